This design comes from an exercise in tuning for small area on the open sky130 flow, not from production work.
In this exercise RTL edits were held to simulation tests only and were not proved equivalent to the original.
The runs stand in the order in which they began. Some may have run side by side, so a run need not build on the results above it, and the first need not be the original design.
Some runs may be left out. An edit can pass the tests and still lose a function that they never use.
Power and IR drop assume default switching activity.

[flow/config.mk]
export PLATFORM = sky130hd
export DESIGN_NAME = lf_biquad
export DESIGN_NICKNAME = lf_biquad
export VERILOG_FILES = /design/flow/design.v
export SDC_FILE = /design/flow/constraint.sdc
export NUM_CORES = 4
export LEC_CHECK = 0
export CAP_MARGIN = 20
export CORE_MARGIN = 2
export CORE_UTILIZATION = 40
export SLEW_MARGIN = 20
[flow/constraint.sdc]
create_clock -name core_clock -period 27.0 [get_ports {clk}]
set_input_delay 5.4000 -clock core_clock [delete_from_list [all_inputs] [get_ports {clk}]]
set_output_delay 5.4000 -clock core_clock [all_outputs]
set_load 0.01 [all_outputs]
[flow/design.v]
module bq_term (
    input  wire signed [31:0] m,
    input  wire signed [31:0] v,
    input  wire signed [5:0]  e,
    output wire signed [63:0] t
);
    wire signed [63:0] p = m * v;
    wire signed [94:0] p_wide = {{31{p[63]}}, p};
    wire signed [94:0] a      = p_wide <<< e[4:0];
    wire               ovf    = (a[94:63] != {32{a[94]}});
    wire signed [63:0] a_sat  = ovf ? {a[94], {63{~a[94]}}} : a[63:0];
    wire signed [63:0] a_rsh  = {{1{a[94]}}, a[94:32]};
    assign t = e[5] ? a_rsh : a_sat;
endmodule
module lf_biquad (
    input  wire        clk,
    input  wire        rst,
    input  wire        in_valid,
    output wire        in_ready,
    input  wire [31:0] in_x,
    input  wire        in_clear,
    input  wire        in_bypass,
    input  wire [31:0] b0_m,
    input  wire [5:0]  b0_e,
    input  wire [31:0] b1_m,
    input  wire [5:0]  b1_e,
    input  wire [31:0] b2_m,
    input  wire [5:0]  b2_e,
    input  wire [31:0] a1_m,
    input  wire [5:0]  a1_e,
    input  wire [31:0] a2_m,
    input  wire [5:0]  a2_e,
    output reg         out_valid,
    output wire [31:0] out_y,
    output reg         out_sat
);
    reg  [31:0] x1, x2, y1, y2;
    reg  [66:0] acc;
    reg         p0, p1, p2, p3;    
    reg         byp;
    wire idle   = ~(p0 | p1 | p2 | p3);
    assign in_ready = idle;
    wire accept = in_valid & idle;
    wire        zero_v = idle & in_clear;
    wire [31:0] v = ((idle | p0) & ~zero_v) ? x2 :
                    p1 ? x1 :
                    p2 ? y1 :
                    p3 ? y2 : 32'd0;
    wire [31:0] m = idle ? b2_m : p0 ? b1_m : p1 ? b0_m : p2 ? a1_m : a2_m;
    wire [5:0]  e = idle ? b2_e : p0 ? b1_e : p1 ? b0_e : p2 ? a1_e : a2_e;
    wire        neg = p2 | p3;
    wire signed [63:0] t;
    bq_term u_term (.m(m), .v(v), .e(e), .t(t));
    wire [66:0] t_ext = {{3{t[63]}}, t};
    wire [66:0] base  = idle ? 67'd0 : acc;
    wire [66:0] sum   = base + (neg ? ~t_ext : t_ext) + {66'd0, neg};
    wire signed [35:0] q     = sum[66:31];
    wire               half  = sum[30];
    wire               rest  = |sum[29:0];
    wire               up    = half & (rest | q[0]);
    wire signed [36:0] q_rnd = q + $signed({1'b0, up});
    wire               pos_ovf = ~q_rnd[36] & (|q_rnd[35:31]);
    wire               neg_ovf =  q_rnd[36] & ~(&q_rnd[35:31]);
    wire        [31:0] y_filt  = pos_ovf ? 32'h7fff_ffff :
                                 neg_ovf ? 32'h8000_0000 : q_rnd[31:0];
    wire        [31:0] y_new   = byp ? x1 : y_filt;
    wire               sat_new = ~byp & (pos_ovf | neg_ovf);
    assign out_y = y1;
    always @(posedge clk) begin
        acc <= sum;
        if (rst) begin
            x1 <= 32'd0; x2 <= 32'd0; y1 <= 32'd0; y2 <= 32'd0;
            p0 <= 1'b0; p1 <= 1'b0; p2 <= 1'b0; p3 <= 1'b0;
            out_valid <= 1'b0;
            out_sat   <= 1'b0;
        end else begin
            p0 <= accept;
            p1 <= p0;
            p2 <= p1;
            p3 <= p2;
            out_valid <= p3;
            if (accept) begin
                byp <= in_bypass;
                x1  <= in_x;
                x2  <= in_clear ? 32'd0 : x1;
                if (in_clear) begin
                    y1 <= 32'd0;
                    y2 <= 32'd0;
                end
            end
            if (p3) begin
                y1      <= y_new;
                y2      <= y1;
                out_sat <= sat_new;
            end
        end
    end
endmodule
[flow/run.sh]
#!/bin/bash
# synth_recipe.tcl (not shown) runs the flow's synth.tcl, then flattens the netlist and writes it again
# the make line also repeats each setting of config.mk as NAME=value (left out here)
make -C /OpenROAD-flow-scripts/flow DESIGN_CONFIG=/design/flow/config.mk WORK_HOME=/design/flow/orfs CLKGATE_MAP_FILE= SYNTH_SCRIPT=/design/flow/synth_recipe.tcl finish
==> flow_summary_export.csv, run 1 <==
group,metric,value,unit
clocking,tritoncts,"built",
pwr,p_sw_share,57.3,%
grt,grt_usage,30.4,%
routing,wl_per_cell,24.8,um
grt,grt_pass1_wl,352000,um
clocking,cts.repair.resized,0,
routing,drt_iter0_markers,5314,
worst_setup_path,cp-start-kind,"input pin",
final_layout,nets,9033,
floorplanning,dieHeight,390,um
logic_synthesis,synth-seq-cells,202,
worst_setup_path,path_class,"input pin to flip-flop",
clocking,clk_pin_slew,60,ps
flow_run,cap_viol_max_count,0,
sta,fin_hold_ws,453,ps
worst_setup_path,slowest_delay,870,ps
placement,dp_cells,9374,
clocking,cts_buffer_depth,3,
pwr,peakVddDrop,0.0000613,V
sta,worst_slew_pin_slew,1150,ps
logic_synthesis,synth_seq_area_share,6.80,%
placement,place.gp.congestion,1.01,
logic_synthesis,syn_area,59700,um2
floorplanning,start_util,40.3,%
sta,rsz0062_at_grt,"false",
pwr,clockPowerShare,11.4,%
routing,antenna_left,0,
placement,place_ws,1170,ps
sta,final_hold_viol_count,0,
logic_synthesis,synth-async-reset-ratio,0,%
placement,dp_hpwl,192000,um
sta,finalSetupViolCount,0,
logic_synthesis,ys.flop_type,"dfxtp_1",
logic_synthesis,syn_area_per_cell,7.94,um2
worst_setup_path,crit_top_cell,"fa_1",
grt,grt_overflow,0,
sta,fmax,0.0392,GHz
grt,grt_max_degree,82,
floorplanning,core,148000,um2
worst_setup_path,worstPathRequired,27470,ps
pwr,p_per_area,47.5,nW/um2
sta,tns,0,ps
worst_setup_path,crit_slowest_cell,"nor3_1",
routing,drc,0,
final_layout,finalNonFillerCells,9423,
routing,num_vias,55100,
sta,report.final.slew_viol_count,0,
sta,fin_ws,1520,ps
worst_setup_path,cp.arrival,25950,ps
floorplanning,die-area,152000,um2
pwr,combPwrFrac,76.1,%
clocking,hold_buffers,0,
pwr,seqPwrFrac,12.4,%
grt,antenna_found_initial,3,
pwr,switching_power,1.77,mW
routing,finalWirelength,234000,um
sta,slew_headroom,22.8,%
final_layout,syn2layout_area_growth,8.95,%
outcome,outcome,"complete, no violations",
pwr,p_int,1.32,mW
floorplanning,ios,262,
floorplanning,fp-row-count,141,
clocking,cts_setup_buffers,0,
sta,clock_skew,27.5,ps
pwr,p_leak,29.3,nW
sta,layout_min_cycle_time,25480,ps
worst_setup_path,worstPathMaxFanout,38,
logic_synthesis,ys_types,135,
routing,vias_per_cell,5.84,
grt,first_global_vias,55100,
logic_synthesis,synth_edf_count,1,
logic_synthesis,syn_nets,9073,
sta,min_period_over_period,94.4,%
logic_synthesis,yosys_warnings,1,
logic_synthesis,synthCells,7512,
clocking,cts_num_sinks,202,
placement,port_buffers,261,
worst_hold_path,hp-class,"flip-flop to flip-flop",
clocking,numCtsBuffers,26,
clocking,insertion_delay,570,ps
final_layout,drive_above_1_share,5.25,%
clocking,cts_root_buffer,"clkbuf_16",
clocking,htreeDepth,1,
placement,dpl-instance-area,64100,um2
routing,first_pass_iters,6,
final_layout,final_area,65000,um2
worst_setup_path,critPathCaptureType,"flip-flop",
floorplanning,die_w,390,um
[cells in the final DEF (no fill, tap or decap), types with 70 or more instances in the layout]
cell,instances
clkdlybuf4s50_1,260
nand2_1,1009
inv_1,1031
ha_1,251
fa_1,1083
o21ai_0,184
o21ai_1,75
nor3_1,80
mux2i_1,131
a21o_1,70
buf_4,134
nor2_1,886
nand3_1,98
nor2b_1,79
dfxtp_1,197
o21a_1,85
nand4_1,72
xnor2_1,140
a21oi_1,529
[state kept, by name, summed over array words and instances, names as in the netlist]
| name | cells |
|---|---|
| p2 | 1 |
| byp | 1 |
| acc | 67 |
| p1 | 1 |
| y1 | 32 |
| p0 | 1 |
| x2 | 32 |
| y2 | 32 |
| x1 | 32 |
| out_valid | 1 |
| out_sat | 1 |
| p3 | 1 |
[metrics by stage]
step                      power, mW  utilization, %
after global routing           3.26            44.0
after global placement         2.67            43.4
after detailed placement       2.67            43.4
final                          3.09            44.0
after floorplan                1.91               -
after CTS                      3.04            44.0
[area by class of cell]
cell class / count / area (um2)
clock inverter: 13 / 153
fill: 14900 / 82800
inverter: 1035 / 3880
tap: 1930 / 2410
clock buffer: 35 / 704
multi-input combinational: 5810 / 50100
timing repair buffer: 397 / 3650
sequential: 202 / 4070
antenna: 1 / 2.50
[cell usage after synthesis (88+ instances only)]
library cell / count / share of area, %
nand3_1: 98 / 0.82
o21a_1: 88 / 1.1
o21ai_0: 200 / 1.7
mux2i_1: 131 / 2.2
xnor2_1: 140 / 2.1
fa_1: 1083 / 36
nor2_1: 889 / 5.6
a21oi_1: 536 / 4.5
inv_1: 1031 / 6.5
dfxtp_1: 201 / 6.7
nand2_1: 1011 / 6.4
ha_1: 251 / 5.3
clkbuf_1: 359 / 2.3
[path summary, 6_finish.rpt]
check	startpoint	end	slack, ps	cells after the start
worst max-delay path	in_clear	y1[9]	1520	59
worst min-delay path	x2[5]	x2[5]	450	2
worst max register to register	p1	y1[9]	5350	60
worst min register to register	x2[5]	x2[5]	450	2
[power groups by stage]
| stage | sequential (mW) | combinational [mW] | clock, mW |
|---|---|---|---|
| after floorplan | 0.379 | 1.53 | 0 |
| after global placement | 0.389 | 2.28 | 0 |
| after detailed placement | 0.389 | 2.28 | 0 |
| after CTS | 0.384 | 2.30 | 0.358 |
| after global routing | 0.390 | 2.51 | 0.368 |
| final | 0.384 | 2.35 | 0.354 |
[critical path: cells and delay by family]
kind / cells / cell delay, ps
AOI/OAI and AO/OA: 25 / 8390
adders and majority gates: 10 / 5440
buffers and inverters: 8 / 2290
muxes: 1 / 390
and+or+nand+nor: 15 / 3940
[routing by layer]
metal  vias up  share of wire, %  GRT usage (%)
li1      24300                 -              -
met1     27800                41           41.2
met2      2519                46           48.8
met3       475               7.7           3.53
met4         4               5.4           13.6
met5         -             0.010              0
[kinds of logic (layout without fill, tap and decap cells)]
group | Yosys count | in the layout | synth area share, %
mux | 147 | 147 | 2.54
other cells | 0 | 1 | 0
buf+inv | 1500 | 1480 | 9.65
flops | 202 | 202 | 6.80
compound gates | 1514 | 1514 | 16.7
fa+ha+maj | 1334 | 1334 | 41.6
simple gates | 2605 | 2605 | 19.6
xor+xnor | 210 | 210 | 3.10
--- run 2: outline of the changes from run 1 ---
flow/design.v: 98 -> 1641 lines; modules unchanged: 0
  bq_term: edited, 14 -> 15 lines
  bq_mul: new, 1545 lines, shown in part
  lf_biquad: edited, 84 -> 81 lines
==> module bq_term, changes in run 2 <==
@@ -6,3 +6,4 @@
 );
-    wire signed [63:0] p = m * v;
+    wire signed [63:0] p;
+    bq_mul u_mul (.m(m), .v(v), .p(p));
     wire signed [94:0] p_wide = {{31{p[63]}}, p};
==> module bq_mul as of run 2, first 35 of 1545 lines <==
module bq_mul (
    input  wire [31:0] m,
    input  wire [31:0] v,
    output wire [63:0] p
);
    wire one0 = v[0] ^ 1'b0;
    wire two0 = (v[1] & ~v[0] & ~1'b0) | (~v[1] & v[0] & 1'b0);
    wire neg0 = v[1];
    wire pp0_0 = (one0 & m[0]) ^ neg0;
    wire pp0_1 = ((one0 & m[1]) | (two0 & m[0])) ^ neg0;
    wire pp0_2 = ((one0 & m[2]) | (two0 & m[1])) ^ neg0;
    wire pp0_3 = ((one0 & m[3]) | (two0 & m[2])) ^ neg0;
    wire pp0_4 = ((one0 & m[4]) | (two0 & m[3])) ^ neg0;
    wire pp0_5 = ((one0 & m[5]) | (two0 & m[4])) ^ neg0;
    wire pp0_6 = ((one0 & m[6]) | (two0 & m[5])) ^ neg0;
    wire pp0_7 = ((one0 & m[7]) | (two0 & m[6])) ^ neg0;
    wire pp0_8 = ((one0 & m[8]) | (two0 & m[7])) ^ neg0;
    wire pp0_9 = ((one0 & m[9]) | (two0 & m[8])) ^ neg0;
    wire pp0_10 = ((one0 & m[10]) | (two0 & m[9])) ^ neg0;
    wire pp0_11 = ((one0 & m[11]) | (two0 & m[10])) ^ neg0;
    wire pp0_12 = ((one0 & m[12]) | (two0 & m[11])) ^ neg0;
    wire pp0_13 = ((one0 & m[13]) | (two0 & m[12])) ^ neg0;
    wire pp0_14 = ((one0 & m[14]) | (two0 & m[13])) ^ neg0;
    wire pp0_15 = ((one0 & m[15]) | (two0 & m[14])) ^ neg0;
    wire pp0_16 = ((one0 & m[16]) | (two0 & m[15])) ^ neg0;
    wire pp0_17 = ((one0 & m[17]) | (two0 & m[16])) ^ neg0;
    wire pp0_18 = ((one0 & m[18]) | (two0 & m[17])) ^ neg0;
    wire pp0_19 = ((one0 & m[19]) | (two0 & m[18])) ^ neg0;
    wire pp0_20 = ((one0 & m[20]) | (two0 & m[19])) ^ neg0;
    wire pp0_21 = ((one0 & m[21]) | (two0 & m[20])) ^ neg0;
    wire pp0_22 = ((one0 & m[22]) | (two0 & m[21])) ^ neg0;
    wire pp0_23 = ((one0 & m[23]) | (two0 & m[22])) ^ neg0;
    wire pp0_24 = ((one0 & m[24]) | (two0 & m[23])) ^ neg0;
    wire pp0_25 = ((one0 & m[25]) | (two0 & m[24])) ^ neg0;
    wire pp0_26 = ((one0 & m[26]) | (two0 & m[25])) ^ neg0;
==> module lf_biquad as of run 2 <==
module lf_biquad (
    input  wire        clk,
    input  wire        rst,
    input  wire        in_valid,
    output wire        in_ready,
    input  wire [31:0] in_x,
    input  wire        in_clear,
    input  wire        in_bypass,
    input  wire [31:0] b0_m,
    input  wire [5:0]  b0_e,
    input  wire [31:0] b1_m,
    input  wire [5:0]  b1_e,
    input  wire [31:0] b2_m,
    input  wire [5:0]  b2_e,
    input  wire [31:0] a1_m,
    input  wire [5:0]  a1_e,
    input  wire [31:0] a2_m,
    input  wire [5:0]  a2_e,
    output reg         out_valid,
    output wire [31:0] out_y,
    output reg         out_sat
);
    reg  [31:0] x1, x2, y1, y2;
    reg  [66:0] acc;
    reg         p0, p1, p2, p3, p4, p5;    
    reg         byp;
    wire idle   = ~(p0 | p1 | p2 | p3 | p4 | p5);
    assign in_ready = idle;
    wire accept = in_valid & idle;
    wire        sel_x2 = (idle & ~in_clear) | p0;
    wire [31:0] v = ({32{sel_x2}} & x2) | ({32{p1}} & x1) |
                    ({32{p2}} & y1) | ({32{p3}} & y2);
    wire [31:0] m = p0 ? b1_m : p1 ? b0_m : p2 ? a1_m : p3 ? a2_m : b2_m;
    wire [5:0]  e = p0 ? b1_e : p1 ? b0_e : p2 ? a1_e : p3 ? a2_e : b2_e;
    wire        neg = p2 | p3;
    wire signed [63:0] t;
    bq_term u_term (.m(m), .v(v), .e(e), .t(t));
    wire [66:0] t_ext = {{3{t[63]}}, t} ^ {67{neg}};
    wire [66:0] opb   = t_ext | {37'd0, {30{p4}}};
    wire [66:0] base  = idle ? 67'd0 : acc;
    wire        cin   = neg | (p4 & acc[31]);
    wire [66:0] sum   = base + opb + {66'd0, cin};
    wire               pos_ovf = ~acc[66] & (|acc[65:62]);
    wire               neg_ovf =  acc[66] & ~(&acc[65:62]);
    wire        [31:0] y_filt  = pos_ovf ? 32'h7fff_ffff :
                                 neg_ovf ? 32'h8000_0000 : acc[62:31];
    wire        [31:0] y_new   = byp ? x1 : y_filt;
    wire               sat_new = ~byp & (pos_ovf | neg_ovf);
    assign out_y = y1;
    always @(posedge clk) begin
        acc <= sum;
        if (rst) begin
            x1 <= 32'd0; x2 <= 32'd0; y1 <= 32'd0; y2 <= 32'd0;
            p0 <= 1'b0; p1 <= 1'b0; p2 <= 1'b0; p3 <= 1'b0; p4 <= 1'b0; p5 <= 1'b0;
            out_valid <= 1'b0;
            out_sat   <= 1'b0;
        end else begin
            p0 <= accept;
            p1 <= p0;
            p2 <= p1;
            p3 <= p2;
            p4 <= p3;
            p5 <= p4;
            out_valid <= p5;
            if (accept) begin
                byp <= in_bypass;
                x1  <= in_x;
                x2  <= in_clear ? 32'd0 : x1;
                if (in_clear) begin
                    y1 <= 32'd0;
                    y2 <= 32'd0;
                end
            end
            if (p5) begin
                y1      <= y_new;
                y2      <= y1;
                out_sat <= sat_new;
            end
        end
    end
endmodule
--- a/flow/config.mk
+++ b/flow/config.mk
@@ -7,2 +7,3 @@
 export LEC_CHECK = 0
+export ABC_AREA = 1
 export CAP_MARGIN = 20
==> run 2 against run 1 <==
Still clean on timing, DRC and antenna. Register-to-register slack better by 3600 ps. Non-clock buffer count fell by 8. Critical path type unchanged. Clock power shrank 19%. Largest power group unchanged. Cell count down 15%. Critical path depth up 8.
==> flow_summary_export.csv, run 2 <==
group,metric,value,unit
sta,finalSetupViolCount,0,
logic_synthesis,synth_top_area_cell,"fa_1",
grt,grt_overflow,0,
worst_setup_path,cp-start-kind,"input pin",
grt,grt_pass1_wl,283000,um
final_layout,syn2layout_area_growth,10.4,%
worst_setup_path,worstPathRequired,27410,ps
logic_synthesis,yosys_warnings,1,
final_layout,layout_common_cells,"1,296 x nand2_1, 907 x inv_1, 514 x xor2_1, 503 x o22ai_1, 473 x nand3_1",
pwr,peakVddDrop,0.000129,V
logic_synthesis,synth_commonest_cells,"1,300 x nand2_1, 912 x inv_1, 514 x xor2_1",
routing,drc,0,
routing,highest_layer,"met5",
worst_setup_path,slowest_delay,800,ps
final_layout,drive_above_1_share,5.67,%
clocking,cts_buffer_depth,3,
routing,wl_per_cell,23.2,um
logic_synthesis,yosysMostFrequentCell,"nand2_1",
logic_synthesis,syn_area,44500,um2
clocking,clk_pin_slew,70,ps
clocking,cts_num_sinks,204,
clocking,cts_setup_buffers,0,
grt,antenna_found_initial,4,
worst_setup_path,critPathCaptureType,"flip-flop",
routing,drt-met1-wl,79500,um
grt,first_global_vias,45700,
sta,clock_skew,18.9,ps
floorplanning,start_util,40.3,%
logic_synthesis,synth_seq_area_share,9.20,%
placement,port_buffers,261,
logic_synthesis,synth-seq-cells,204,
floorplanning,dieHeight,338,um
sta,slew_headroom,28.1,%
sta,min_period_over_period,85.1,%
sta,report.final.slew_viol_count,0,
routing,met3_length,16600,um
flow_run,cap_viol_max_count,0,
clocking,hold_buffers,0,
worst_setup_path,crit_top_cell,"nand2_1",
clocking,insertion_delay,540,ps
routing,vias_per_cell,5.87,
clocking,numCtsBuffers,20,
outcome,outcome,"complete, no violations",
grt,grt_max_degree,83,
worst_setup_path,path_class,"input pin to flip-flop",
routing,finalWirelength,187000,um
logic_synthesis,synth_top_area_share,18.7,%
clocking,tritoncts,"built",
worst_setup_path,cp.arrival,23380,ps
logic_synthesis,syn_area_per_cell,6.71,um2
sta,fin_hold_ws,466,ps
final_layout,nets,7371,
clocking,cts.repair.resized,0,
logic_synthesis,synth_edf_count,1,
routing,first_pass_iters,8,
worst_hold_path,hp-class,"flip-flop to flip-flop",
final_layout,top_register,"acc",
sta,fmax,0.0435,GHz
placement,place.gp.congestion,1.01,
routing,antenna_left,0,
logic_synthesis,syn_nets,7456,
logic_synthesis,ys.flop_type,"dfxtp_1",
worst_setup_path,crit_slowest_cell,"inv_1",
sta,layout_min_cycle_time,22970,ps
worst_setup_path,worstPathMaxFanout,63,
clocking,htreeDepth,1,
clocking,cts_root_buffer,"clkbuf_16",
routing,wl_met2,82100,um
logic_synthesis,synthTopCellsByArea,"fa_1 19%, nand2_1 11%, xor2_1 10%",
routing,drt_iter0_markers,5656,
sta,rsz0062_at_grt,"false",
grt,grt_usage,32.1,%
sta,worst_slew_pin_slew,1080,ps
routing,num_vias,47200,
placement,dp_hpwl,139000,um
floorplanning,ios,262,
logic_synthesis,synth-async-reset-ratio,0,%
final_layout,layout_commonest_cell,"nand2_1",
sta,final_hold_viol_count,0,
pwr,p_leak,23.2,nW
floorplanning,fp-row-count,122,
pwr,p_per_area,121,nW/um2
floorplanning,die_w,338,um
sta,tns,0,ps
logic_synthesis,ys_types,64,
floorplanning,die-area,114000,um2
logic_synthesis,synthCells,6629,
final_layout,largest_register_ffs,67,
floorplanning,core,111000,um2
[run 2: cell count changes in the layout (fill, tap and decap cells not counted), sizes merged, moves of 62 or more]
cell | previous run | this run
o21ai | 300 | 365
nand3 | 98 | 514
a21o | 70 | 7
nor2 | 892 | 318
nand2 | 1016 | 1324
inv | 1034 | 931
fa | 1083 | 415
nor3 | 89 | 27
mux2i | 131 | 6
ha | 251 | 185
nor2b | 79 | 0
a21oi | 562 | 339
o22ai | 10 | 503
xor2 | 70 | 514
[run 2: critical path: cells and delay by family]
kind / cells / cell delay, ps
and+or+nand+nor: 28 / 6700
AOI/OAI and AO/OA: 21 / 4620
xor gates and xnor gates: 2 / 370
adders and majority gates: 8 / 3640
buffers and inverters: 8 / 2560
[run 2: logic make-up (layout without fill, tap and decap cells)]
logic type / Yosys count / after routing / share of synthesized area [%]
xor gates and xnor gates: 618 / 618 / 12.2
AOI/OAI and AO/OA: 1459 / 1459 / 19.6
other: 0 / 1 / 0
DFF: 204 / 204 / 9.20
muxes: 6 / 6 / 0.135
buffers and inverters: 1429 / 1356 / 12.5
and+or+nand+nor: 2313 / 2313 / 22.5
adders and majority gates: 600 / 600 / 23.9
[run 2: area by class of cell]
| cell class | count | area (um2) |
|---|---|---|
| antenna | 1 | 2.50 |
| tap | 1488 | 1860 |
| inverter | 933 | 3510 |
| clock inverter | 6 | 68.8 |
| clock buffer | 28 | 571 |
| fill | 11800 | 61400 |
| multi-input combinational | 4996 | 35500 |
| sequential | 204 | 4100 |
| timing repair buffer | 389 | 3570 |
[run 2: path summary, 6_finish.rpt]
check	to	cells after the start	startpoint	slack, ps
setup / recovery	acc[64]	67	in_clear	4030
hold reg to reg	x2[23]	2	x2[23]	470
setup reg to reg	acc[64]	67	p5	8970
hold / removal	x2[23]	2	x2[23]	470
[run 2: metrics by stage]
step | utilization (%) | instance area (um2) | power [mW] | instances | worst slack [ps]
floorplan | - | 44500 | 3.96 | 6629 | 9480
global placement | 43.9 | 48500 | 5.56 | 8010 | 4250
detailed placement | 43.9 | 48500 | 5.56 | 8010 | 3950
CTS | 44.5 | 49100 | 5.87 | 8044 | 4500
global route | 44.5 | 49100 | 6.53 | 8045 | 3060
finish | 44.5 | 49100 | 5.97 | 8045 | 4030
[run 2: routing by layer]
| layer | GRT usage (%) | vias to the layer above |
|---|---|---|
| met5 | 0 | - |
| met3 | 5.12 | 470 |
| met1 | 43.8 | 22600 |
| met2 | 50.6 | 2499 |
| met4 | 12.9 | 6 |
| li1 | - | 21600 |
[run 2: report_power, final]
group / total [mW] / switching (mW) / internal [mW]
combinational: 5.27 / 3.64 / 1.63
clock: 0.285 / 0.128 / 0.158
sequential: 0.419 / 0.0481 / 0.371
total: 5.97 / 3.81 / 2.16
==> run 3: too many edits to list; what changed since run 2 <==
flow/design.v: 1641 -> 2167 lines; modules unchanged: 1
  bq_mul: edited, 1545 -> 1545 lines, shown in part
  bq_fa: new, 4 lines
  bq_ha: new, 4 lines
  bq_add64: new, 254 lines
  bq_add67: new, 262 lines
  lf_biquad: edited, 81 -> 83 lines
==> module bq_mul as of run 3, first 35 of 1545 lines <==
module bq_mul (
    input  wire [31:0] m,
    input  wire [31:0] v,
    output wire [63:0] p
);
    wire one0 = v[0] ^ 1'b0;
    wire two0 = (v[1] & ~v[0] & ~1'b0) | (~v[1] & v[0] & 1'b0);
    wire neg0 = v[1];
    wire pp0_0 = (one0 & m[0]) ^ neg0;
    wire pp0_1 = ((one0 & m[1]) | (two0 & m[0])) ^ neg0;
    wire pp0_2 = ((one0 & m[2]) | (two0 & m[1])) ^ neg0;
    wire pp0_3 = ((one0 & m[3]) | (two0 & m[2])) ^ neg0;
    wire pp0_4 = ((one0 & m[4]) | (two0 & m[3])) ^ neg0;
    wire pp0_5 = ((one0 & m[5]) | (two0 & m[4])) ^ neg0;
    wire pp0_6 = ((one0 & m[6]) | (two0 & m[5])) ^ neg0;
    wire pp0_7 = ((one0 & m[7]) | (two0 & m[6])) ^ neg0;
    wire pp0_8 = ((one0 & m[8]) | (two0 & m[7])) ^ neg0;
    wire pp0_9 = ((one0 & m[9]) | (two0 & m[8])) ^ neg0;
    wire pp0_10 = ((one0 & m[10]) | (two0 & m[9])) ^ neg0;
    wire pp0_11 = ((one0 & m[11]) | (two0 & m[10])) ^ neg0;
    wire pp0_12 = ((one0 & m[12]) | (two0 & m[11])) ^ neg0;
    wire pp0_13 = ((one0 & m[13]) | (two0 & m[12])) ^ neg0;
    wire pp0_14 = ((one0 & m[14]) | (two0 & m[13])) ^ neg0;
    wire pp0_15 = ((one0 & m[15]) | (two0 & m[14])) ^ neg0;
    wire pp0_16 = ((one0 & m[16]) | (two0 & m[15])) ^ neg0;
    wire pp0_17 = ((one0 & m[17]) | (two0 & m[16])) ^ neg0;
    wire pp0_18 = ((one0 & m[18]) | (two0 & m[17])) ^ neg0;
    wire pp0_19 = ((one0 & m[19]) | (two0 & m[18])) ^ neg0;
    wire pp0_20 = ((one0 & m[20]) | (two0 & m[19])) ^ neg0;
    wire pp0_21 = ((one0 & m[21]) | (two0 & m[20])) ^ neg0;
    wire pp0_22 = ((one0 & m[22]) | (two0 & m[21])) ^ neg0;
    wire pp0_23 = ((one0 & m[23]) | (two0 & m[22])) ^ neg0;
    wire pp0_24 = ((one0 & m[24]) | (two0 & m[23])) ^ neg0;
    wire pp0_25 = ((one0 & m[25]) | (two0 & m[24])) ^ neg0;
    wire pp0_26 = ((one0 & m[26]) | (two0 & m[25])) ^ neg0;
==> module bq_fa as of run 3 <==
module bq_fa (input wire a, input wire b, input wire c, output wire s, output wire co);
    assign s  = a ^ b ^ c;
    assign co = (a & b) | (a & c) | (b & c);
endmodule
==> module bq_ha as of run 3 <==
module bq_ha (input wire a, input wire b, output wire s, output wire co);
    assign s  = a ^ b;
    assign co = a & b;
endmodule
==> module bq_add64 as of run 3 <==
module bq_add64 (
    input  wire [63:0] a,
    input  wire [63:0] b,
    input  wire        cin,
    output wire [63:0] s
);
    wire [63:0] p = a ^ b;
    wire [63:0] g = a & b;
    wire g0c = g[0] | (p[0] & cin);
    wire gg0 = g[1] | (p[1] & g0c);
    wire gg1 = g[3] | (p[3] & g[2]);
    wire pp1 = p[3] & p[2];
    wire gg2 = g[5] | (p[5] & g[4]);
    wire pp2 = p[5] & p[4];
    wire gg3 = g[7] | (p[7] & g[6]);
    wire pp3 = p[7] & p[6];
    wire gg4 = g[9] | (p[9] & g[8]);
    wire pp4 = p[9] & p[8];
    wire gg5 = g[11] | (p[11] & g[10]);
    wire pp5 = p[11] & p[10];
    wire gg6 = g[13] | (p[13] & g[12]);
    wire pp6 = p[13] & p[12];
    wire gg7 = g[15] | (p[15] & g[14]);
    wire pp7 = p[15] & p[14];
    wire gg8 = g[17] | (p[17] & g[16]);
    wire pp8 = p[17] & p[16];
    wire gg9 = g[19] | (p[19] & g[18]);
    wire pp9 = p[19] & p[18];
    wire gg10 = g[21] | (p[21] & g[20]);
    wire pp10 = p[21] & p[20];
    wire gg11 = g[23] | (p[23] & g[22]);
    wire pp11 = p[23] & p[22];
    wire gg12 = g[25] | (p[25] & g[24]);
    wire pp12 = p[25] & p[24];
    wire gg13 = g[27] | (p[27] & g[26]);
    wire pp13 = p[27] & p[26];
    wire gg14 = g[29] | (p[29] & g[28]);
    wire pp14 = p[29] & p[28];
    wire gg15 = g[31] | (p[31] & g[30]);
    wire pp15 = p[31] & p[30];
    wire gg16 = g[33] | (p[33] & g[32]);
    wire pp16 = p[33] & p[32];
    wire gg17 = g[35] | (p[35] & g[34]);
    wire pp17 = p[35] & p[34];
    wire gg18 = g[37] | (p[37] & g[36]);
    wire pp18 = p[37] & p[36];
    wire gg19 = g[39] | (p[39] & g[38]);
    wire pp19 = p[39] & p[38];
    wire gg20 = g[41] | (p[41] & g[40]);
    wire pp20 = p[41] & p[40];
    wire gg21 = g[43] | (p[43] & g[42]);
    wire pp21 = p[43] & p[42];
    wire gg22 = g[45] | (p[45] & g[44]);
    wire pp22 = p[45] & p[44];
    wire gg23 = g[47] | (p[47] & g[46]);
    wire pp23 = p[47] & p[46];
    wire gg24 = g[49] | (p[49] & g[48]);
    wire pp24 = p[49] & p[48];
    wire gg25 = g[51] | (p[51] & g[50]);
    wire pp25 = p[51] & p[50];
    wire gg26 = g[53] | (p[53] & g[52]);
    wire pp26 = p[53] & p[52];
    wire gg27 = g[55] | (p[55] & g[54]);
    wire pp27 = p[55] & p[54];
    wire gg28 = g[57] | (p[57] & g[56]);
    wire pp28 = p[57] & p[56];
    wire gg29 = g[59] | (p[59] & g[58]);
    wire pp29 = p[59] & p[58];
    wire gg30 = g[61] | (p[61] & g[60]);
    wire pp30 = p[61] & p[60];
    wire gg31 = g[63] | (p[63] & g[62]);
    wire pp31 = p[63] & p[62];
    wire gg32 = gg1 | (pp1 & gg0);
    wire gg33 = gg3 | (pp3 & gg2);
    wire pp33 = pp3 & pp2;
    wire gg34 = gg5 | (pp5 & gg4);
    wire pp34 = pp5 & pp4;
    wire gg35 = gg7 | (pp7 & gg6);
    wire pp35 = pp7 & pp6;
    wire gg36 = gg9 | (pp9 & gg8);
    wire pp36 = pp9 & pp8;
    wire gg37 = gg11 | (pp11 & gg10);
    wire pp37 = pp11 & pp10;
    wire gg38 = gg13 | (pp13 & gg12);
    wire pp38 = pp13 & pp12;
    wire gg39 = gg15 | (pp15 & gg14);
    wire pp39 = pp15 & pp14;
    wire gg40 = gg17 | (pp17 & gg16);
    wire pp40 = pp17 & pp16;
    wire gg41 = gg19 | (pp19 & gg18);
    wire pp41 = pp19 & pp18;
    wire gg42 = gg21 | (pp21 & gg20);
    wire pp42 = pp21 & pp20;
    wire gg43 = gg23 | (pp23 & gg22);
    wire pp43 = pp23 & pp22;
    wire gg44 = gg25 | (pp25 & gg24);
    wire pp44 = pp25 & pp24;
    wire gg45 = gg27 | (pp27 & gg26);
    wire pp45 = pp27 & pp26;
    wire gg46 = gg29 | (pp29 & gg28);
    wire pp46 = pp29 & pp28;
    wire gg47 = gg31 | (pp31 & gg30);
    wire pp47 = pp31 & pp30;
    wire gg48 = gg33 | (pp33 & gg32);
    wire gg49 = gg35 | (pp35 & gg34);
    wire pp49 = pp35 & pp34;
    wire gg50 = gg37 | (pp37 & gg36);
    wire pp50 = pp37 & pp36;
    wire gg51 = gg39 | (pp39 & gg38);
    wire pp51 = pp39 & pp38;
    wire gg52 = gg41 | (pp41 & gg40);
    wire pp52 = pp41 & pp40;
    wire gg53 = gg43 | (pp43 & gg42);
    wire pp53 = pp43 & pp42;
    wire gg54 = gg45 | (pp45 & gg44);
    wire pp54 = pp45 & pp44;
    wire gg55 = gg47 | (pp47 & gg46);
    wire pp55 = pp47 & pp46;
    wire gg56 = gg49 | (pp49 & gg48);
    wire gg57 = gg51 | (pp51 & gg50);
    wire pp57 = pp51 & pp50;
    wire gg58 = gg53 | (pp53 & gg52);
    wire pp58 = pp53 & pp52;
    wire gg59 = gg55 | (pp55 & gg54);
    wire pp59 = pp55 & pp54;
    wire gg60 = gg57 | (pp57 & gg56);
    wire gg61 = gg59 | (pp59 & gg58);
    wire pp61 = pp59 & pp58;
    wire gg62 = gg61 | (pp61 & gg60);
    wire gg63 = gg58 | (pp58 & gg60);
    wire gg64 = gg50 | (pp50 & gg56);
    wire gg65 = gg52 | (pp52 & gg60);
    wire gg66 = gg54 | (pp54 & gg63);
    wire gg67 = gg34 | (pp34 & gg48);
    wire gg68 = gg36 | (pp36 & gg56);
    wire gg69 = gg38 | (pp38 & gg64);
    wire gg70 = gg40 | (pp40 & gg60);
    wire gg71 = gg42 | (pp42 & gg65);
    wire gg72 = gg44 | (pp44 & gg63);
    wire gg73 = gg46 | (pp46 & gg66);
    wire gg74 = gg2 | (pp2 & gg32);
    wire gg75 = gg4 | (pp4 & gg48);
    wire gg76 = gg6 | (pp6 & gg67);
    wire gg77 = gg8 | (pp8 & gg56);
    wire gg78 = gg10 | (pp10 & gg68);
    wire gg79 = gg12 | (pp12 & gg64);
    wire gg80 = gg14 | (pp14 & gg69);
    wire gg81 = gg16 | (pp16 & gg60);
    wire gg82 = gg18 | (pp18 & gg70);
    wire gg83 = gg20 | (pp20 & gg65);
    wire gg84 = gg22 | (pp22 & gg71);
    wire gg85 = gg24 | (pp24 & gg63);
    wire gg86 = gg26 | (pp26 & gg72);
    wire gg87 = gg28 | (pp28 & gg66);
    wire gg88 = gg30 | (pp30 & gg73);
    wire gg89 = g[2] | (p[2] & gg0);
    wire gg90 = g[4] | (p[4] & gg32);
    wire gg91 = g[6] | (p[6] & gg74);
    wire gg92 = g[8] | (p[8] & gg48);
    wire gg93 = g[10] | (p[10] & gg75);
    wire gg94 = g[12] | (p[12] & gg67);
    wire gg95 = g[14] | (p[14] & gg76);
    wire gg96 = g[16] | (p[16] & gg56);
    wire gg97 = g[18] | (p[18] & gg77);
    wire gg98 = g[20] | (p[20] & gg68);
    wire gg99 = g[22] | (p[22] & gg78);
    wire gg100 = g[24] | (p[24] & gg64);
    wire gg101 = g[26] | (p[26] & gg79);
    wire gg102 = g[28] | (p[28] & gg69);
    wire gg103 = g[30] | (p[30] & gg80);
    wire gg104 = g[32] | (p[32] & gg60);
    wire gg105 = g[34] | (p[34] & gg81);
    wire gg106 = g[36] | (p[36] & gg70);
    wire gg107 = g[38] | (p[38] & gg82);
    wire gg108 = g[40] | (p[40] & gg65);
    wire gg109 = g[42] | (p[42] & gg83);
    wire gg110 = g[44] | (p[44] & gg71);
    wire gg111 = g[46] | (p[46] & gg84);
    wire gg112 = g[48] | (p[48] & gg63);
    wire gg113 = g[50] | (p[50] & gg85);
    wire gg114 = g[52] | (p[52] & gg72);
    wire gg115 = g[54] | (p[54] & gg86);
    wire gg116 = g[56] | (p[56] & gg66);
    wire gg117 = g[58] | (p[58] & gg87);
    wire gg118 = g[60] | (p[60] & gg73);
    wire gg119 = g[62] | (p[62] & gg88);
    wire [64:0] c;
    assign c[0] = cin;
    assign c[1] = g0c;
    assign c[2] = gg0;
    assign c[3] = gg89;
    assign c[4] = gg32;
    assign c[5] = gg90;
    assign c[6] = gg74;
    assign c[7] = gg91;
    assign c[8] = gg48;
    assign c[9] = gg92;
    assign c[10] = gg75;
    assign c[11] = gg93;
    assign c[12] = gg67;
    assign c[13] = gg94;
    assign c[14] = gg76;
    assign c[15] = gg95;
    assign c[16] = gg56;
    assign c[17] = gg96;
    assign c[18] = gg77;
    assign c[19] = gg97;
    assign c[20] = gg68;
    assign c[21] = gg98;
    assign c[22] = gg78;
    assign c[23] = gg99;
    assign c[24] = gg64;
    assign c[25] = gg100;
    assign c[26] = gg79;
    assign c[27] = gg101;
    assign c[28] = gg69;
    assign c[29] = gg102;
    assign c[30] = gg80;
    assign c[31] = gg103;
    assign c[32] = gg60;
    assign c[33] = gg104;
    assign c[34] = gg81;
    assign c[35] = gg105;
    assign c[36] = gg70;
    assign c[37] = gg106;
    assign c[38] = gg82;
    assign c[39] = gg107;
    assign c[40] = gg65;
    assign c[41] = gg108;
    assign c[42] = gg83;
    assign c[43] = gg109;
    assign c[44] = gg71;
    assign c[45] = gg110;
    assign c[46] = gg84;
    assign c[47] = gg111;
    assign c[48] = gg63;
    assign c[49] = gg112;
    assign c[50] = gg85;
    assign c[51] = gg113;
    assign c[52] = gg72;
    assign c[53] = gg114;
    assign c[54] = gg86;
    assign c[55] = gg115;
    assign c[56] = gg66;
    assign c[57] = gg116;
    assign c[58] = gg87;
    assign c[59] = gg117;
    assign c[60] = gg73;
    assign c[61] = gg118;
    assign c[62] = gg88;
    assign c[63] = gg119;
    assign c[64] = gg62;
    assign s = p ^ c[63:0];
endmodule
==> module bq_add67 as of run 3 <==
module bq_add67 (
    input  wire [66:0] a,
    input  wire [66:0] b,
    input  wire        cin,
    output wire [66:0] s
);
    wire [66:0] p = a ^ b;
    wire [66:0] g = a & b;
    wire g0c = g[0] | (p[0] & cin);
    wire gg0 = g[1] | (p[1] & g0c);
    wire gg1 = g[3] | (p[3] & g[2]);
    wire pp1 = p[3] & p[2];
    wire gg2 = g[5] | (p[5] & g[4]);
    wire pp2 = p[5] & p[4];
    wire gg3 = g[7] | (p[7] & g[6]);
    wire pp3 = p[7] & p[6];
    wire gg4 = g[9] | (p[9] & g[8]);
    wire pp4 = p[9] & p[8];
    wire gg5 = g[11] | (p[11] & g[10]);
    wire pp5 = p[11] & p[10];
    wire gg6 = g[13] | (p[13] & g[12]);
    wire pp6 = p[13] & p[12];
    wire gg7 = g[15] | (p[15] & g[14]);
    wire pp7 = p[15] & p[14];
    wire gg8 = g[17] | (p[17] & g[16]);
    wire pp8 = p[17] & p[16];
    wire gg9 = g[19] | (p[19] & g[18]);
    wire pp9 = p[19] & p[18];
    wire gg10 = g[21] | (p[21] & g[20]);
    wire pp10 = p[21] & p[20];
    wire gg11 = g[23] | (p[23] & g[22]);
    wire pp11 = p[23] & p[22];
    wire gg12 = g[25] | (p[25] & g[24]);
    wire pp12 = p[25] & p[24];
    wire gg13 = g[27] | (p[27] & g[26]);
    wire pp13 = p[27] & p[26];
    wire gg14 = g[29] | (p[29] & g[28]);
    wire pp14 = p[29] & p[28];
    wire gg15 = g[31] | (p[31] & g[30]);
    wire pp15 = p[31] & p[30];
    wire gg16 = g[33] | (p[33] & g[32]);
    wire pp16 = p[33] & p[32];
    wire gg17 = g[35] | (p[35] & g[34]);
    wire pp17 = p[35] & p[34];
    wire gg18 = g[37] | (p[37] & g[36]);
    wire pp18 = p[37] & p[36];
    wire gg19 = g[39] | (p[39] & g[38]);
    wire pp19 = p[39] & p[38];
    wire gg20 = g[41] | (p[41] & g[40]);
    wire pp20 = p[41] & p[40];
    wire gg21 = g[43] | (p[43] & g[42]);
    wire pp21 = p[43] & p[42];
    wire gg22 = g[45] | (p[45] & g[44]);
    wire pp22 = p[45] & p[44];
    wire gg23 = g[47] | (p[47] & g[46]);
    wire pp23 = p[47] & p[46];
    wire gg24 = g[49] | (p[49] & g[48]);
    wire pp24 = p[49] & p[48];
    wire gg25 = g[51] | (p[51] & g[50]);
    wire pp25 = p[51] & p[50];
    wire gg26 = g[53] | (p[53] & g[52]);
    wire pp26 = p[53] & p[52];
    wire gg27 = g[55] | (p[55] & g[54]);
    wire pp27 = p[55] & p[54];
    wire gg28 = g[57] | (p[57] & g[56]);
    wire pp28 = p[57] & p[56];
    wire gg29 = g[59] | (p[59] & g[58]);
    wire pp29 = p[59] & p[58];
    wire gg30 = g[61] | (p[61] & g[60]);
    wire pp30 = p[61] & p[60];
    wire gg31 = g[63] | (p[63] & g[62]);
    wire pp31 = p[63] & p[62];
    wire gg32 = g[65] | (p[65] & g[64]);
    wire pp32 = p[65] & p[64];
    wire gg33 = gg1 | (pp1 & gg0);
    wire gg34 = gg3 | (pp3 & gg2);
    wire pp34 = pp3 & pp2;
    wire gg35 = gg5 | (pp5 & gg4);
    wire pp35 = pp5 & pp4;
    wire gg36 = gg7 | (pp7 & gg6);
    wire pp36 = pp7 & pp6;
    wire gg37 = gg9 | (pp9 & gg8);
    wire pp37 = pp9 & pp8;
    wire gg38 = gg11 | (pp11 & gg10);
    wire pp38 = pp11 & pp10;
    wire gg39 = gg13 | (pp13 & gg12);
    wire pp39 = pp13 & pp12;
    wire gg40 = gg15 | (pp15 & gg14);
    wire pp40 = pp15 & pp14;
    wire gg41 = gg17 | (pp17 & gg16);
    wire pp41 = pp17 & pp16;
    wire gg42 = gg19 | (pp19 & gg18);
    wire pp42 = pp19 & pp18;
    wire gg43 = gg21 | (pp21 & gg20);
    wire pp43 = pp21 & pp20;
    wire gg44 = gg23 | (pp23 & gg22);
    wire pp44 = pp23 & pp22;
    wire gg45 = gg25 | (pp25 & gg24);
    wire pp45 = pp25 & pp24;
    wire gg46 = gg27 | (pp27 & gg26);
    wire pp46 = pp27 & pp26;
    wire gg47 = gg29 | (pp29 & gg28);
    wire pp47 = pp29 & pp28;
    wire gg48 = gg31 | (pp31 & gg30);
    wire pp48 = pp31 & pp30;
    wire gg49 = gg34 | (pp34 & gg33);
    wire gg50 = gg36 | (pp36 & gg35);
    wire pp50 = pp36 & pp35;
    wire gg51 = gg38 | (pp38 & gg37);
    wire pp51 = pp38 & pp37;
    wire gg52 = gg40 | (pp40 & gg39);
    wire pp52 = pp40 & pp39;
    wire gg53 = gg42 | (pp42 & gg41);
    wire pp53 = pp42 & pp41;
    wire gg54 = gg44 | (pp44 & gg43);
    wire pp54 = pp44 & pp43;
    wire gg55 = gg46 | (pp46 & gg45);
    wire pp55 = pp46 & pp45;
    wire gg56 = gg48 | (pp48 & gg47);
    wire pp56 = pp48 & pp47;
    wire gg57 = gg50 | (pp50 & gg49);
    wire gg58 = gg52 | (pp52 & gg51);
    wire pp58 = pp52 & pp51;
    wire gg59 = gg54 | (pp54 & gg53);
    wire pp59 = pp54 & pp53;
    wire gg60 = gg56 | (pp56 & gg55);
    wire pp60 = pp56 & pp55;
    wire gg61 = gg58 | (pp58 & gg57);
    wire gg62 = gg60 | (pp60 & gg59);
    wire pp62 = pp60 & pp59;
    wire gg63 = gg62 | (pp62 & gg61);
    wire gg64 = gg59 | (pp59 & gg61);
    wire gg65 = gg51 | (pp51 & gg57);
    wire gg66 = gg53 | (pp53 & gg61);
    wire gg67 = gg55 | (pp55 & gg64);
    wire gg68 = gg35 | (pp35 & gg49);
    wire gg69 = gg37 | (pp37 & gg57);
    wire gg70 = gg39 | (pp39 & gg65);
    wire gg71 = gg41 | (pp41 & gg61);
    wire gg72 = gg43 | (pp43 & gg66);
    wire gg73 = gg45 | (pp45 & gg64);
    wire gg74 = gg47 | (pp47 & gg67);
    wire gg75 = gg2 | (pp2 & gg33);
    wire gg76 = gg4 | (pp4 & gg49);
    wire gg77 = gg6 | (pp6 & gg68);
    wire gg78 = gg8 | (pp8 & gg57);
    wire gg79 = gg10 | (pp10 & gg69);
    wire gg80 = gg12 | (pp12 & gg65);
    wire gg81 = gg14 | (pp14 & gg70);
    wire gg82 = gg16 | (pp16 & gg61);
    wire gg83 = gg18 | (pp18 & gg71);
    wire gg84 = gg20 | (pp20 & gg66);
    wire gg85 = gg22 | (pp22 & gg72);
    wire gg86 = gg24 | (pp24 & gg64);
    wire gg87 = gg26 | (pp26 & gg73);
    wire gg88 = gg28 | (pp28 & gg67);
    wire gg89 = gg30 | (pp30 & gg74);
    wire gg90 = gg32 | (pp32 & gg63);
    wire gg91 = g[2] | (p[2] & gg0);
    wire gg92 = g[4] | (p[4] & gg33);
    wire gg93 = g[6] | (p[6] & gg75);
    wire gg94 = g[8] | (p[8] & gg49);
    wire gg95 = g[10] | (p[10] & gg76);
    wire gg96 = g[12] | (p[12] & gg68);
    wire gg97 = g[14] | (p[14] & gg77);
    wire gg98 = g[16] | (p[16] & gg57);
    wire gg99 = g[18] | (p[18] & gg78);
    wire gg100 = g[20] | (p[20] & gg69);
    wire gg101 = g[22] | (p[22] & gg79);
    wire gg102 = g[24] | (p[24] & gg65);
    wire gg103 = g[26] | (p[26] & gg80);
    wire gg104 = g[28] | (p[28] & gg70);
    wire gg105 = g[30] | (p[30] & gg81);
    wire gg106 = g[32] | (p[32] & gg61);
    wire gg107 = g[34] | (p[34] & gg82);
    wire gg108 = g[36] | (p[36] & gg71);
    wire gg109 = g[38] | (p[38] & gg83);
    wire gg110 = g[40] | (p[40] & gg66);
    wire gg111 = g[42] | (p[42] & gg84);
    wire gg112 = g[44] | (p[44] & gg72);
    wire gg113 = g[46] | (p[46] & gg85);
    wire gg114 = g[48] | (p[48] & gg64);
    wire gg115 = g[50] | (p[50] & gg86);
    wire gg116 = g[52] | (p[52] & gg73);
    wire gg117 = g[54] | (p[54] & gg87);
    wire gg118 = g[56] | (p[56] & gg67);
    wire gg119 = g[58] | (p[58] & gg88);
    wire gg120 = g[60] | (p[60] & gg74);
    wire gg121 = g[62] | (p[62] & gg89);
    wire gg122 = g[64] | (p[64] & gg63);
    wire gg123 = g[66] | (p[66] & gg90);
    wire [67:0] c;
    assign c[0] = cin;
    assign c[1] = g0c;
    assign c[2] = gg0;
    assign c[3] = gg91;
    assign c[4] = gg33;
    assign c[5] = gg92;
    assign c[6] = gg75;
    assign c[7] = gg93;
    assign c[8] = gg49;
    assign c[9] = gg94;
    assign c[10] = gg76;
    assign c[11] = gg95;
    assign c[12] = gg68;
    assign c[13] = gg96;
    assign c[14] = gg77;
    assign c[15] = gg97;
    assign c[16] = gg57;
    assign c[17] = gg98;
    assign c[18] = gg78;
    assign c[19] = gg99;
    assign c[20] = gg69;
    assign c[21] = gg100;
    assign c[22] = gg79;
    assign c[23] = gg101;
    assign c[24] = gg65;
    assign c[25] = gg102;
    assign c[26] = gg80;
    assign c[27] = gg103;
    assign c[28] = gg70;
    assign c[29] = gg104;
    assign c[30] = gg81;
    assign c[31] = gg105;
    assign c[32] = gg61;
    assign c[33] = gg106;
    assign c[34] = gg82;
    assign c[35] = gg107;
    assign c[36] = gg71;
    assign c[37] = gg108;
    assign c[38] = gg83;
    assign c[39] = gg109;
    assign c[40] = gg66;
    assign c[41] = gg110;
    assign c[42] = gg84;
    assign c[43] = gg111;
    assign c[44] = gg72;
    assign c[45] = gg112;
    assign c[46] = gg85;
    assign c[47] = gg113;
    assign c[48] = gg64;
    assign c[49] = gg114;
    assign c[50] = gg86;
    assign c[51] = gg115;
    assign c[52] = gg73;
    assign c[53] = gg116;
    assign c[54] = gg87;
    assign c[55] = gg117;
    assign c[56] = gg67;
    assign c[57] = gg118;
    assign c[58] = gg88;
    assign c[59] = gg119;
    assign c[60] = gg74;
    assign c[61] = gg120;
    assign c[62] = gg89;
    assign c[63] = gg121;
    assign c[64] = gg63;
    assign c[65] = gg122;
    assign c[66] = gg90;
    assign c[67] = gg123;
    assign s = p ^ c[66:0];
endmodule
==> module lf_biquad, changes in run 3 <==
@@ -29,6 +29,7 @@
     wire accept = in_valid & idle;
-    wire        sel_x2 = (idle & ~in_clear) | p0;
-    wire [31:0] v = ({32{sel_x2}} & x2) | ({32{p1}} & x1) |
+    wire        sel_b2 = idle & ~in_clear;
+    wire [31:0] v = ({32{idle | p0}} & x2) | ({32{p1}} & x1) |
                     ({32{p2}} & y1) | ({32{p3}} & y2);
-    wire [31:0] m = p0 ? b1_m : p1 ? b0_m : p2 ? a1_m : p3 ? a2_m : b2_m;
+    wire [31:0] m = ({32{sel_b2}} & b2_m) | ({32{p0}} & b1_m) | ({32{p1}} & b0_m) |
+                    ({32{p2}} & a1_m) | ({32{p3}} & a2_m);
     wire [5:0]  e = p0 ? b1_e : p1 ? b0_e : p2 ? a1_e : p3 ? a2_e : b2_e;
@@ -41,3 +42,4 @@
     wire        cin   = neg | (p4 & acc[31]);
-    wire [66:0] sum   = base + opb + {66'd0, cin};
+    wire [66:0] sum;
+    bq_add67 u_acc (.a(base), .b(opb), .cin(cin), .s(sum));
     wire               pos_ovf = ~acc[66] & (|acc[65:62]);
==> run 3 against run 2 <==
Sequential share of layout area rose by 0.43 points. Global-route usage down 1.4 points. Synthesized area decreased by 5.5%. Utilization up 0.56 points. Count of clock-buffer cells in the layout up 2. Largest cell class unchanged. Clock power rose by 19%. Die area fell by 5.4%. Highest routed layer unchanged. Largest power group unchanged. Clock skew increased by 14 ps. Worst hold slack lost 1.9 ps.
==> flow_summary_export.csv, run 3 <==
group,metric,value,unit
routing,first_pass_iters,6,
final_layout,syn2layout_area_growth,11.2,%
logic_synthesis,yosysMostFrequentCell,"nand2_1",
final_layout,largest_register_ffs,67,
floorplanning,fp-row-count,118,
routing,vias_per_cell,5.80,
sta,final_hold_viol_count,0,
logic_synthesis,synth_top_area_cell,"fa_1",
grt,grt_usage,30.8,%
flow_run,cap_viol_max_count,0,
floorplanning,core,104000,um2
floorplanning,ios,262,
routing,finalWirelength,169000,um
worst_setup_path,slowest_delay,640,ps
final_layout,layout_common_cells,"1,306 x nand2_1, 828 x inv_1, 526 x nand3_1, 499 x o22ai_1, 480 x fa_1",
routing,wl_per_cell,23.1,um
logic_synthesis,synth_seq_area_share,9.73,%
worst_setup_path,critPathCaptureType,"flip-flop",
pwr,p_per_area,88.5,nW/um2
logic_synthesis,syn_area,42100,um2
floorplanning,start_util,40.5,%
logic_synthesis,yosys_warnings,1,
floorplanning,dieHeight,328,um
sta,report.final.slew_viol_count,0,
logic_synthesis,synth_edf_count,1,
logic_synthesis,synth_top_area_share,22.8,%
logic_synthesis,synth_commonest_cells,"1,315 x nand2_1, 829 x inv_1, 528 x nand3_1",
logic_synthesis,syn_area_per_cell,6.99,um2
sta,layout_min_cycle_time,20810,ps
logic_synthesis,yosys.area_share.simple,21.2,%
clocking,cts.repair.resized,0,
placement,port_buffers,261,
routing,antenna_left,0,
clocking,cts_buffer_depth,3,
placement,dp_hpwl,118000,um
sta,worst_slew_pin_slew,1280,ps
logic_synthesis,synth-async-reset-ratio,0,%
clocking,hold_buffers,0,
placement,place.gp.congestion,0.942,
routing,drc,0,
grt,grt_overflow,0,
clocking,cts_setup_buffers,0,
worst_setup_path,path_class,"input pin to flip-flop",
final_layout,layout_commonest_cell,"nand2_1",
worst_setup_path,cp.arrival,21260,ps
clocking,numCtsBuffers,23,
grt,grt_pass1_wl,256000,um
final_layout,final_util,45.0,%
sta,clock_skew,33.3,ps
logic_synthesis,muxShareOfSynthArea,0.193,%
sta,tns,0,ps
pwr,peakVddDrop,0.0000820,V
logic_synthesis,ys_types,58,
sta,min_period_over_period,77.1,%
sta,rsz0062_at_grt,"false",
worst_setup_path,path_delay_family,"simple AND/OR/NAND/NOR gates",
logic_synthesis,synthCells,6021,
logic_synthesis,synthXorXnorAreaFrac,11.8,%
placement,dp_cells,7306,
grt,first_global_vias,41900,
worst_setup_path,cp-start-kind,"input pin",
clocking,insertion_delay,560,ps
final_layout,top_register,"acc",
clocking,cts_root_buffer,"clkbuf_16",
clocking,cts_num_sinks,204,
final_layout,drive_above_1_share,5.28,%
worst_setup_path,crit_top_cell,"nand2_1",
grt,grt_max_degree,90,
grt,antenna_found_initial,4,
clocking,clk_pin_slew,60,ps
outcome,outcome,"complete, no violations",
worst_setup_path,worstPathRequired,27450,ps
logic_synthesis,synthAdderAreaFrac,28.2,%
sta,fmax,0.0481,GHz
final_layout,finalNonFillerCells,7348,
worst_hold_path,hp-class,"flip-flop to flip-flop",
logic_synthesis,synth-seq-cells,204,
clocking,tritoncts,"built",
routing,drt_iter0_markers,4592,
final_layout,nets,6839,
sta,slew_headroom,14.1,%
logic_synthesis,ys.flop_type,"dfxtp_1",
worst_setup_path,crit_slowest_cell,"buf_4",
logic_synthesis,synth_comb_area_leader,"adder cells",
logic_synthesis,synthTopCellsByArea,"fa_1 23%, nand2_1 12%, dfxtp_1 9.7%",
floorplanning,die-area,108000,um2
worst_setup_path,path_buf_inv,15,
logic_synthesis,synth_compound_gate_area_share,16.4,%
routing,num_vias,42600,
floorplanning,die_w,328,um
sta,finalSetupViolCount,0,
pwr,p_total,4.14,mW
clocking,htreeDepth,1,
worst_setup_path,r2r_slack,9580,ps
logic_synthesis,syn_nets,6909,
worst_setup_path,worstPathMaxFanout,64,
pwr,p_leak,21.3,nW
## run 3: changes by cell type after synthesis, sizes merged, moves of 31 or more
| cell | change |
|---|---|
| a21oi | -192 |
| inv | -80 |
| o21ai | -72 |
| nand3 | +31 |
| xor2 | -66 |
| nor2 | -173 |
| fa | +65 |
## run 3: final cells by class
cell class,count,area (um2)
fill,10900,57100
multi-input combinational,4476,33400
sequential,204,4100
timing repair buffer,388,3560
inverter,858,3230
tap,1380,1730
clock buffer,30,662
clock inverter,11,139
antenna,1,2.50
## run 3: power by group
part,internal [mW],switching (mW),total [mW]
registers,0.369,0.0368,0.406
logic,1.14,2.26,3.40
clock network,0.201,0.137,0.338
total,1.71,2.43,4.14
## run 3: final timing paths
check	start	cells past startpoint	endpoint
max reg2reg	p1	76	acc[54]
min reg2reg	x2[10]	2	x2[10]
max	in_clear	71	acc[54]
min	x2[10]	2	x2[10]
## run 3: per-stage QoR
step           instance area, um2  hold WS [ps]  worst slack [ps]
6_report                    46800           464              6190
3_5_place_dp                46000           455              5710
2_1_floorplan               42100           445              9990
5_1_grt                     46800           481              5040
3_3_place_gp                46000           452              5880
4_1_cts                     46800           465              6270
## run 3: layer usage
| layer | track usage, % | up-vias | part of all wire (%) |
|---|---|---|---|
| met5 | 0 | - | 0.016 |
| met4 | 13.1 | 4 | 5.1 |
| met3 | 7.69 | 532 | 11 |
| met2 | 48.3 | 2321 | 44 |
| met1 | 40.2 | 20400 | 40 |
| li1 | - | 19400 | - |
## run 3: logic make-up after synthesis
logic type,Yosys count
simple gates,2100
buf+inv,1341
compound gates,1141
fa+ha+maj,661
xor+xnor,566
flops,204
mux,8
## run 3: worst reg2reg max path, delay by kind of cell (launching register included)
family / cells / cell delay, ps
buffers and inverters: 14 / 4660
and+or+nand+nor: 42 / 5600
AOI/OAI and AO/OA: 8 / 1590
xor gates and xnor gates: 1 / 190
adders and majority gates: 11 / 5010
DFF: 1 / 310
==> run 4, diff against run 3 <==
==> flow/flow/run.sh (new file) <==
#!/bin/bash
# Standard layout, with two changes:
#  - synthesis runs Yosys's synth with -noabc as well (no early abc -fast before
#    full-adder extraction, so adders keep their polarity); everything else in
#    synth_recipe.tcl is unchanged, so the registers are the standard ones;
#  - ports are buffered with sky130_fd_sc_hd__buf_1.
set -euo pipefail
W=$(pwd)
sed 's/synth -nofsm -noshare/synth -nofsm -noshare -noabc/' synth_recipe.tcl > my_synth.tcl
sed "s#synth_recipe.tcl#my_synth.tcl#g" standard.sh > my_standard.sh
grep -q my_synth.tcl my_standard.sh
export BUFFER_PORTS_ARGS="-buffer_cell sky130_fd_sc_hd__buf_1"
bash my_standard.sh finish > flow_make.log 2>&1
test -f out/final.def
==> flow/standard.sh (new file) <==
#!/bin/bash
# synth_recipe.tcl (not shown) runs the flow's synth.tcl, then flattens the netlist and writes it again
# the make line also repeats each setting of config.mk as NAME=value (left out here)
make -C /OpenROAD-flow-scripts/flow DESIGN_CONFIG=/design/flow/config.mk WORK_HOME=/design/flow/orfs CLKGATE_MAP_FILE= SYNTH_SCRIPT=/design/flow/synth_recipe.tcl "${@:-finish}"
removed: flow/run.sh
==> run 4 against run 3 <==
Still clean. Synthesized area fell by 4.1%. Flip-flop and latch count did not move. Final area fell by 7.4%. Clock skew fell by 11 ps. Setup slack improved by 85 ps. Global-route usage rose by 0.44 points. Largest power group unchanged.
==> flow_summary_export.csv, run 4 <==
group,metric,value,unit
outcome,outcome,"complete, no violations",
pwr,p_total,6.15,mW
floorplanning,dieHeight,322,um
sta,min_period_over_period,76.7,%
routing,num_vias,41200,
placement,place_ws,5870,ps
sta,final_hold_viol_count,0,
clocking,cts_setup_buffers,0,
logic_synthesis,ys_types,58,
worst_hold_path,min-delay-start,"x2[23]",
final_layout,nets,6242,
routing,drc,0,
sta,rsz0062_at_grt,"false",
routing,finalWirelength,166000,um
floorplanning,die-area,103000,um2
floorplanning,ios,262,
sta,report.final.slew_viol_count,0,
pwr,p_per_area,142,nW/um2
logic_synthesis,syn_area_per_cell,7.45,um2
clocking,tritoncts,"built",
sta,clock_skew,22.1,ps
worst_setup_path,r2r_cells,78,
worst_setup_path,cp-start-kind,"input pin",
clocking,cts_buffer_depth,3,
worst_setup_path,crit_top_cell,"nand2_1",
routing,vias_per_cell,6.18,
grt,first_global_vias,39500,
clocking,cts_root_buffer,"clkbuf_16",
final_layout,n_fill_cell,10300,
routing,antenna_left,0,
clocking,htreeDepth,1,
logic_synthesis,synth_top_area_share,24.2,%
logic_synthesis,synth_seq_area_share,10.1,%
logic_synthesis,synth_edf_count,1,
final_layout,drive_above_1_share,5.60,%
sta,layout_min_cycle_time,20720,ps
pwr,p_leak,22.1,nW
worst_setup_path,rr_endpoint,"acc[63]",
worst_setup_path,worstPathMaxFanout,63,
worst_hold_path,holdPathStages,2,
final_layout,top_register,"acc",
flow_run,cap_viol_max_count,0,
sta,tns,0,ps
worst_setup_path,r2r_slack,9300,ps
final_layout,largest_register_ffs,67,
sta,fin_ws,6280,ps
clocking,cts.repair.resized,0,
logic_synthesis,synthTopCellsByArea,"fa_1 24%, xor2_1 12%, nand2_1 11%",
sta,fmax,0.0483,GHz
placement,place.gp.congestion,0.983,
clocking,numCtsBuffers,25,
logic_synthesis,synth-seq-cells,204,
grt,grt_max_degree,87,
sta,slew_headroom,27.9,%
final_layout,layout_commonest_cell,"nand2_1",
grt,antenna_found_initial,4,
logic_synthesis,yosys_warnings,1,
clocking,insertion_delay,560,ps
clocking,cts_num_sinks,204,
routing,first_pass_iters,6,
logic_synthesis,synthCells,5420,
grt,grt_usage,31.2,%
worst_hold_path,hp-class,"flip-flop to flip-flop",
floorplanning,core,100000,um2
clocking,clk_pin_slew,60,ps
routing,wl_per_cell,24.9,um
final_layout,layout_common_cells,"1,134 x nand2_1, 567 x xor2_1, 532 x nand3_1, 495 x o22ai_1, 487 x fa_1",
placement,dp_hpwl,113000,um
sta,worst_slew_pin_slew,1080,ps
grt,grt_overflow,0,
worst_setup_path,path_class,"input pin to flip-flop",
final_layout,syn2layout_area_growth,7.33,%
placement,dp_cells,6610,
grt,grt_pass1_wl,248000,um
routing,drt_iter0_markers,5073,
worst_setup_path,critPathCaptureType,"flip-flop",
floorplanning,die_w,322,um
logic_synthesis,synth_top_area_cell,"fa_1",
logic_synthesis,synth-async-reset-ratio,0,%
worst_setup_path,crit_slowest_cell,"a221oi_4",
pwr,peakVddDrop,0.000145,V
floorplanning,start_util,40.4,%
sta,finalSetupViolCount,0,
clocking,hold_buffers,0,
logic_synthesis,ys.flop_type,"dfxtp_1",
worst_hold_path,holdPathEnd,"x2[23]",
worst_setup_path,slowest_delay,750,ps
logic_synthesis,syn_area,40400,um2
worst_setup_path,cp.arrival,21150,ps
logic_synthesis,synth_commonest_cells,"1,142 x nand2_1, 567 x xor2_1, 532 x nand3_1",
logic_synthesis,syn_nets,6323,
logic_synthesis,yosysMostFrequentCell,"nand2_1",
placement,port_buffers,261,
floorplanning,fp-row-count,116,
final_layout,finalNonFillerCells,6659,
worst_setup_path,worstPathRequired,27430,ps
worst_setup_path,rr_startpoint,"p1",
run 4: cell types whose count changed in the layout (fill, tap and decap cells not counted), moves of 57 or more:
cell and delta:
nand2_1 -172, xor2_1 +119, inv_1 -474, buf_1 +260, clkdlybuf4s50_1 -259, xnor2_1 -103, nand4_1 +57
run 4: layout make-up:
| cell class | count | area, um2 | area share (%) |
|---|---|---|---|
| multi-input combinational | 4353 | 33400 | 77.2 |
| tap | 1298 | 1620 | 3.75 |
| inverter | 371 | 1400 | 3.22 |
| timing repair buffer | 384 | 1900 | 4.40 |
| clock inverter | 9 | 116 | 0.269 |
| clock buffer | 37 | 731 | 1.69 |
| antenna | 3 | 7.51 | 0.0173 |
| sequential | 204 | 4100 | 9.47 |
run 4: logic make-up after synthesis:
group | Yosys count | synth area share (%)
adder cells (fa/ha/maj) | 676 | 30.0
AND/OR/NAND/NOR | 1979 | 21.6
AO/OA/AOI/OAI | 1103 | 16.8
buffers and inverters | 863 | 8.58
XOR/XNOR | 582 | 12.6
multiplexers | 13 | 0.322
flip-flops | 204 | 10.1
run 4: per-layer routing:
layer  vias to the layer above  wire (um)  track usage (%)
met5                         -         14                0
met4                         2       9230             14.7
met3                       546      18000             7.55
met2                      2621      73100             48.4
met1                     19800      65300             40.8
li1                      18200          -                -
run 4: worst max-delay path by stage:
stage | from | endpoint | slack [ps] | cells after the start
final | in_clear | acc[63] | 6280 | 73
after CTS | in_clear | acc[63] | 6400 | 73
after floorplan | in_clear | acc[63] | 10260 | 73
after global routing | in_clear | acc[46] | 5080 | 73
after detailed placement | in_clear | acc[63] | 5870 | 73
after global placement | in_clear | acc[63] | 6090 | 75
run 4: where the power goes:
part	switching (mW)	leakage, nW	total [mW]	internal [mW]
clock	0.138	0.422	0.346	0.208
sequential	0.0306	1.68	0.408	0.377
combinational	3.60	20.0	5.39	1.79
total	3.77	22.1	6.15	2.37
run 4: metrics by stage:
step	util [%]	instance area, um2	hold slack [ps]
2_1_floorplan	-	40400	445
3_3_place_gp	42.5	42500	452
3_5_place_dp	42.5	42500	456
4_1_cts	43.3	43300	465
5_1_grt	43.3	43300	480
6_report	43.3	43300	465
run 4: critical path, delay by kind of cell:
family	cells	cell delay (ps)
xor+xnor	2	340
simple gates	42	4900
buf+inv	9	3300
fa+ha+maj	10	4700
compound gates	10	2420
==> run 5, diff against run 4 <==
--- a/flow/design.v
+++ b/flow/design.v
@@ -2113,8 +2113,13 @@
     wire accept = in_valid & idle;
-    wire        sel_b2 = idle & ~in_clear;
+    wire        sel_b2 = idle & ~in_clear & ~in_bypass;
+    wire        sel_b1 = p0 & ~byp;
+    wire        sel_b0 = p1 & ~byp;
+    wire        sel_a1 = p2 & ~byp;
+    wire        sel_a2 = p3 & ~byp;
+    wire        sel_one = p1 & byp;
     wire [31:0] v = ({32{idle | p0}} & x2) | ({32{p1}} & x1) |
                     ({32{p2}} & y1) | ({32{p3}} & y2);
-    wire [31:0] m = ({32{sel_b2}} & b2_m) | ({32{p0}} & b1_m) | ({32{p1}} & b0_m) |
-                    ({32{p2}} & a1_m) | ({32{p3}} & a2_m);
-    wire [5:0]  e = p0 ? b1_e : p1 ? b0_e : p2 ? a1_e : p3 ? a2_e : b2_e;
+    wire [31:0] m = ({32{sel_b2}} & b2_m) | ({32{sel_b1}} & b1_m) | ({32{sel_b0}} & b0_m) |
+                    ({32{sel_a1}} & a1_m) | ({32{sel_a2}} & a2_m) | {1'b0, sel_one, 30'd0};
+    wire [5:0]  e = sel_one ? 6'd1 : p0 ? b1_e : p1 ? b0_e : p2 ? a1_e : p3 ? a2_e : b2_e;
     wire        neg = p2 | p3;
@@ -2132,4 +2137,4 @@
                                  neg_ovf ? 32'h8000_0000 : acc[62:31];
-    wire        [31:0] y_new   = byp ? x1 : y_filt;
-    wire               sat_new = ~byp & (pos_ovf | neg_ovf);
+    wire        [31:0] y_new   = y_filt;
+    wire               sat_new = pos_ovf | neg_ovf;
     assign out_y = y1;
==> flow/flow/run.sh (replaced) <==
#!/bin/bash
# Standard layout, with these changes to how it is made:
#  - synthesis runs Yosys's synth with -noabc as well (no early abc -fast before
#    full-adder extraction, so adders keep their polarity);
#  - the final ABC mapping uses flow/abc_area_nf.script (&nf area-oriented
#    mapping) instead of ORFS's abc_area.script;
#    everything else in synth_recipe.tcl is unchanged, so the registers are the
#    standard ones;
#  - ports are buffered with sky130_fd_sc_hd__buf_1.
set -euo pipefail
W=$(pwd)
ABC="$W/flow/abc_area_nf.script"
sed "s#log_cmd abc {\*}\$abc_args#log_cmd abc {*}[lreplace \$abc_args 1 1 $ABC]#" \
    "$FLOW_HOME/scripts/synth.tcl" > my_orfs_synth.tcl
grep -q "abc_area_nf.script" my_orfs_synth.tcl
sed "s#synth -nofsm -noshare#synth -nofsm -noshare -noabc#; s#source \$::env(SCRIPTS_DIR)/synth.tcl#source $W/my_orfs_synth.tcl#" \
    synth_recipe.tcl > my_synth.tcl
grep -q "my_orfs_synth.tcl" my_synth.tcl
sed "s#synth_recipe.tcl#my_synth.tcl#g" standard.sh > my_standard.sh
grep -q my_synth.tcl my_standard.sh
export BUFFER_PORTS_ARGS="-buffer_cell sky130_fd_sc_hd__buf_1"
bash my_standard.sh finish > flow_make.log 2>&1
test -f out/final.def
==> flow/flow/abc_area_nf.script (new file) <==
strash
&get -n
&dch -f
&nf -R 1000
&put
topo
stime -c
buffer -c
upsize -c
dnsize -c
==> run 5 against run 4 <==
Still clean. Die area decreased by 8.0%. First-iteration DRC count decreased by 19%. Combinational power decreased by about 50%. Sequential power about the same.
==> flow_summary_export.csv, run 5 <==
group,metric,value,unit
routing,drt_iter0_markers,4092,
sta,layout_min_cycle_time,21900,ps
worst_setup_path,path_class,"input pin to flip-flop",
logic_synthesis,yosys_warnings,1,
grt,grt_usage,28.8,%
routing,drc,0,
logic_synthesis,syn_area,37100,um2
worst_setup_path,cp.arrival,22310,ps
grt,antenna_found_initial,2,
clocking,htreeDepth,1,
routing,antenna_left,0,
clocking,hold_buffers,0,
routing,first_pass_iters,8,
final_layout,top_register,"acc",
grt,first_global_vias,34200,
logic_synthesis,synth_edf_count,1,
floorplanning,core,91800,um2
floorplanning,ios,262,
floorplanning,fp-row-count,111,
logic_synthesis,synth_top_area_share,26.3,%
final_layout,drive_above_1_share,7.44,%
routing,finalWirelength,141000,um
placement,port_buffers,261,
floorplanning,die_w,308,um
routing,wl_per_cell,25.1,um
routing,num_vias,34800,
placement,dp_hpwl,99100,um
sta,fin_hold_ws,449,ps
clocking,tritoncts,"built",
logic_synthesis,syn_area_per_cell,8.49,um2
clocking,cts_setup_buffers,0,
worst_setup_path,crit_slowest_cell,"fa_1",
placement,place.gp.congestion,0.969,
floorplanning,start_util,40.4,%
clocking,insertion_delay,520,ps
clocking,cts_root_buffer,"clkbuf_16",
final_layout,largest_register_ffs,67,
routing,vias_per_cell,6.22,
sta,report.final.slew_viol_count,0,
clocking,cts.repair.resized,0,
final_layout,layout_common_cells,"599 x xnor2_1, 539 x o22ai_1, 487 x fa_1, 409 x nand2_1, 294 x a21oi_1",
logic_synthesis,ys.flop_type,"dfxtp_1",
logic_synthesis,ys_types,62,
sta,clock_skew,12.6,ps
final_layout,antennaDiodeCount,0,
clocking,cts_num_sinks,204,
pwr,p_total,3.38,mW
clocking,cts_buffer_depth,3,
flow_run,cap_viol_max_count,0,
final_layout,layout_commonest_cell,"xnor2_1",
logic_synthesis,synth_seq_area_share,11.0,%
clocking,clk_pin_slew,60,ps
clocking,numCtsBuffers,21,
logic_synthesis,synthCells,4370,
floorplanning,die-area,95200,um2
worst_setup_path,critPathCaptureType,"flip-flop",
outcome,outcome,"complete, no violations",
pwr,p_per_area,84.3,nW/um2
logic_synthesis,synth_commonest_cells,"614 x xnor2_1, 539 x o22ai_1, 487 x fa_1",
worst_setup_path,slowest_delay,590,ps
sta,final_hold_viol_count,0,
sta,slew_headroom,23.5,%
sta,worst_slew_pin_slew,1140,ps
logic_synthesis,yosysMostFrequentCell,"xnor2_1",
grt,grt_overflow,0,
grt,grt_max_degree,125,
worst_setup_path,cp-start-kind,"input pin",
floorplanning,dieHeight,308,um
sta,fmax,0.0457,GHz
pwr,peakVddDrop,0.0000758,V
sta,finalSetupViolCount,0,
worst_setup_path,worstPathMaxFanout,34,
worst_setup_path,crit_top_cell,"fa_1",
logic_synthesis,synth-seq-cells,204,
sta,rsz0062_at_grt,"false",
sta,min_period_over_period,81.1,%
sta,tns,0,ps
logic_synthesis,synthTopCellsByArea,"fa_1 26%, xnor2_1 15%, dfxtp_1 11%",
worst_hold_path,hp-class,"flip-flop to flip-flop",
final_layout,syn2layout_area_growth,8.03,%
pwr,p_leak,16.2,nW
logic_synthesis,synth-async-reset-ratio,0,%
grt,grt_pass1_wl,211000,um
worst_setup_path,worstPathRequired,27400,ps
logic_synthesis,synth_top_area_cell,"fa_1",
final_layout,nets,5244,
logic_synthesis,syn_nets,5273,
==> run 5: layout make-up <==
type / count / area, um2
repair buffers: 382 / 1920
clock inverters: 6 / 43.8
fillers: 9156 / 51700
multi-input cells: 3615 / 31400
well taps: 1243 / 1560
clock buffers: 32 / 627
flip-flops and latches: 204 / 4100
inverters: 117 / 439
==> run 5: path summary, 6_finish.rpt <==
path / cells past startpoint / slack (ps) / start / endpoint
max: 79 / 5100 / in_clear / acc[63]
min: 2 / 450 / x2[22] / x2[22]
max reg2reg: 82 / 7830 / p2 / acc[63]
min reg2reg: 2 / 450 / x2[22] / x2[22]
==> run 5: kinds of logic (layout without fill, tap and decap cells) <==
group | count (synthesis) | after routing | synth area share, %
DFF | 204 | 204 | 11.0
adders and majority gates | 676 | 676 | 32.7
xor gates and xnor gates | 648 | 648 | 15.3
buffers and inverters | 551 | 537 | 5.85
AOI/OAI and AO/OA | 1267 | 1267 | 21.1
and+or+nand+nor | 908 | 908 | 10.8
muxes | 116 | 116 | 3.20
==> run 5: routing by layer <==
layer	GRT usage, %	share of wire, %
met1	39.1	41
met2	44.4	44
met3	7.02	11
met4	10.8	4.2
met5	0	0
==> run 5: worst max-delay path: cells and delay by family <==
kind	cells	cell delay [ps]
adder cells (fa/ha/maj)	11	5020
buffers and inverters	7	1850
AND/OR/NAND/NOR	30	3480
XOR/XNOR	3	480
AO/OA/AOI/OAI	28	5950
==> run 5: where the power goes <==
part / total (mW) / leakage [nW] / internal (mW) / switching, mW
clock network: 0.292 / 0.329 / 0.161 / 0.131
registers: 0.409 / 1.68 / 0.372 / 0.0372
logic: 2.68 / 14.2 / 0.959 / 1.72
total: 3.38 / 16.2 / 1.49 / 1.88
==> run 5: metrics by stage <==
stage | util [%] | instances | worst slack, ps | cell area, um2
after floorplan | - | 4370 | 7120 | 37100
after global placement | 42.9 | 5559 | 5130 | 39300
after detailed placement | 42.9 | 5559 | 4870 | 39300
after CTS | 43.6 | 5597 | 5350 | 40000
after global routing | 43.6 | 5599 | 3980 | 40100
final | 43.6 | 5599 | 5100 | 40100
==> run 6, diff against run 5 <==
--- a/flow/flow/run.sh
+++ b/flow/flow/run.sh
@@ -4,4 +4,4 @@
 #    full-adder extraction, so adders keep their polarity);
-#  - the final ABC mapping uses flow/abc_area_nf.script (&nf area-oriented
-#    mapping) instead of ORFS's abc_area.script;
+#  - the final ABC mapping uses flow/abc_area_map.script (amap area-oriented
+#    mapping, then buffering and sizing) instead of ORFS's abc_area.script;
 #    everything else in synth_recipe.tcl is unchanged, so the registers are the
@@ -11,6 +11,6 @@
 W=$(pwd)
-ABC="$W/flow/abc_area_nf.script"
+ABC="$W/flow/abc_area_map.script"
 sed "s#log_cmd abc {\*}\$abc_args#log_cmd abc {*}[lreplace \$abc_args 1 1 $ABC]#" \
     "$FLOW_HOME/scripts/synth.tcl" > my_orfs_synth.tcl
-grep -q "abc_area_nf.script" my_orfs_synth.tcl
+grep -q "abc_area_map.script" my_orfs_synth.tcl
 sed "s#synth -nofsm -noshare#synth -nofsm -noshare -noabc#; s#source \$::env(SCRIPTS_DIR)/synth.tcl#source $W/my_orfs_synth.tcl#" \
==> flow/flow/abc_area_map.script (new file) <==
strash
dch -f
amap -F 40 -A 40
topo
stime -c
buffer -c
upsize -c
dnsize -c
removed: flow/flow/abc_area_nf.script
==> run 6 against run 5 <==
Global-route usage up 3.1 points. Via count up 8.4%. Setup slack worse by 1700 ps. Critical path type unchanged. Highest routed layer unchanged.
==> flow_summary_export.csv, run 6 <==
group,metric,value,unit
logic_synthesis,synth_top_area_cell,"fa_1",
final_layout,layout_common_cells,"636 x o21ai_0, 594 x o22ai_1, 555 x nand2_1, 487 x fa_1, 275 x inv_1",
flow_run,cap_viol_max_count,0,
pwr,p_total,4.47,mW
sta,min_period_over_period,87.5,%
clocking,tritoncts,"built",
final_layout,final_util,43.4,%
routing,num_vias,37700,
routing,finalWirelength,155000,um
routing,wl_per_cell,26.4,um
sta,tns,0,ps
logic_synthesis,yosys_warnings,1,
logic_synthesis,synth-seq-cells,204,
sta,layout_min_cycle_time,23610,ps
pwr,p_leak,15.7,nW
floorplanning,dieHeight,307,um
logic_synthesis,synth-async-reset-ratio,0,%
final_layout,drive_above_1_share,7.39,%
clocking,cts_buffer_depth,3,
logic_synthesis,synth_edf_count,1,
clocking,cts_num_sinks,204,
clocking,cts_setup_buffers,0,
logic_synthesis,yosysMostFrequentCell,"o21ai_0",
routing,drt_iter0_markers,4637,
worst_setup_path,slowest_delay,790,ps
logic_synthesis,ys.flop_type,"dfxtp_1",
worst_setup_path,cp.arrival,24020,ps
sta,report.final.slew_viol_count,0,
outcome,outcome,"complete, no violations",
grt,grt_overflow,0,
final_layout,largest_register_ffs,67,
worst_hold_path,hp-class,"flip-flop to flip-flop",
worst_setup_path,crit_start,"in_clear",
routing,vias_per_cell,6.44,
worst_setup_path,rr_endpoint,"acc[55]",
clocking,htreeDepth,1,
floorplanning,start_util,40.2,%
logic_synthesis,synth_commonest_cells,"637 x o21ai_0, 594 x o22ai_1, 556 x nand2_1",
worst_hold_path,min-delay-start,"y2[28]",
sta,finalSetupViolCount,0,
clocking,clk_pin_slew,70,ps
grt,grt_pass1_wl,229000,um
final_layout,syn2layout_area_growth,7.87,%
final_layout,nets,5562,
worst_setup_path,worstPathRequired,27410,ps
logic_synthesis,syn_area,36800,um2
pwr,peakVddDrop,0.000102,V
final_layout,layout_commonest_cell,"o21ai_0",
worst_setup_path,cp-start-kind,"input pin",
worst_setup_path,crit_top_cell,"nand3_1",
sta,rsz0062_at_grt,"false",
grt,antenna_found_initial,1,
routing,antenna_left,0,
clocking,insertion_delay,540,ps
logic_synthesis,syn_nets,5636,
worst_setup_path,path_class,"input pin to flip-flop",
clocking,numCtsBuffers,20,
sta,clock_skew,22.7,ps
placement,dp_hpwl,113000,um
routing,first_pass_iters,7,
worst_setup_path,rr_startpoint,"p3",
floorplanning,core,91400,um2
floorplanning,die-area,94400,um2
logic_synthesis,ys_types,60,
placement,place.gp.congestion,0.976,
grt,first_global_vias,35800,
final_layout,top_register,"acc",
worst_setup_path,crit_end,"acc[55]",
worst_setup_path,r2r_slack,5090,ps
placement,dp_cells,5823,
grt,grt_max_degree,88,
sta,worst_slew_pin_slew,1210,ps
logic_synthesis,synth_top_area_share,26.5,%
routing,drc,0,
clocking,cts_root_buffer,"clkbuf_16",
placement,port_buffers,261,
sta,final_hold_viol_count,0,
clocking,hold_buffers,0,
floorplanning,ios,262,
logic_synthesis,synthCells,4733,
logic_synthesis,synth_seq_area_share,11.1,%
final_layout,n_fill_cell,9211,
logic_synthesis,syn_area_per_cell,7.77,um2
grt,grt_usage,31.9,%
worst_setup_path,r2r_cells,88,
final_layout,finalNonFillerCells,5858,
sta,slew_headroom,18.4,%
floorplanning,die_w,307,um
floorplanning,fp-row-count,111,
clocking,cts.repair.resized,0,
worst_setup_path,critPathCaptureType,"flip-flop",
pwr,p_per_area,113,nW/um2
logic_synthesis,synthTopCellsByArea,"fa_1 27%, dfxtp_1 11%, o22ai_1 10%",
worst_setup_path,crit_slowest_cell,"a31oi_4",
sta,fmax,0.0423,GHz
worst_setup_path,worstPathMaxFanout,32,
run 6: cell families (layout without fill, tap and decap cells):
group                    Yosys count  after routing  synth area share, %
AO/OA/AOI/OAI                   2068           2068                 36.6
AND/OR/NAND/NOR                  981            981                 11.0
buffers and inverters            804            742                 8.31
adder cells (fa/ha/maj)          676            676                 33.0
flip-flops                       204            204                 11.1
other                              0              1                    0
run 6: per-stage QoR:
stage	setup slack (ps)	instance area, um2	hold WS (ps)
CTS	3390	39600	479
global route	1960	39700	498
global placement	3020	38900	460
detailed placement	2860	39000	470
floorplan	6370	36800	449
finish	3390	39700	478
run 6: worst max-delay path: cells and delay by family:
kind,cells,cell delay (ps)
AOI/OAI and AO/OA,33,7740
adders and majority gates,9,4250
buffers and inverters,10,1840
and+or+nand+nor,32,4670
run 6: report_power, final:
group | leakage (nW) | internal [mW] | switching, mW
sequential | 1.68 | 0.372 | 0.0251
clock | 0.332 | 0.172 | 0.132
combinational | 13.7 | 1.42 | 2.35
run 6: per-layer routing:
metal / vias to the layer above / wire length (um) / GRT usage [%]
li1: 17200 / - / -
met1: 17900 / 60600 / 41.0
met2: 2219 / 68600 / 50.0
met3: 344 / 18500 / 9.68
met4: 0 / 7050 / 12.9
met5: - / 0 / 0
run 6: how the worst min path moves through the flow:
stage,endpoint,slack [ps],depth (start not counted)
after floorplan,x2[0],450,2
after global placement,x2[0],460,2
after detailed placement,y2[30],470,2
after CTS,y2[30],480,2
after global routing,y2[8],500,2
final,y2[28],480,2
run 6: final cells by class:
| class | instances | area [um2] | share of cell area, % |
|---|---|---|---|
| Antenna cell | 1 | 2.50 | 0.00631 |
| Clock buffer | 29 | 594 | 1.50 |
| Clock inverter | 5 | 88.8 | 0.224 |
| Inverter | 306 | 1150 | 2.90 |
| Multi-Input combinational cell | 3725 | 30200 | 76.1 |
| Sequential cell | 204 | 4100 | 10.3 |
| Tap cell | 1186 | 1480 | 3.74 |
| Timing Repair Buffer | 402 | 2070 | 5.21 |
==> run 7, diff against run 6 <==
--- a/flow/flow/run.sh
+++ b/flow/flow/run.sh
@@ -4,4 +4,4 @@
 #    full-adder extraction, so adders keep their polarity);
-#  - the final ABC mapping uses flow/abc_area_map.script (amap area-oriented
-#    mapping, then buffering and sizing) instead of ORFS's abc_area.script;
+#  - the final ABC mapping uses flow/abc_area_nf.script (&nf area-oriented
+#    mapping) instead of ORFS's abc_area.script;
 #    everything else in synth_recipe.tcl is unchanged, so the registers are the
@@ -11,6 +11,6 @@
 W=$(pwd)
-ABC="$W/flow/abc_area_map.script"
+ABC="$W/flow/abc_area_nf.script"
 sed "s#log_cmd abc {\*}\$abc_args#log_cmd abc {*}[lreplace \$abc_args 1 1 $ABC]#" \
     "$FLOW_HOME/scripts/synth.tcl" > my_orfs_synth.tcl
-grep -q "abc_area_map.script" my_orfs_synth.tcl
+grep -q "abc_area_nf.script" my_orfs_synth.tcl
 sed "s#synth -nofsm -noshare#synth -nofsm -noshare -noabc#; s#source \$::env(SCRIPTS_DIR)/synth.tcl#source $W/my_orfs_synth.tcl#" \
==> flow/flow/abc_area_nf.script (new file) <==
strash
&get -n
&dch -f
&nf -R 1000
&put
topo
stime -c
buffer -c
upsize -c
dnsize -c
--- a/flow/config.mk
+++ b/flow/config.mk
@@ -8,5 +8,6 @@
 export ABC_AREA = 1
-export CAP_MARGIN = 20
+export CAP_MARGIN = 0
 export CORE_MARGIN = 2
 export CORE_UTILIZATION = 40
-export SLEW_MARGIN = 20
+export CTS_BUF_LIST = sky130_fd_sc_hd__clkbuf_4 sky130_fd_sc_hd__clkbuf_8
+export SLEW_MARGIN = 0
removed: flow/flow/abc_area_map.script
==> run 7 against run 6 <==
Power is 24% lower. Flip-flop and latch count stayed put. Routed wire length is 8.8% lower. Count of clock-buffer cells in the layout is 16 higher. Sequential share of layout area is 0.10 points lower. Synthesized cell count is 7.7% lower. Fmax is 8.2% higher. Synthesized area is 0.87% higher. Critical path type unchanged. Utilization is 0.21 points higher. Still clean on timing, DRC and antenna. First-iteration DRC count is 7.0% lower.
==> flow_summary_export.csv, run 7 <==
group,metric,value,unit
outcome,outcome,"complete, no violations",
logic_synthesis,synth-async-reset-ratio,0,%
worst_setup_path,worstPathMaxFanout,34,
clocking,tritoncts,"built",
sta,min_period_over_period,80.8,%
final_layout,n_fill_cell,9162,
logic_synthesis,synth_edf_count,1,
worst_setup_path,r2r_slack,7920,ps
routing,vias_per_cell,6.19,
floorplanning,start_util,40.4,%
floorplanning,die_w,308,um
logic_synthesis,syn_area_per_cell,8.49,um2
grt,grt_pass1_wl,211000,um
final_layout,layout_commonest_cell,"xnor2_1",
pwr,p_total,3.38,mW
routing,first_pass_iters,9,
final_layout,final_area,40000,um2
logic_synthesis,yosys_warnings,1,
routing,drc,0,
logic_synthesis,ys_types,62,
logic_synthesis,synth_top_area_share,26.3,%
clocking,cts.repair.resized,0,
worst_hold_path,hp-class,"flip-flop to flip-flop",
final_layout,drive_above_1_share,7.89,%
sta,finalSetupViolCount,0,
sta,layout_min_cycle_time,21830,ps
clocking,cts_setup_buffers,0,
placement,dp_hpwl,99100,um
clocking,hold_buffers,0,
logic_synthesis,synthCells,4370,
clocking,insertion_delay,560,ps
worst_setup_path,worstPathRequired,27430,ps
worst_setup_path,rr_startpoint,"p2",
placement,place.gp.congestion,0.969,
logic_synthesis,synthXorXnorAreaFrac,15.3,%
logic_synthesis,ys.flop_type,"dfxtp_1",
final_layout,top_register,"acc",
worst_setup_path,path_class,"input pin to flip-flop",
routing,finalWirelength,141000,um
worst_setup_path,r2r_cells,82,
pwr,peakVddDrop,0.0000800,V
worst_setup_path,crit_start,"in_clear",
logic_synthesis,synth_compound_gate_area_share,21.1,%
final_layout,largest_register_ffs,67,
floorplanning,die-area,95200,um2
logic_synthesis,synthTopCellsByArea,"fa_1 26%, xnor2_1 15%, dfxtp_1 11%",
logic_synthesis,syn_area,37100,um2
sta,clock_skew,43.1,ps
sta,fin_hold_ws,450,ps
worst_setup_path,crit_end,"acc[63]",
grt,grt_overflow,0,
sta,tns,0,ps
clocking,clk_pin_slew,70,ps
final_layout,layout_common_cells,"599 x xnor2_1, 539 x o22ai_1, 487 x fa_1, 409 x nand2_1, 294 x a21oi_1",
clocking,cts_num_sinks,204,
logic_synthesis,yosysMostFrequentCell,"xnor2_1",
routing,num_vias,34800,
sta,fmax,0.0458,GHz
worst_setup_path,cp.arrival,22260,ps
sta,fin_ws,5170,ps
logic_synthesis,synth_top_area_cell,"fa_1",
grt,grt_max_degree,125,
pwr,p_per_area,84.4,nW/um2
worst_setup_path,rr_endpoint,"acc[63]",
sta,slew_headroom,18.8,%
sta,report.final.slew_viol_count,0,
clocking,htreeDepth,2,
worst_setup_path,slowest_delay,590,ps
floorplanning,core,91800,um2
logic_synthesis,synth-seq-cells,204,
logic_synthesis,yosys.area_share.simple,10.8,%
worst_setup_path,crit_top_cell,"fa_1",
placement,place_ws,4870,ps
placement,dpl-instance-area,39300,um2
grt,first_global_vias,34400,
routing,antenna_left,0,
logic_synthesis,synth_seq_area_share,11.0,%
logic_synthesis,synthAdderAreaFrac,32.7,%
floorplanning,fp-row-count,111,
worst_setup_path,critPathCaptureType,"flip-flop",
routing,wl_per_cell,25.1,um
grt,grt_usage,29.0,%
floorplanning,ios,262,
logic_synthesis,synth_commonest_cells,"614 x xnor2_1, 539 x o22ai_1, 487 x fa_1",
sta,rsz0062_at_grt,"false",
placement,port_buffers,261,
logic_synthesis,syn_nets,5273,
logic_synthesis,synth_comb_area_leader,"adder cells",
floorplanning,dieHeight,308,um
final_layout,syn2layout_area_growth,7.95,%
grt,antenna_found_initial,4,
sta,final_hold_viol_count,0,
final_layout,nets,5255,
worst_setup_path,cp-start-kind,"input pin",
clocking,numCtsBuffers,34,
sta,worst_slew_pin_slew,1220,ps
worst_setup_path,crit_slowest_cell,"fa_1",
routing,drt_iter0_markers,4312,
logic_synthesis,muxShareOfSynthArea,3.20,%
flow_run,cap_viol_max_count,0,
pwr,p_leak,16.2,nW
clocking,cts_root_buffer,"clkbuf_8",
clocking,cts_buffer_depth,3,
[run 7: cell types whose count changed after synthesis, moves of 55 or more]
cell / before / now
nand2_1: 556 / 412
and2_1: 5 / 72
o22ai_1: 594 / 539
inv_1: 292 / 110
o22a_1: 215 / 0
o21ai_0: 637 / 160
mux2i_1: 0 / 97
a21oi_1: 203 / 328
clkbuf_1: 446 / 379
xnor2_1: 0 / 614
[run 7: stage by stage]
step	std cells	util, %
after floorplan	4370	-
after global placement	5559	42.9
after detailed placement	5559	42.9
after CTS	5615	43.6
after global routing	5616	43.6
final	5617	43.6
[run 7: worst max-delay path: cells and delay by family]
| kind | cells | cell delay (ps) |
|---|---|---|
| AND/OR/NAND/NOR | 30 | 3450 |
| adder cells (fa/ha/maj) | 11 | 5030 |
| AO/OA/AOI/OAI | 28 | 5910 |
| buffers and inverters | 7 | 1860 |
| XOR/XNOR | 3 | 480 |
[run 7: metal layers]
layer	vias up	wire, um	GRT usage, %
met5	-	0	0
met4	0	5970	11.3
met3	359	15600	7.07
met2	2158	61800	44.4
met1	17000	57800	39.2
li1	15200	-	-
[run 7: report_power, final]
part	internal [mW]	switching (mW)	total, mW
clock network	0.151	0.140	0.291
registers	0.372	0.0375	0.409
logic	0.959	1.72	2.68
[run 7: worst min-delay path by stage]
stage | endpoint | startpoint | slack, ps | cells after the start
floorplan | x2[31] | x2[31] | 430 | 2
global placement | x2[4] | x2[4] | 440 | 2
detailed placement | x2[26] | x2[26] | 440 | 2
CTS | x2[26] | x2[26] | 450 | 2
global route | x2[20] | x2[20] | 470 | 2
finish | x2[6] | x2[6] | 450 | 2
[run 7: cells by family after synthesis]
group,after synthesis
AOI/OAI and AO/OA,1267
and+or+nand+nor,908
muxes,116
buffers and inverters,551
xor gates and xnor gates,648
adders and majority gates,676
DFF,204
[run 7: area by class of cell]
type / instances / area, um2 / share of cell area [%]
clock inverters: 11 / 108 / 0.269
well taps: 1243 / 1560 / 3.88
multi-input cells: 3615 / 31400 / 78.4
inverters: 117 / 439 / 1.10
diodes: 2 / 5.00 / 0.0125
clock buffers: 45 / 576 / 1.44
flip-flops and latches: 204 / 4100 / 10.2
repair buffers: 380 / 1880 / 4.69
==> run 8, diff against run 7 <==
--- a/flow/flow/run.sh
+++ b/flow/flow/run.sh
@@ -4,4 +4,4 @@
 #    full-adder extraction, so adders keep their polarity);
-#  - the final ABC mapping uses flow/abc_area_nf.script (&nf area-oriented
-#    mapping) instead of ORFS's abc_area.script;
+#  - the final ABC mapping uses flow/abc_area_map.script (amap area-oriented
+#    mapping, then gate sizing, no buffering) instead of ORFS's abc_area.script;
 #    everything else in synth_recipe.tcl is unchanged, so the registers are the
@@ -11,6 +11,6 @@
 W=$(pwd)
-ABC="$W/flow/abc_area_nf.script"
+ABC="$W/flow/abc_area_map.script"
 sed "s#log_cmd abc {\*}\$abc_args#log_cmd abc {*}[lreplace \$abc_args 1 1 $ABC]#" \
     "$FLOW_HOME/scripts/synth.tcl" > my_orfs_synth.tcl
-grep -q "abc_area_nf.script" my_orfs_synth.tcl
+grep -q "abc_area_map.script" my_orfs_synth.tcl
 sed "s#synth -nofsm -noshare#synth -nofsm -noshare -noabc#; s#source \$::env(SCRIPTS_DIR)/synth.tcl#source $W/my_orfs_synth.tcl#" \
==> flow/flow/abc_area_map.script (new file) <==
strash
dch -f
amap -F 40 -A 40
topo
stime -c
upsize -c
dnsize -c
removed: flow/flow/abc_area_nf.script
==> run 8 against run 7 <==
Sequential power down 3%. Clock power up 2%. Critical path depth up 2. Synthesized area down 5.7%. Power up 32%. Cell count up 3.5%. Register-to-register slack worse by 4000 ps. Global-route usage up 3.7 points. Worst hold slack better by 18 ps. First-iteration DRC count about the same. Routed wire length up 6.1%. Critical path type unchanged. Critical endpoint unchanged. Largest cell class unchanged.
==> flow_summary_export.csv, run 8 <==
group,metric,value,unit
outcome,outcome,"complete, no violations",
worst_hold_path,hp-class,"flip-flop to flip-flop",
floorplanning,core,86600,um2
clocking,cts_root_buffer,"clkbuf_8",
logic_synthesis,synth_top_area_share,27.9,%
logic_synthesis,synth_seq_area_share,11.7,%
logic_synthesis,syn_area_per_cell,8.25,um2
sta,clock_skew,24.9,ps
final_layout,nets,5537,
grt,grt_max_degree,85,
worst_hold_path,min-delay-start,"y2[0]",
sta,report.final.slew_viol_count,0,
worst_setup_path,crit_slowest_cell,"nor2_1",
logic_synthesis,ys_types,60,
logic_synthesis,syn_area,35000,um2
logic_synthesis,synthTopCellsByArea,"fa_1 28%, dfxtp_1 12%, o22ai_1 11%",
worst_setup_path,r2r_slack,3900,ps
routing,first_pass_iters,10,
sta,rsz0062_at_grt,"false",
floorplanning,dieHeight,300,um
flow_run,cap_viol_max_count,0,
routing,antenna_left,0,
clocking,cts_setup_buffers,0,
final_layout,layout_commonest_cell,"o22ai_1",
routing,drc,0,
final_layout,n_fill_cell,8579,
sta,layout_min_cycle_time,24300,ps
pwr,peakVddDrop,0.000116,V
grt,grt_pass1_wl,226000,um
worst_setup_path,rr_endpoint,"acc[63]",
routing,num_vias,37600,
routing,finalWirelength,150000,um
sta,slew_headroom,14.2,%
final_layout,top_register,"acc",
logic_synthesis,synthAdderAreaFrac,34.7,%
pwr,p_per_area,113,nW/um2
worst_setup_path,crit_top_cell,"nand3_1",
worst_setup_path,r2r_cells,86,
logic_synthesis,synthCells,4236,
logic_synthesis,synth-async-reset-ratio,0,%
routing,drt_iter0_markers,4314,
clocking,cts_num_sinks,204,
logic_synthesis,yosys.area_share.simple,11.7,%
logic_synthesis,yosysMostFrequentCell,"o21ai_0",
worst_setup_path,critPathCaptureType,"flip-flop",
routing,vias_per_cell,6.47,
clocking,htreeDepth,1,
placement,port_buffers,261,
final_layout,layout_common_cells,"595 x o22ai_1, 587 x o21ai_0, 554 x nand2_1, 487 x fa_1, 262 x nor2_1",
clocking,numCtsBuffers,31,
logic_synthesis,yosys_warnings,1,
pwr,p_leak,15.0,nW
worst_setup_path,cp.arrival,24800,ps
sta,min_period_over_period,90.0,%
worst_setup_path,path_class,"input pin to flip-flop",
clocking,insertion_delay,630,ps
final_layout,drive_above_1_share,5.82,%
logic_synthesis,synth_commonest_cells,"597 x o21ai_0, 595 x o22ai_1, 554 x nand2_1",
final_layout,antennaDiodeCount,0,
logic_synthesis,muxShareOfSynthArea,0,%
placement,place.gp.congestion,1.00,
logic_synthesis,synth-seq-cells,204,
worst_hold_path,holdPathEnd,"y2[0]",
logic_synthesis,synthXorXnorAreaFrac,0,%
worst_setup_path,cp-start-kind,"input pin",
logic_synthesis,syn_nets,5139,
clocking,cts.repair.resized,0,
floorplanning,ios,262,
final_layout,largest_register_ffs,67,
worst_setup_path,rr_startpoint,"p3",
grt,antenna_found_initial,0,
floorplanning,die_w,300,um
grt,grt_use_met1,43.1,%
logic_synthesis,synth_comb_area_leader,"compound AO/OA/AOI/OAI gates",
worst_setup_path,slowest_delay,960,ps
clocking,tritoncts,"built",
worst_setup_path,worstPathRequired,27510,ps
logic_synthesis,ys.flop_type,"dfxtp_1",
grt,busiest_layer,"met2",
worst_setup_path,worstPathMaxFanout,32,
sta,tns,0,ps
grt,first_global_vias,36200,
sta,final_hold_viol_count,0,
grt,grt_overflow,0,
clocking,clk_pin_slew,70,ps
floorplanning,fp-row-count,108,
clocking,cts_buffer_depth,3,
sta,worst_slew_pin_slew,1290,ps
sta,fmax,0.0412,GHz
logic_synthesis,synth_edf_count,1,
grt,grt_use_met2,51.6,%
grt,grt_use_met3,6.41,%
floorplanning,start_util,40.4,%
floorplanning,die-area,89800,um2
placement,dpl-instance-area,38700,um2
worst_hold_path,holdPathStages,2,
placement,dp_hpwl,104000,um
sta,finalSetupViolCount,0,
logic_synthesis,synth_top_area_cell,"fa_1",
final_layout,final_area,39400,um2
final_layout,syn2layout_area_growth,12.7,%
clocking,hold_buffers,0,
grt,grt_usage,32.6,%
routing,wl_per_cell,25.8,um
logic_synthesis,synth_compound_gate_area_share,38.4,%
[run 8: final cells by class]
class,count,area [um2],share of cell area (%)
multi-input cells,3725,30200,76.5
flip-flops and latches,204,4100,10.4
inverters,306,1220,3.10
well taps,1155,1450,3.67
clock buffers,47,603,1.53
clock inverters,11,120,0.305
repair buffers,366,1770,4.50
[run 8: where the power goes]
group | total [mW] | switching, mW | internal (mW)
registers | 0.396 | 0.0233 | 0.372
clock network | 0.296 | 0.133 | 0.163
logic | 3.77 | 2.35 | 1.42
total | 4.46 | 2.50 | 1.96
[run 8: routing by layer]
layer	up-vias	wire length, um	part of all wire [%]
met4	0	7710	5.1
li1	17200	-	-
met2	2218	67000	45
met3	412	15000	10
met1	17800	60100	40
met5	-	0	0
[run 8: kinds of logic after synthesis]
group / Yosys count
AOI/OAI and AO/OA: 2068
adders and majority gates: 676
buffers and inverters: 307
DFF: 204
and+or+nand+nor: 981
[run 8: worst max path at each step]
stage	startpoint	end	slack, ps	depth (start not counted)
2_1_floorplan	in_clear	acc[63]	4750	79
3_3_place_gp	in_clear	acc[63]	2620	81
3_5_place_dp	in_clear	acc[63]	2440	81
4_1_cts	in_clear	acc[63]	3020	81
5_1_grt	in_clear	acc[62]	1600	78
6_report	in_clear	acc[63]	2700	81
[run 8: worst max-delay path: cells and delay by family]
family,cells,cell delay (ps)
adder cells (fa/ha/maj),11,4850
buffers and inverters,10,1870
AO/OA/AOI/OAI,30,7240
AND/OR/NAND/NOR,30,5390
[run 8: through the flow]
| step | hold WS [ps] | std cells | total power, mW | util (%) | setup slack, ps |
|---|---|---|---|---|---|
| global placement | 454 | 5756 | 4.00 | 44.7 | 2620 |
| floorplan | 443 | 4236 | 2.83 | - | 4750 |
| global route | 481 | 5814 | 4.76 | 45.5 | 1600 |
| detailed placement | 461 | 5756 | 4.01 | 44.7 | 2440 |
| CTS | 470 | 5814 | 4.34 | 45.5 | 3020 |
| finish | 468 | 5814 | 4.46 | 45.5 | 2700 |
==> run 9, diff against run 8 <==
--- a/flow/config.mk
+++ b/flow/config.mk
@@ -10,4 +10,5 @@
 export CORE_MARGIN = 2
-export CORE_UTILIZATION = 40
+export CORE_UTILIZATION = 55
 export CTS_BUF_LIST = sky130_fd_sc_hd__clkbuf_4 sky130_fd_sc_hd__clkbuf_8
+export GPL_TIMING_DRIVEN = 0
 export SLEW_MARGIN = 0
==> run 9 against run 8 <==
Now fails the layout checks on max-capacitance violations, max-slew violations. Combinational power about the same. Sequential power rose by 1%. First-iteration DRC count is 45% higher. Setup slack worse by 1300 ps. Sequential share of layout area is 0.055 points lower. Count of clock-buffer cells in the layout is 3 lower. Utilization rose by 17 points. Global-route usage is 12 points higher. Synthesized cell count did not move. Final area is 0.56% higher. Fmax decreased by 5.2%. Largest power group unchanged.
==> flow_summary_export.csv, run 9 <==
group,metric,value,unit
pwr,p_leak,15.2,nW
sta,min_period_over_period,95.0,%
routing,wl_per_cell,27.2,um
worst_hold_path,holdPathStages,2,
floorplanning,fp-row-count,92,
final_layout,drive_above_1_share,5.20,%
worst_setup_path,rr_startpoint,"p2",
clocking,clk_pin_slew,70,ps
placement,dp_hpwl,101000,um
logic_synthesis,synth_top_area_share,27.9,%
grt,antenna_found_initial,1,
final_layout,layout_commonest_cell,"o22ai_1",
clocking,cts_setup_buffers,0,
worst_setup_path,path_class,"input pin to flip-flop",
final_layout,nets,5497,
worst_setup_path,worstPathMaxFanout,63,
routing,drt_iter0_markers,6239,
logic_synthesis,synthTopCellsByArea,"fa_1 28%, dfxtp_1 12%, o22ai_1 11%",
routing,num_vias,39000,
floorplanning,start_util,55.5,%
logic_synthesis,ys.flop_type,"dfxtp_1",
logic_synthesis,synth-seq-cells,204,
sta,finalSetupViolCount,0,
sta,slew_headroom,-10.4,%
worst_setup_path,crit_end,"acc[62]",
routing,drc,0,
outcome,outcome,"failed layout checks",
worst_setup_path,crit_start,"in_clear",
clocking,tritoncts,"built",
grt,grt_usage,44.2,%
logic_synthesis,syn_area_per_cell,8.25,um2
worst_setup_path,path_buf_inv,9,
sta,clock_skew,33.7,ps
worst_setup_path,slowest_delay,890,ps
pwr,p_per_area,113,nW/um2
logic_synthesis,synth_commonest_cells,"597 x o21ai_0, 595 x o22ai_1, 554 x nand2_1",
worst_setup_path,path_delay_family,"compound AO/OA/AOI/OAI gates",
floorplanning,dieHeight,256,um
clocking,cts_root_buffer,"clkbuf_8",
final_layout,largest_register_ffs,67,
logic_synthesis,syn_nets,5139,
clocking,insertion_delay,620,ps
final_layout,layout_common_cells,"595 x o22ai_1, 587 x o21ai_0, 553 x nand2_1, 487 x fa_1, 262 x nor2_1",
worst_setup_path,cp-start-kind,"input pin",
final_layout,final_util,62.9,%
clocking,numCtsBuffers,30,
routing,vias_per_cell,7.14,
worst_setup_path,rr_endpoint,"acc[62]",
worst_setup_path,r2r_slack,1730,ps
pwr,peakVddDrop,0.000129,V
logic_synthesis,synth_seq_area_share,11.7,%
logic_synthesis,synthCells,4236,
worst_setup_path,cp.arrival,26110,ps
clocking,cts_num_sinks,204,
grt,grt_overflow,0,
sta,fin_hold_ws,468,ps
worst_hold_path,hp-class,"flip-flop to flip-flop",
clocking,hold_buffers,0,
final_layout,top_register,"acc",
worst_setup_path,crit_cells,79,
final_layout,finalNonFillerCells,5463,
sta,report.final.slew_viol_count,7,
clocking,htreeDepth,1,
logic_synthesis,syn_area,35000,um2
routing,antenna_left,0,
worst_setup_path,r2r_cells,83,
clocking,cts_buffer_depth,3,
logic_synthesis,yosysMostFrequentCell,"o21ai_0",
outcome,violations,"max-capacitance violations, max-slew violations",
logic_synthesis,synth-async-reset-ratio,0,%
worst_setup_path,worstPathRequired,27470,ps
placement,dp_cells,5403,
floorplanning,core,63000,um2
worst_setup_path,crit_slowest_cell,"nor2_1",
sta,final_hold_viol_count,0,
sta,fmax,0.0390,GHz
routing,first_pass_iters,14,
placement,port_buffers,261,
logic_synthesis,synth_top_area_cell,"fa_1",
grt,first_global_vias,37000,
floorplanning,ios,262,
logic_synthesis,ys_types,60,
logic_synthesis,synth_edf_count,1,
placement,dpl-instance-area,38800,um2
sta,worst_slew_pin_slew,1660,ps
placement,place.gp.congestion,0.980,
logic_synthesis,yosys_warnings,1,
routing,finalWirelength,149000,um
grt,grt_pass1_wl,225000,um
floorplanning,die-area,65600,um2
sta,rsz0062_at_grt,"false",
worst_setup_path,critPathCaptureType,"flip-flop",
floorplanning,die_w,256,um
final_layout,n_fill_cell,5611,
final_layout,syn2layout_area_growth,13.4,%
sta,layout_min_cycle_time,25640,ps
clocking,cts.repair.resized,0,
final_layout,final_area,39600,um2
grt,grt_max_degree,85,
flow_run,cap_viol_max_count,1,
run 9: report_power, final:
| group | internal (mW) | leakage, nW | total (mW) | switching (mW) |
|---|---|---|---|---|
| logic | 1.42 | 13.1 | 3.77 | 2.34 |
| clock network | 0.158 | 0.369 | 0.294 | 0.135 |
| registers | 0.372 | 1.68 | 0.400 | 0.0274 |
run 9: logic make-up after synthesis:
family	count (synthesis)	synth area share, %
flops	204	11.7
simple gates	981	11.7
compound gates	2068	38.4
fa+ha+maj	676	34.7
buf+inv	307	3.50
run 9: worst min-delay path by stage:
| stage | end | start | slack [ps] |
|---|---|---|---|
| after floorplan | y2[0] | y2[0] | 440 |
| after global placement | y2[13] | y2[13] | 450 |
| after detailed placement | y2[10] | y2[10] | 460 |
| after CTS | y2[26] | y2[26] | 470 |
| after global routing | y2[6] | y2[6] | 480 |
| final | y2[6] | y2[6] | 470 |
run 9: area by class of cell:
| type | count | area (um2) | area share (%) |
|---|---|---|---|
| tap | 846 | 1060 | 2.67 |
| clock buffer | 44 | 581 | 1.46 |
| inverter | 306 | 1230 | 3.10 |
| multi-input combinational | 3725 | 30200 | 76.2 |
| timing repair buffer | 326 | 2350 | 5.94 |
| sequential | 204 | 4100 | 10.3 |
| buffer | 1 | 3.75 | 0.00947 |
| clock inverter | 10 | 115 | 0.290 |
| antenna | 1 | 2.50 | 0.00631 |
run 9: stage by stage:
| step | total power, mW | setup slack (ps) | TNS (ps) |
|---|---|---|---|
| 6_report | 4.46 | 1360 | 0 |
| 5_1_grt | 4.76 | 191 | 0 |
| 4_1_cts | 4.32 | 1890 | 0 |
| 3_5_place_dp | 4.01 | 1390 | 0 |
| 3_3_place_gp | 3.92 | -1930 | -36480 |
| 2_1_floorplan | 2.83 | 4750 | 0 |
run 9: tightest hold or removal path, stage by stage, from the launching register on:
cell and delay [ps]:
dfxtp_1 300, clkinv_1 40, o32ai_1 70
run 9: metal layers:
metal,routed length [um],up-vias,track usage [%]
met3,20700,631,12.9
met1,57400,18200,60.0
met2,62500,2971,64.9
li1,-,17200,-
met5,0,-,0
met4,8120,0,20.3
==> run 10, diff against run 9 <==
--- a/flow/flow/run.sh
+++ b/flow/flow/run.sh
@@ -5,3 +5,3 @@
 #  - the final ABC mapping uses flow/abc_area_map.script (amap area-oriented
-#    mapping, then gate sizing, no buffering) instead of ORFS's abc_area.script;
+#    mapping only, no buffering or sizing) instead of ORFS's abc_area.script;
 #    everything else in synth_recipe.tcl is unchanged, so the registers are the
==> flow/flow/abc_area_map.script (replaced) <==
strash
dch -f
amap -F 40 -A 40
topo
stime -c
--- a/flow/config.mk
+++ b/flow/config.mk
@@ -10,5 +10,4 @@
 export CORE_MARGIN = 2
-export CORE_UTILIZATION = 55
+export CORE_UTILIZATION = 40
 export CTS_BUF_LIST = sky130_fd_sc_hd__clkbuf_4 sky130_fd_sc_hd__clkbuf_8
-export GPL_TIMING_DRIVEN = 0
 export SLEW_MARGIN = 0
==> run 10 against run 9 <==
The run now finishes clean. Register-to-register slack improved by 3000 ps. Cell count is 6.9% higher. Count of clock-buffer cells in the layout down 9. Power down 1.7%. Critical path type unchanged. Highest routed layer is now met5.
==> flow_summary_export.csv, run 10 <==
group,metric,value,unit
clocking,tritoncts,"built",
outcome,outcome,"complete, no violations",
logic_synthesis,synth_compound_gate_area_share,38.5,%
floorplanning,dieHeight,299,um
worst_setup_path,crit_slowest_cell,"nor3_2",
logic_synthesis,synth-async-reset-ratio,0,%
logic_synthesis,synth_comb_area_leader,"compound AO/OA/AOI/OAI gates",
clocking,cts.repair.resized,0,
worst_setup_path,path_class,"input pin to flip-flop",
clocking,cts_root_buffer,"clkbuf_8",
routing,first_pass_iters,7,
grt,grt_max_degree,84,
clocking,numCtsBuffers,31,
clocking,cts_buffer_depth,3,
worst_setup_path,cp.arrival,24650,ps
final_layout,antennaDiodeCount,0,
logic_synthesis,synth_commonest_cells,"680 x o21ai_0, 595 x o22ai_1, 556 x nand2_1",
logic_synthesis,yosysMostFrequentCell,"o21ai_0",
routing,vias_per_cell,6.44,
final_layout,largest_register_ffs,67,
routing,antenna_left,0,
worst_setup_path,path_buf_inv,11,
logic_synthesis,synth_top_area_share,28.1,%
floorplanning,die_w,299,um
floorplanning,core,86500,um2
logic_synthesis,synthCells,4236,
sta,slew_headroom,16.2,%
pwr,peakVddDrop,0.000117,V
final_layout,final_util,45.6,%
clocking,cts_setup_buffers,0,
logic_synthesis,synthXorXnorAreaFrac,0,%
pwr,p_leak,15.0,nW
grt,grt_pass1_wl,225000,um
floorplanning,start_util,40.2,%
flow_run,cap_viol_max_count,0,
worst_setup_path,critPathCaptureType,"flip-flop",
sta,fmax,0.0414,GHz
logic_synthesis,syn_area_per_cell,8.20,um2
sta,finalSetupViolCount,0,
clocking,insertion_delay,640,ps
worst_setup_path,path_delay_family,"compound AO/OA/AOI/OAI gates",
sta,final_hold_viol_count,0,
sta,worst_slew_pin_slew,1240,ps
final_layout,top_register,"acc",
logic_synthesis,synth_top_area_cell,"fa_1",
routing,num_vias,37600,
final_layout,layout_common_cells,"670 x o21ai_0, 595 x o22ai_1, 555 x nand2_1, 487 x fa_1, 295 x clkinv_1",
pwr,p_per_area,111,nW/um2
sta,clock_skew,32.5,ps
final_layout,layout_commonest_cell,"o21ai_0",
logic_synthesis,syn_nets,5139,
logic_synthesis,yosys_warnings,1,
sta,tns,0,ps
logic_synthesis,yosys.area_share.simple,11.5,%
routing,drc,0,
logic_synthesis,synth_edf_count,1,
logic_synthesis,synth-seq-cells,204,
routing,drt_iter0_markers,4698,
final_layout,drive_above_1_share,5.36,%
worst_setup_path,worstPathRequired,27520,ps
logic_synthesis,muxShareOfSynthArea,0,%
routing,finalWirelength,149000,um
logic_synthesis,ys.flop_type,"dfxtp_1",
grt,grt_overflow,0,
logic_synthesis,synthTopCellsByArea,"fa_1 28%, dfxtp_1 12%, o22ai_1 11%",
grt,first_global_vias,36400,
sta,report.final.slew_viol_count,0,
worst_setup_path,worstPathMaxFanout,32,
placement,port_buffers,261,
logic_synthesis,synthAdderAreaFrac,34.9,%
final_layout,nets,5565,
final_layout,syn2layout_area_growth,13.6,%
placement,place.gp.congestion,0.982,
placement,dp_hpwl,103000,um
sta,rsz0062_at_grt,"false",
clocking,hold_buffers,0,
worst_hold_path,hp-class,"flip-flop to flip-flop",
clocking,clk_pin_slew,80,ps
clocking,cts_num_sinks,204,
floorplanning,die-area,89300,um2
sta,layout_min_cycle_time,24130,ps
floorplanning,ios,262,
grt,antenna_found_initial,1,
logic_synthesis,syn_area,34800,um2
logic_synthesis,ys_types,41,
clocking,htreeDepth,1,
worst_setup_path,slowest_delay,720,ps
grt,grt_usage,32.5,%
floorplanning,fp-row-count,108,
routing,wl_per_cell,25.4,um
sta,min_period_over_period,89.4,%
logic_synthesis,synth_seq_area_share,11.8,%
worst_setup_path,cp-start-kind,"input pin",
==> run 10: cell count changes in the layout (fill, tap and decap cells not counted), sizes merged <==
| cell | previous run | this run |
|---|---|---|
| diode | 1 | 0 |
| clkinvlp | 0 | 3 |
| clkbuf | 44 | 36 |
| buf | 327 | 393 |
| clkinv | 265 | 308 |
| inv | 47 | 14 |
==> run 10: path summary, 6_finish.rpt <==
| path | endpoint | slack (ps) | startpoint | cells after the start |
|---|---|---|---|---|
| setup / recovery | acc[63] | 2870 | in_clear | 84 |
| hold / removal | y2[1] | 470 | y2[1] | 2 |
| setup reg to reg | acc[63] | 4740 | p2 | 94 |
| hold reg to reg | y2[1] | 470 | y2[1] | 2 |
==> run 10: kinds of logic (layout without fill, tap and decap cells) <==
kind of cell | after synthesis | in the layout
compound gates | 2068 | 2068
fa+ha+maj | 676 | 676
buf+inv | 307 | 758
flops | 204 | 204
simple gates | 981 | 981
==> run 10: per-layer routing <==
layer / GRT usage [%] / up-vias / share of wire [%]
met5: 0 / - / 0.0047
met4: 14.0 / 2 / 4.7
met3: 6.67 / 376 / 10
met2: 50.7 / 2170 / 44
met1: 43.7 / 17800 / 41
li1: - / 17300 / -
==> run 10: final cells by class <==
| class | instances | area, um2 |
|---|---|---|
| clock inverter | 23 | 238 |
| tap | 1155 | 1450 |
| timing repair buffer | 394 | 1980 |
| multi-input combinational | 3725 | 30100 |
| clock buffer | 35 | 469 |
| inverter | 306 | 1150 |
| fill | 8648 | 47000 |
| sequential | 204 | 4100 |
==> run 10: power breakdown <==
part / total (mW) / switching [mW] / internal [mW]
Combinational: 3.69 / 2.28 / 1.42
Clock: 0.299 / 0.140 / 0.158
Sequential: 0.394 / 0.0222 / 0.372
==> run 10: worst reg2reg max path: cells and delay by family, from the launching register on <==
family	cells	cell delay, ps
compound gates	32	7540
fa+ha+maj	11	5050
buf+inv	19	4570
flops	1	320
simple gates	32	4670
==> run 10: through the flow <==
step                      cell area [um2]  power [mW]  instances  hold WS [ps]  worst slack [ps]
after floorplan                     34800        2.81       4236           443               533
after global placement              38800        3.96       5784           453              2840
after detailed placement            38800        3.96       5784           460              2670
after CTS                           39500        4.29       5842           471              3260
after global routing                39500        4.69       5842           482              1550
final                               39500        4.39       5842           467              2870
==> run 11, diff against run 10 <==
--- a/flow/flow/run.sh
+++ b/flow/flow/run.sh
@@ -5,3 +5,3 @@
 #  - the final ABC mapping uses flow/abc_area_map.script (amap area-oriented
-#    mapping only, no buffering or sizing) instead of ORFS's abc_area.script;
+#    mapping, then gate sizing, no buffering) instead of ORFS's abc_area.script;
 #    everything else in synth_recipe.tcl is unchanged, so the registers are the
==> flow/flow/abc_area_map.script (replaced) <==
strash
dch -f
amap -F 40 -A 40
topo
stime -c
upsize -c
dnsize -c
--- a/flow/config.mk
+++ b/flow/config.mk
@@ -8,3 +8,3 @@
 export ABC_AREA = 1
-export CAP_MARGIN = 0
+export CAP_MARGIN = 20
 export CORE_MARGIN = 2
@@ -12,2 +12,3 @@
 export CTS_BUF_LIST = sky130_fd_sc_hd__clkbuf_4 sky130_fd_sc_hd__clkbuf_8
-export SLEW_MARGIN = 0
+export GPL_TIMING_DRIVEN = 0
+export SLEW_MARGIN = 20
==> run 11 against run 10 <==
Flip-flop and latch count unchanged. Worst hold slack worse by 1.8 ps. Count of clock-buffer cells in the layout increased by 8. Global-route usage decreased by 0.47 points. Still clean. Routed wire length shrank 1.2%. Non-clock buffer count is 44 lower. Via count unchanged. Combinational power rose by 2%. Register-to-register slack worse by 2900 ps. Synthesized area grew 0.58%. Critical path depth down 1. Clock skew decreased by 22 ps.
==> flow_summary_export.csv, run 11 <==
group,metric,value,unit
grt,grt_pass1_wl,222000,um
sta,tns,0,ps
routing,drt_iter0_markers,4167,
floorplanning,ios,262,
sta,rsz0062_at_grt,"false",
pwr,peakVddDrop,0.000106,V
floorplanning,fp-row-count,108,
worst_setup_path,worstPathRequired,27490,ps
clocking,tritoncts,"built",
clocking,cts.repair.resized,0,
logic_synthesis,yosys_warnings,1,
sta,finalSetupViolCount,0,
logic_synthesis,yosysMostFrequentCell,"o21ai_0",
sta,worst_slew_pin_slew,1170,ps
worst_setup_path,path_class,"input pin to flip-flop",
clocking,htreeDepth,1,
logic_synthesis,ys.flop_type,"dfxtp_1",
sta,fmax,0.0392,GHz
floorplanning,die_w,300,um
placement,dp_hpwl,104000,um
clocking,cts_setup_buffers,0,
sta,slew_headroom,21.5,%
routing,num_vias,37600,
pwr,p_total,4.43,mW
worst_setup_path,cp-start-kind,"input pin",
worst_setup_path,slowest_delay,680,ps
routing,antenna_left,0,
logic_synthesis,synthCells,4236,
floorplanning,dieHeight,300,um
sta,final_hold_viol_count,0,
worst_setup_path,crit_start,"in_clear",
clocking,clk_pin_slew,70,ps
placement,place.gp.congestion,0.951,
floorplanning,core,86600,um2
sta,layout_min_cycle_time,25530,ps
grt,grt_usage,32.0,%
worst_setup_path,worstPathMaxFanout,63,
clocking,cts_num_sinks,204,
final_layout,antennaDiodeCount,0,
pwr,p_per_area,109,nW/um2
grt,first_global_vias,36400,
routing,finalWirelength,147000,um
placement,port_buffers,261,
clocking,cts_buffer_depth,3,
final_layout,final_util,46.8,%
routing,drc,0,
routing,first_pass_iters,8,
worst_setup_path,rr_startpoint,"p2",
floorplanning,die-area,89800,um2
grt,grt_overflow,0,
logic_synthesis,syn_area_per_cell,8.25,um2
logic_synthesis,synthTopCellsByArea,"fa_1 28%, dfxtp_1 12%, o22ai_1 11%",
floorplanning,start_util,40.4,%
logic_synthesis,synth_seq_area_share,11.7,%
grt,grt_max_degree,85,
sta,report.final.slew_viol_count,0,
worst_hold_path,min-delay-start,"y2[24]",
clocking,numCtsBuffers,31,
worst_hold_path,hp-class,"flip-flop to flip-flop",
clocking,insertion_delay,610,ps
logic_synthesis,syn_area,35000,um2
sta,fin_hold_ws,465,ps
final_layout,largest_register_ffs,67,
final_layout,layout_commonest_cell,"o22ai_1",
flow_run,cap_viol_max_count,0,
sta,clock_skew,10.9,ps
final_layout,drive_above_1_share,6.02,%
outcome,outcome,"complete, no violations",
logic_synthesis,synth_edf_count,1,
logic_synthesis,synth-async-reset-ratio,0,%
worst_setup_path,critPathCaptureType,"flip-flop",
logic_synthesis,syn_nets,5139,
worst_setup_path,crit_slowest_cell,"a31oi_4",
worst_setup_path,cp.arrival,26030,ps
grt,antenna_found_initial,0,
final_layout,top_register,"acc",
final_layout,nets,5521,
logic_synthesis,synth_commonest_cells,"597 x o21ai_0, 595 x o22ai_1, 554 x nand2_1",
logic_synthesis,synth-seq-cells,204,
routing,vias_per_cell,6.49,
final_layout,layout_common_cells,"595 x o22ai_1, 584 x o21ai_0, 552 x nand2_1, 487 x fa_1, 261 x buf_1",
clocking,hold_buffers,0,
clocking,cts_root_buffer,"clkbuf_8",
final_layout,syn2layout_area_growth,16.0,%
logic_synthesis,synth_top_area_cell,"fa_1",
logic_synthesis,ys_types,60,
routing,wl_per_cell,25.4,um
logic_synthesis,synth_top_area_share,27.9,%
sta,min_period_over_period,94.6,%
pwr,p_leak,15.4,nW
## run 11: cell types whose count changed after synthesis, moves of 2 or more
| cell | delta |
|---|---|
| o21ai_0 | -83 |
| nor3_1 | -2 |
| inv_4 | +10 |
| nor2_2 | +3 |
| clkinv_1 | -48 |
| nor2_1 | -6 |
| inv_2 | +34 |
| o21ai_1 | +81 |
| o21ai_2 | +2 |
| nor2_4 | +2 |
| nand2_1 | -2 |
## run 11: layer usage
metal | vias up | routed length [um] | global-route usage, %
li1 | 17200 | - | -
met1 | 17900 | 58300 | 40.9
met2 | 2045 | 66500 | 51.1
met3 | 434 | 14700 | 7.84
met4 | 0 | 7330 | 14.8
met5 | - | 0 | 0
## run 11: stage by stage
step                      setup WS, ps  instances  instance area (um2)
after floorplan                   4750       4236                35000
after global placement           -2630       5652                37400
after detailed placement          1330       5739                39900
after CTS                         1880       5789                40500
after global routing               192       5790                40500
final                             1470       5790                40500
## run 11: power breakdown
part           internal (mW)  switching [mW]
logic                   1.44            2.33
registers              0.372          0.0246
clock network          0.141           0.124
total                   1.95            2.47
## run 11: final timing paths
check / to / slack, ps / cells after the start
hold reg to reg: y2[24] / 470 / 2
hold / removal: y2[24] / 470 / 2
setup / recovery: acc[62] / 1470 / 83
setup reg to reg: acc[62] / 1880 / 87
## run 11: final cells by class
class | instances | area (um2)
fill | 8418 | 46100
inverter | 306 | 1260
clock buffer | 43 | 554
multi-input combinational | 3725 | 30200
timing repair buffer | 349 | 2860
sequential | 204 | 4100
tap | 1155 | 1450
clock inverter | 7 | 66.3
buffer | 1 | 3.75
## run 11: kinds of logic (layout without fill, tap and decap cells)
logic type	Yosys count	after routing	synth area share (%)
AO/OA/AOI/OAI	2068	2068	38.4
adder cells (fa/ha/maj)	676	676	34.7
buffers and inverters	307	706	3.50
flip-flops	204	204	11.7
AND/OR/NAND/NOR	981	981	11.7
## run 11: worst max-delay path, delay by kind of cell
family                   cells  cell delay, ps
AO/OA/AOI/OAI               31            8870
AND/OR/NAND/NOR             30            4660
adder cells (fa/ha/maj)     11            4810
buffers and inverters       11            2200
==> run 12, diff against run 11 <==
--- a/flow/config.mk
+++ b/flow/config.mk
@@ -8,3 +8,3 @@
 export ABC_AREA = 1
-export CAP_MARGIN = 20
+export CAP_MARGIN = 0
 export CORE_MARGIN = 2
@@ -13,2 +13,2 @@
 export GPL_TIMING_DRIVEN = 0
-export SLEW_MARGIN = 20
+export SLEW_MARGIN = 0
==> run 12 against run 11 <==
The layout now fails its checks (max-capacitance violations, max-slew violations). Synthesized cell count did not move. Utilization fell by 0.49 points. Count of clock-buffer cells in the layout fell by 2. Via count fell by 0.31%. Global-route usage barely moved. Highest routed layer is now met5.
==> flow_summary_export.csv, run 12 <==
group,metric,value,unit
floorplanning,core,86600,um2
logic_synthesis,synth_top_area_share,27.9,%
pwr,combPwrFrac,84.6,%
clocking,cts_buffer_depth,3,
routing,first_pass_iters,8,
final_layout,finalNonFillerCells,5773,
logic_synthesis,synth_commonest_cells,"597 x o21ai_0, 595 x o22ai_1, 554 x nand2_1",
sta,report.final.slew_viol_count,10,
sta,fin_ws,1270,ps
logic_synthesis,synthTopCellsByArea,"fa_1 28%, dfxtp_1 12%, o22ai_1 11%",
pwr,clockPowerShare,6.6,%
clocking,numCtsBuffers,30,
logic_synthesis,synth_top_area_cell,"fa_1",
floorplanning,dieHeight,300,um
clocking,cts_root_buffer,"clkbuf_8",
clocking,insertion_delay,620,ps
sta,slew_headroom,-2.84,%
worst_setup_path,crit_cells,80,
pwr,seqPwrFrac,8.8,%
worst_setup_path,path_class,"input pin to flip-flop",
sta,min_period_over_period,95.3,%
floorplanning,fp-row-count,108,
sta,layout_min_cycle_time,25730,ps
logic_synthesis,synth_edf_count,1,
logic_synthesis,synth_seq_area_share,11.7,%
placement,place_ws,1120,ps
final_layout,top_register,"acc",
routing,drt_iter0_markers,4382,
worst_setup_path,critPathCaptureType,"flip-flop",
clocking,clk_pin_slew,70,ps
flow_run,cap_viol_max_count,1,
worst_setup_path,cp-start-kind,"input pin",
grt,grt_pass1_wl,222000,um
sta,clock_skew,13.2,ps
grt,grt_max_degree,85,
sta,worst_slew_pin_slew,1530,ps
placement,dp_cells,5719,
clocking,tritoncts,"built",
sta,final_hold_viol_count,0,
pwr,p_per_area,111,nW/um2
sta,fmax,0.0389,GHz
routing,vias_per_cell,6.49,
routing,drc,0,
final_layout,layout_commonest_cell,"o22ai_1",
grt,grt_overflow,0,
logic_synthesis,yosys_warnings,1,
grt,antenna_found_initial,3,
clocking,htreeDepth,1,
logic_synthesis,ys_types,60,
final_layout,layout_common_cells,"595 x o22ai_1, 586 x o21ai_0, 553 x nand2_1, 487 x fa_1",
final_layout,n_fill_cell,8474,
pwr,switching_power,2.49,mW
placement,dp_hpwl,104000,um
placement,place.gp.congestion,0.951,
worst_setup_path,r2r_cells,88,
routing,wl_per_cell,25.5,um
logic_synthesis,syn_area_per_cell,8.25,um2
final_layout,multi_input_area,30200,um2
worst_setup_path,cp.arrival,26220,ps
worst_hold_path,holdPathStages,2,
routing,finalWirelength,147000,um
final_layout,seqCellArea,4100,um2
final_layout,syn2layout_area_growth,14.8,%
logic_synthesis,synth-async-reset-ratio,0,%
placement,port_buffers,261,
logic_synthesis,synthCells,4236,
worst_setup_path,worstPathMaxFanout,63,
grt,grt_usage,32.0,%
floorplanning,ios,262,
floorplanning,die-area,89800,um2
logic_synthesis,synth-seq-cells,204,
logic_synthesis,ys.flop_type,"dfxtp_1",
worst_hold_path,hp-class,"flip-flop to flip-flop",
clocking,cts_num_sinks,204,
pwr,p_sw_share,55.8,%
final_layout,nets,5501,
logic_synthesis,syn_nets,5139,
worst_setup_path,crit_slowest_cell,"a31oi_4",
floorplanning,die_w,300,um
floorplanning,start_util,40.4,%
pwr,p_int,1.97,mW
worst_setup_path,path_delay_family,"compound AO/OA/AOI/OAI gates",
final_layout,drive_above_1_share,5.20,%
outcome,violations,"max-capacitance violations, max-slew violations",
outcome,outcome,"failed layout checks",
logic_synthesis,syn_area,35000,um2
final_layout,largest_register_ffs,67,
worst_setup_path,worstPathRequired,27490,ps
routing,num_vias,37500,
sta,finalSetupViolCount,0,
routing,antenna_left,0,
worst_setup_path,slowest_delay,840,ps
pwr,p_leak,15.2,nW
sta,rsz0062_at_grt,"false",
pwr,peakVddDrop,0.0000946,V
worst_setup_path,path_buf_inv,9,
logic_synthesis,yosysMostFrequentCell,"o21ai_0",
grt,first_global_vias,36000,
[run 12: cells by family after synthesis]
logic type                 synth area share (%)
DFF                                        11.7
and+or+nand+nor                            11.7
buffers and inverters                      3.50
adders and majority gates                  34.7
AOI/OAI and AO/OA                          38.4
[run 12: layer usage]
| metal | GRT usage [%] | routed length, um |
|---|---|---|
| met5 | 0 | 55 |
| met4 | 14.1 | 7220 |
| met2 | 51.5 | 66700 |
| met1 | 41.0 | 58100 |
| met3 | 7.49 | 15400 |
[run 12: path summary, 6_finish.rpt]
kind	startpoint	endpoint	slack (ps)
setup reg to reg	p2	acc[62]	2130
hold / removal	y2[24]	y2[24]	460
hold reg to reg	y2[24]	y2[24]	460
setup / recovery	in_bypass	acc[62]	1270
[run 12: worst min-delay path: stages (launching register included)]
cell and delay (ps):
dfxtp_1 300, clkinv_1 40, o32ai_1 70
[run 12: per-stage QoR]
stage          setup TNS, ps  hold slack (ps)  utilization [%]  power [mW]  instance area (um2)
2_1_floorplan              0              443                -        2.83                35000
3_3_place_gp          -61830              454             43.2        3.94                37400
3_5_place_dp               0              458             45.4        4.01                39400
4_1_cts                    0              468             46.2        4.34                40100
5_1_grt                    0              482             46.3        4.77                40100
6_report                   0              465             46.3        4.46                40100
[run 12: final cells by class]
class,count,share of cell area (%)
Multi-Input combinational cell,3725,75.3
Sequential cell,204,10.2
Timing Repair Buffer,330,6.09
Tap cell,1155,3.60
Inverter,306,3.06
Clock buffer,41,1.31
Clock inverter,10,0.412
Buffer,1,0.00936
Antenna cell,1,0.00624
[run 12: power groups by stage]
stage | Clock (mW) | Sequential, mW | Combinational, mW
3_3_place_gp | 0 | 0.400 | 3.54
2_1_floorplan | 0 | 0.394 | 2.43
5_1_grt | 0.311 | 0.401 | 4.06
4_1_cts | 0.302 | 0.395 | 3.64
6_report | 0.295 | 0.395 | 3.77
3_5_place_dp | 0 | 0.401 | 3.61
[run 12: what timing repair did]
action                     in CTS  in global routing
gates resized for setup         0                  2
setup buffers                   0                  0
hold buffers                    0                  0
setup endpoints to repair       0                  2
hold endpoints to repair        0                  0

port drivers added, routing unchanged:
Ports are ideal in the flow. The routed layouts listed here were re-timed in OpenROAD.
Step 1, drivers: a clkbuf_16 drives clk and a buf_2 each remaining input, both assumed.
Step 2 times the ports against the registers' clock, not the clock port: input delays grow and output delays shrink by t, the midpoint of the rising clock arrivals with the driver on.
Slacks: ideal ports / drivers / drivers and shift; pairs: ideal ports / drivers.
| run | t (ns) | setup slack, ns | worst setup path at the end | worst register clock-pin slew, ns | worst slew at a driven data input, ns |
|---|---|---|---|---|---|
| run 1 | 0.609 | 1.518 / 1.545 / 0.937 | input to register | 0.06 / 0.06 | 0.11 |
| run 2 | 0.585 | 4.028 / 4.063 / 3.478 | input to register | 0.07 / 0.07 | 0.11 |
| run 3 | 0.604 | 6.193 / 6.227 / 5.623 | input to register | 0.07 / 0.07 | 0.07 |
| run 4 | 0.624 | 6.278 / 6.331 / 5.707 | input to register | 0.06 / 0.06 | 0.09 |
| run 5 | 0.568 | 5.096 / 5.123 / 4.556 | input to register | 0.07 / 0.07 | 0.07 |
| run 6 | 0.585 | 3.386 / 3.416 / 2.830 | input to register | 0.08 / 0.08 | 0.09 |
| run 7 | 0.596 | 5.172 / 5.202 / 4.606 | input to register | 0.08 / 0.08 | 0.06 |
| run 8 | 0.665 | 2.701 / 2.729 / 2.065 | input to register | 0.07 / 0.07 | 0.09 |
| run 9 | 0.659 | 1.363 / 1.391 / 0.732 | input to register | 0.10 / 0.10 | 0.08 |
| run 10 | 0.674 | 2.870 / 2.899 / 2.225 | input to register | 0.10 / 0.10 | 0.08 |
| run 11 | 0.655 | 1.466 / 1.492 / 0.837 | input to register | 0.07 / 0.07 | 0.05 |
| run 12 | 0.659 | 1.268 / 1.292 / 0.633 | input to register | 0.07 / 0.07 | 0.04 |
For run 10, which loses most, drivers alone change the setup slack by +0.029 ns; drivers and shift together by -0.645 ns.
